This is an optimization exercise on Yosys and OpenROAD, whose aim is small area, a short achievable clock period and few clock cycles per item, not a production implementation.
In this exercise RTL edits were held to simulation tests only and were not proved equivalent to the original.
The runs stand in the order in which they began. Some may have run side by side, so a run need not build on the results above it, and the first need not be the original design.
The series may have gaps, and a smaller design here may also do less where the tests do not look.
Power and IR drop assume default switching activity.

<file path="flow/config.mk">
export PLATFORM = sky130hd
export DESIGN_NAME = marver_judge
export DESIGN_NICKNAME = marver_judge
export VERILOG_FILES = /design/flow/design.v
export SDC_FILE = /design/flow/constraint.sdc
export NUM_CORES = 4
export LEC_CHECK = 0
export CAP_MARGIN = 40
export CORE_MARGIN = 2
export CORE_UTILIZATION = 40
export CTS_CLUSTER_DIAMETER = 60
export CTS_CLUSTER_SIZE = 20
export SLEW_MARGIN = 40
</file>
<file path="flow/constraint.sdc">
create_clock -name core_clock -period 20.0 [get_ports {clk}]
set_input_delay 4.0000 -clock core_clock [delete_from_list [all_inputs] [get_ports {clk}]]
set_output_delay 4.0000 -clock core_clock [all_outputs]
set_load 0.01 [all_outputs]
</file>
<file path="flow/design.v">
module marver_judge (
    input  wire         clk,
    input  wire         rst,
    input  wire         start,
    output wire         ready,
    output reg          done,
    output reg  [4:0]   rule_addr,
    input  wire [127:0] rule_data,
    input  wire [2:0]   src,           
    input  wire [47:0]  tend,
    input  wire [47:0]  last_tend,
    input  wire [16:0]  idur,
    input  wire [15:0]  cap_ofs,       
    input  wire         clock_suspect,
    input  wire [2:0]   reg_count,     
    input  wire [239:0] reg_v,         
    input  wire [239:0] last_reg,      
    input  wire [11:0]  rkind,         
    input  wire [23:0]  roll,          
    input  wire [17:0]  vexp,          
    input  wire [5:0]   vmap,          
    input  wire [1:0]   phase,
    input  wire         vf_valid,
    input  wire [31:0]  vf,            
    output reg  [7:0]   outcome,
    output reg  [7:0]   detail,
    output reg  [31:0]  fail_mask,
    output reg  [5:0]   skip_count,
    output reg  [2:0]   qual,          
    output reg  [5:0]   spike_mask,
    output reg  [5:0]   roll_mask,
    output reg  [6:0]   fill_count,
    output reg          fill_refused
);
    localparam K_RANGE = 4'd1, K_RATE = 4'd2, K_MONO = 4'd3, K_CONT = 4'd4,
               K_CLOCK = 4'd5, K_PHASE = 4'd6, K_CROSS = 4'd7;
    localparam A_REJECT = 2'd0, A_NOTE = 2'd1, A_REPAIR = 2'd2;
    localparam S_IDLE = 3'd0, S_DIV = 3'd1, S_SCAN = 3'd2, S_EVAL = 3'd3, S_DONE = 3'd4;
    reg [2:0]  state;
    reg [5:0]  cnt;       
    reg        rvalid;    
    reg [4:0]  ridx;      
    assign ready = (state == S_IDLE);
    function [63:0] pow10;
        input [3:0] e;
        case (e)
            4'd0:  pow10 = 64'd1;
            4'd1:  pow10 = 64'd10;
            4'd2:  pow10 = 64'd100;
            4'd3:  pow10 = 64'd1000;
            4'd4:  pow10 = 64'd10000;
            4'd5:  pow10 = 64'd100000;
            4'd6:  pow10 = 64'd1000000;
            4'd7:  pow10 = 64'd10000000;
            4'd8:  pow10 = 64'd100000000;
            4'd9:  pow10 = 64'd1000000000;
            4'd10: pow10 = 64'd10000000000;
            4'd11: pow10 = 64'd100000000000;
            4'd12: pow10 = 64'd1000000000000;
            default: pow10 = 64'd0;
        endcase
    endfunction
    wire signed [63:0] v   [0:5];
    wire signed [63:0] L   [0:5];
    wire signed [63:0] dr  [0:5];    
    wire signed [63:0] d   [0:5];    
    wire signed [63:0] q   [0:5];
    wire signed [63:0] span[0:5];
    wire        [1:0]  rk  [0:5];
    reg         [5:0]  rolled;
    reg         [4:0]  roll_idx [0:5];
    reg         [5:0]  mono_seen;
    genvar gx;
    generate
        for (gx = 0; gx < 6; gx = gx + 1) begin : g_reg
            assign v[gx]    = {{24{reg_v[40*gx+39]}}, reg_v[40*gx +: 40]};
            assign L[gx]    = {{24{last_reg[40*gx+39]}}, last_reg[40*gx +: 40]};
            assign rk[gx]   = rkind[2*gx +: 2];
            assign span[gx] = pow10(roll[4*gx +: 4]);
            assign dr[gx]   = v[gx] - L[gx];
            assign d[gx]    = rolled[gx] ? dr[gx] + span[gx] : dr[gx];
            assign q[gx]    = (rk[gx] == 2'd0) ? d[gx] : v[gx];
        end
    endgenerate
    wire        hist  = (last_tend != 48'd0) && (tend > last_tend);
    wire [47:0] delta = tend - last_tend;
    reg  [47:0] quo;
    reg  [17:0] rem;
    wire [17:0] rem_sh  = {rem[16:0], delta[47 - cnt]};
    wire [17:0] rem_sub = rem_sh - {1'b0, idur};
    wire        rem_ge  = (rem_sh >= {1'b0, idur});
    wire [15:0] n_div = (quo == 48'd0) ? 16'd1 :
                        (quo > 48'd65535) ? 16'd65535 : quo[15:0];
    wire [15:0] n     = hist ? n_div : 16'd1;
    wire        g_def = hist && (rem == 18'd0);
    wire [15:0] g     = n - 16'd1;
    wire [3:0] kind    = rule_data[127:124];
    wire [1:0] action  = rule_data[123:122];
    wire [2:0] ra      = rule_data[121:119];
    wire [2:0] rb      = rule_data[118:116];
    wire [1:0] opt     = rule_data[115:114];
    wire [5:0] srcmask = rule_data[109:104];
    wire signed [63:0] p1 = {{24{rule_data[79]}}, rule_data[79:40]};
    wire signed [63:0] p2 = {{24{rule_data[39]}}, rule_data[39:0]};
    wire live = (kind != 4'd0) && srcmask[src];
    wire signed [63:0] va = v[ra];
    wire signed [63:0] la = L[ra];
    wire signed [63:0] da = d[ra];
    wire signed [63:0] dra = dr[ra];
    wire signed [63:0] qa = q[ra];
    wire signed [63:0] qb = q[rb];
    wire [1:0] rka = rk[ra];
    wire [1:0] rkb = rk[rb];
    wire signed [57:0] p1n_w = $signed(rule_data[79:40]) * $signed({1'b0, n});
    wire signed [57:0] p2n_w = $signed(rule_data[39:0]) * $signed({1'b0, n});
    wire signed [63:0] p1n = {{6{p1n_w[57]}}, p1n_w};
    wire signed [63:0] p2n = {{6{p2n_w[57]}}, p2n_w};
    wire signed [63:0] span_a = span[ra];
    wire signed [63:0] dra_roll = dra + span_a;
    wire roll_ok = (ra < reg_count) && (rka == 2'd0) && (roll[4*ra +: 4] != 4'd0) && hist &&
                   (dra < -p1) && (dra_roll >= 0) && (dra_roll <= p2n);
    wire [63:0]        vscale = pow10({1'b0, vexp[3*ra +: 3]});
    wire signed [60:0] vm_w = $signed(va[39:0]) * $signed({1'b0, vscale[19:0]});
    wire signed [63:0] vm = {{3{vm_w[60]}}, vm_w};
    wire signed [63:0] vfs = {32'd0, vf};
    wire signed [63:0] dva = va - la;
    wire signed [63:0] abs_dva = dva[63] ? -dva : dva;
    wire signed [63:0] dq = qa - qb;
    wire signed [63:0] abs_dq = dq[63] ? -dq : dq;
    wire signed [63:0] cap = {{48{cap_ofs[15]}}, cap_ofs};
    wire need = (kind == K_RATE) || (kind == K_MONO) || (kind == K_CONT) ||
                ((kind == K_CROSS) && ((rka == 2'd0) || (rkb == 2'd0)));
    wire skip = (ra >= reg_count) ||
                ((kind == K_CROSS) && (rb >= reg_count)) ||
                (need && !hist) ||
                ((kind == K_MONO) && (rka != 2'd0)) ||
                ((kind == K_PHASE) && (!vf_valid || (phase == 2'd0) || !vmap[ra]));
    reg bad;
    always @(*) begin
        case (kind)
            K_RANGE: bad = (va < p1) || (va > p2);
            K_RATE:  bad = (rka == 2'd0) ? ((da < p1n) || (da > p2n)) : (abs_dva > p2);
            K_MONO:  bad = rolled[ra] ? (roll_idx[ra] == ridx) : (da < -p1);
            K_CONT:  bad = !g_def || (g >= 16'd1);
            K_CLOCK: bad = (cap < p1) || (cap > p2) || (opt[0] && clock_suspect);
            K_PHASE: bad = (vm > vfs + p1) || (vm < vfs - p2);
            K_CROSS: begin
                case (opt)
                    2'd0:    bad = qa > qb + p1;
                    2'd1:    bad = abs_dq > p1;
                    default: bad = qa + qb > p1n;
                endcase
            end
            default: bad = 1'b0;
        endcase
    end
    wire fail = live && !skip && bad;
    wire rejects = fail && ((action == A_REJECT) ||
                            ((action == A_REPAIR) &&
                             (((kind == K_RATE) && (rka == 2'd0)) ||
                              ((kind == K_MONO) && !(rolled[ra] && (roll_idx[ra] == ridx))))));
    reg        rej_seen;
    reg [4:0]  rej_idx;
    reg        cont_seen;
    reg [6:0]  cont_p1;
    reg        other_fail;
    reg [5:0]  spikes;
    wire edited = (spikes != 6'd0) || (rolled != 6'd0);
    wire fill_ok = g_def && (g >= 16'd1) && (g <= {9'd0, cont_p1});
    integer x;
    always @(posedge clk) begin
        if (rst) begin
            state     <= S_IDLE;
            done      <= 1'b0;
            cnt       <= 6'd0;
            rvalid    <= 1'b0;
            ridx      <= 5'd0;
            rule_addr <= 5'd0;
        end else begin
            done <= 1'b0;
            case (state)
                S_IDLE: begin
                    if (start) begin
                        state      <= S_DIV;
                        cnt        <= 6'd0;
                        quo        <= 48'd0;
                        rem        <= 18'd0;
                        rolled     <= 6'd0;
                        mono_seen  <= 6'd0;
                        for (x = 0; x < 6; x = x + 1) roll_idx[x] <= 5'd0;
                        fail_mask  <= 32'd0;
                        skip_count <= 6'd0;
                        rej_seen   <= 1'b0;
                        rej_idx    <= 5'd0;
                        cont_seen  <= 1'b0;
                        cont_p1    <= 7'd0;
                        other_fail <= 1'b0;
                        spikes     <= 6'd0;
                    end
                end
                S_DIV: begin
                    rem <= rem_ge ? rem_sub : rem_sh;
                    quo <= {quo[46:0], rem_ge};
                    if (cnt == 6'd47) begin
                        state     <= S_SCAN;
                        cnt       <= 6'd0;
                        rule_addr <= 5'd0;
                    end else begin
                        cnt <= cnt + 6'd1;
                    end
                end
                S_SCAN: begin
                    if (cnt < 6'd32) begin
                        rule_addr <= cnt[4:0] + 5'd1;
                        ridx      <= cnt[4:0];
                        rvalid    <= 1'b1;
                        cnt       <= cnt + 6'd1;
                    end else begin
                        rvalid    <= 1'b0;
                    end
                    if (rvalid && live && (kind == K_MONO) && (action == A_REPAIR) && !mono_seen[ra]) begin
                        mono_seen[ra] <= 1'b1;
                        if (roll_ok) begin
                            rolled[ra]   <= 1'b1;
                            roll_idx[ra] <= ridx;
                        end
                    end
                    if (rvalid && (ridx == 5'd31)) begin
                        state     <= S_EVAL;
                        cnt       <= 6'd0;
                        rvalid    <= 1'b0;
                        rule_addr <= 5'd0;
                    end
                end
                S_EVAL: begin
                    if (cnt < 6'd32) begin
                        rule_addr <= cnt[4:0] + 5'd1;
                        ridx      <= cnt[4:0];
                        rvalid    <= 1'b1;
                        cnt       <= cnt + 6'd1;
                    end else begin
                        rvalid    <= 1'b0;
                    end
                    if (rvalid) begin
                        if (live && skip)
                            skip_count <= skip_count + 6'd1;
                        if (fail) begin
                            fail_mask[ridx] <= 1'b1;
                            if (kind != K_CONT)
                                other_fail <= 1'b1;
                            if ((kind == K_RATE) && (action == A_REPAIR) && (rka != 2'd0))
                                spikes[ra] <= 1'b1;
                            if ((kind == K_CONT) && (action == A_REPAIR) && !cont_seen) begin
                                cont_seen <= 1'b1;
                                cont_p1   <= rule_data[46:40];
                            end
                        end
                        if (rejects && !rej_seen) begin
                            rej_seen <= 1'b1;
                            rej_idx  <= ridx;
                        end
                        if (ridx == 5'd31) begin
                            state  <= S_DONE;
                            rvalid <= 1'b0;
                        end
                    end
                end
                S_DONE: begin
                    if (rej_seen) begin
                        outcome      <= 8'h16;
                        detail       <= 8'h60 + {3'd0, rej_idx};
                        qual         <= 3'b000;
                        spike_mask   <= 6'd0;
                        roll_mask    <= 6'd0;
                        fill_count   <= 7'd0;
                        fill_refused <= 1'b0;
                    end else begin
                        outcome      <= edited ? 8'h02 : 8'h00;
                        detail       <= 8'h00;
                        qual         <= {edited, 1'b0, !other_fail};
                        spike_mask   <= spikes;
                        roll_mask    <= rolled;
                        fill_count   <= (cont_seen && fill_ok) ? g[6:0] : 7'd0;
                        fill_refused <= cont_seen && !fill_ok;
                    end
                    done  <= 1'b1;
                    state <= S_IDLE;
                end
                default: state <= S_IDLE;
            endcase
        end
    end
endmodule
</file>
<file path="flow/run.sh">
#!/bin/bash
# synth_recipe.tcl (not shown) runs the flow's synth.tcl, then flattens the netlist and writes it again
# the make line also repeats each setting of config.mk as NAME=value (left out here)
make -C /OpenROAD-flow-scripts/flow DESIGN_CONFIG=/design/flow/config.mk WORK_HOME=/design/flow/orfs CLKGATE_MAP_FILE= SYNTH_SCRIPT=/design/flow/synth_recipe.tcl finish
</file>
==> results of run 1 <==
## cell usage after synthesis (250+ instances only)
cell type,count,area share
nand4_1,293,0.011
clkbuf_1,854,0.019
nand2_1,2062,0.046
fa_1,1960,0.23
nor2b_1,250,0.0093
o21ai_0,992,0.030
ha_1,2274,0.17
inv_1,2837,0.063
a21o_1,846,0.038
nor2_1,1769,0.040
nor3_1,729,0.022
a21oi_1,1543,0.046
xor2_1,344,0.018
mux2i_1,286,0.017
nand3_1,273,0.0081
xnor2_1,736,0.038
## routing by layer
metal  vias up  global-route usage
met2     10180              0.6036
met5         -            0.002377
li1      78080                   -
met1     87190              0.5482
met3      2163              0.1131
met4        62              0.3368
## state kept, by name, indices dropped and copies added (netlist names), 3 cells and up
signal and flops:
mono_seen 6, cnt 6, rem 18, cont_p1 7, rolled 6, ridx 5
roll_idx 40, fail_mask 32, roll_mask 6, rule_addr 5, fill_count 7, state 3
spike_mask 6, quo 48, detail 6, skip_count 6, rej_idx 5, spikes 6
## stage by stage
| step | hold WS [ns] | setup TNS, ns |
|---|---|---|
| 5_1_grt | 0.5519 | 0 |
| 3_5_place_dp | 0.4884 | -45.13 |
| 6_report | 0.5072 | 0 |
| 3_3_place_gp | 0.4842 | -57.83 |
| 2_1_floorplan | 0.4956 | 0 |
| 4_1_cts | 0.5130 | 0 |
## worst reg2reg max path: cells and delay by family, from the launching register on
family / cells / cell delay, ns
flops: 1 / 0.41
buf+inv: 14 / 3.16
compound gates: 14 / 3.28
xor+xnor: 1 / 0.17
mux: 1 / 0.33
fa+ha+maj: 8 / 3.66
simple gates: 11 / 3.40
## cell families (layout without fill, tap and decap cells)
family,after synthesis,count (layout),share of synthesized area
other,1,107,0.00002233
adder cells (fa/ha/maj),4234,4234,0.4031
flip-flops,228,228,0.03952
multiplexers,372,372,0.02409
buffers and inverters,3898,5558,0.08763
AND/OR/NAND/NOR,6427,6427,0.1773
XOR/XNOR,1081,1081,0.05647
AO/OA/AOI/OAI,5433,5433,0.2118
## worst paths after layout
kind                  from             end  cells past startpoint  slack, ns
max reg2reg        quo[27]  roll_idx[2][3]                     49       5.30
min           rule_addr[1]    rule_addr[1]                      2       0.51
min reg2reg   rule_addr[1]    rule_addr[1]                      2       0.51
max          last_tend[39]  roll_idx[2][3]                     57       0.53
## area by class of cell
class | count | area share
antenna | 78 | 0.0009979
multi-input combinational | 17580 | 0.7568
sequential | 228 | 0.03393
clock buffer | 26 | 0.002783
timing repair buffer | 2605 | 0.1136
tap | 5497 | 0.03516
clock inverter | 9 | 0.0006461
inverter | 2918 | 0.05609
## timing repair
action,4_1_cts,5_1_grt
pin swaps,1,2
cloned,0,0
setup buffers,0,1
endpoints found under the setup margin,53,90
resized for setup,3,18
==> flow_summary.json, run 1 <==
{
  "io_pins": 926,
  "antenna_found_initial": 149,
  "tightest_slew_ns": 1.084,
  "max_cap_violations": 0,
  "clk_latency_ns": 0.57,
  "crit_top_cell": "buf_4",
  "regArea_um2": 6636,
  "htree_levels": 1,
  "clkSinkCount": 228,
  "fin_nets": 28430,
  "multi_input_area_um2": 148000,
  "wl_per_cell_um": 32.16,
  "top_layer_used": "met5",
  "async_reset_ff_frac": 0,
  "path_clk_slew_ns": 0.09,
  "most-common-layout-cells": "2829 x inv_1, 2270 x ha_1, 2052 x nand2_1, 1959 x fa_1, 1724 x nor2_1",
  "yosys_register_bits": 228,
  "clock-root-buffer": "clkbuf_16",
  "critPathRequiredTime_ns": 20.28,
  "start_util": 0.4024,
  "finalCoreUtilization": 0.4688,
  "hold_class": "register to register",
  "fin_area_um2": 195600,
  "grt_pass1_wl_um": 1290000,
  "setup_viol": 0,
  "dp_hpwl_um": 800200,
  "yosys_warnings": 1,
  "end_kind": "register",
  "worst_slack_ns": 0.5314,
  "wl_met3_um": 101000,
  "grt_use_total": 0.4270,
  "min_period_ns": 19.47,
  "critPathMaxStageDelay_ns": 0.58,
  "via_count": 177700,
  "wl_met2_um": 370700,
  "cts_buffer_depth": 3,
  "placed_cell_area_um2": 194400,
  "core_area_um2": 417200,
  "status": "timing/DRC/antenna clean",
  "drc_errors": 0,
  "grt_pass1_vias": 169800,
  "mostFrequentLayoutCell": "inv_1",
  "nFillCells": 42530,
  "synthFlopType": "edfxtp_1",
  "ys_seq_area_frac": 0.03952,
  "dp_cells": 28810,
  "grt_overflow": 0,
  "port_buffers": 890,
  "slowest_stage": "o21ai_0",
  "die-area_um2": 425000,
  "cp_top_family": "adder cells",
  "drt-pass1-iter-count": 14,
  "drt-total-wl_um": 930500,
  "numCtsBuffers": 20,
  "synth_edf_count": 207,
  "grt_setup_unrepaired": "false",
  "drv_slew": 0,
  "gp_congestion": 1.101,
  "timing.fmax_mhz": 51.36,
  "synth_area_um2": 167900,
  "cp.buffers_inverters": 17,
  "grt_max_degree": 80,
  "cp.arrival_ns": 19.75,
  "hold_viol_final": 0,
  "ant_nets": 0,
  "drive_above_1_share": 0.09729,
  "ys_types": 114,
  "cts_tree": "done",
  "cp_max_fo": 37,
  "syn_area_per_cell_um2": 7.747,
  "dieWidth_um": 651.9,
  "final_cell_count_no_fill": 28940,
  "min_period_over_period": 0.9734,
  "relSlewSlack": 0.2777,
  "synth_cells": 21670,
  "area_growth_syn_to_layout_pct": 16.49,
  "place_ws_ns": -0.8836,
  "hold_buffers": 0,
  "wl_met1_um": 367700,
  "placementRows": 237,
  "crit_path_start_kind": "primary input",
  "skew_ns": 0.03869,
  "drt_iter0_markers": 22760,
  "die_h_um": 651.9,
  "vias_per_cell": 6.140,
  "criticalPathCategory": "primary input to register"
}
Testbench counts, summed over its fixed seeds: cycles 222,728, items 1,920.
Power of run 1 is not shown: default switching activity piles up to over one toggle a cycle in this logic, so the estimate is an artifact.
==> inputs of run 2 (changes only) <==
==> flow/design.v (replaced) <==
module marver_judge (
    input  wire         clk,
    input  wire         rst,
    input  wire         start,
    output wire         ready,
    output reg          done,
    output reg  [4:0]   rule_addr,
    input  wire [127:0] rule_data,
    input  wire [2:0]   src,
    input  wire [47:0]  tend,
    input  wire [47:0]  last_tend,
    input  wire [16:0]  idur,
    input  wire [15:0]  cap_ofs,
    input  wire         clock_suspect,
    input  wire [2:0]   reg_count,
    input  wire [239:0] reg_v,
    input  wire [239:0] last_reg,
    input  wire [11:0]  rkind,
    input  wire [23:0]  roll,
    input  wire [17:0]  vexp,
    input  wire [5:0]   vmap,
    input  wire [1:0]   phase,
    input  wire         vf_valid,
    input  wire [31:0]  vf,
    output wire [7:0]   outcome,
    output wire [7:0]   detail,
    output reg  [31:0]  fail_mask,
    output reg  [5:0]   skip_count,
    output wire [2:0]   qual,
    output wire [5:0]   spike_mask,
    output wire [5:0]   roll_mask,
    output wire [6:0]   fill_count,
    output wire         fill_refused
);
    localparam K_RANGE = 4'd1, K_RATE = 4'd2, K_MONO = 4'd3, K_CONT = 4'd4,
               K_CLOCK = 4'd5, K_PHASE = 4'd6, K_CROSS = 4'd7;
    localparam A_REJECT = 2'd0, A_REPAIR = 2'd2;
    localparam S_IDLE = 2'd0, S_DIV = 2'd1, S_RUN = 2'd2;
    localparam DS = 3;               
    localparam DK = 3;               
    reg [1:0] state;
    assign ready = (state == S_IDLE);
    function [39:0] pow10;
        input [3:0] e;
        pow10 = (e == 4'd0)  ? 40'd1 :
                (e == 4'd1)  ? 40'd10 :
                (e == 4'd2)  ? 40'd100 :
                (e == 4'd3)  ? 40'd1000 :
                (e == 4'd4)  ? 40'd10000 :
                (e == 4'd5)  ? 40'd100000 :
                (e == 4'd6)  ? 40'd1000000 :
                (e == 4'd7)  ? 40'd10000000 :
                (e == 4'd8)  ? 40'd100000000 :
                (e == 4'd9)  ? 40'd1000000000 :
                (e == 4'd10) ? 40'd10000000000 :
                (e == 4'd11) ? 40'd100000000000 :
                (e == 4'd12) ? 40'd1000000000000 : 40'd0;
    endfunction
    function [15:0] pow5;
        input [2:0] e;
        pow5 = (e == 3'd0) ? 16'd1 :
               (e == 3'd1) ? 16'd5 :
               (e == 3'd2) ? 16'd25 :
               (e == 3'd3) ? 16'd125 :
               (e == 3'd4) ? 16'd625 :
               (e == 3'd5) ? 16'd3125 : 16'd15625;
    endfunction
    function [39:0] sel40;
        input [239:0] bus;
        input [2:0]   x;
        case (x)
            3'd0: sel40 = bus[39:0];
            3'd1: sel40 = bus[79:40];
            3'd2: sel40 = bus[119:80];
            3'd3: sel40 = bus[159:120];
            3'd4, 3'd6: sel40 = bus[199:160];
            default: sel40 = bus[239:200];
        endcase
    endfunction
    function [3:0] sel4;
        input [23:0] bus;
        input [2:0]  x;
        case (x)
            3'd0: sel4 = bus[3:0];
            3'd1: sel4 = bus[7:4];
            3'd2: sel4 = bus[11:8];
            3'd3: sel4 = bus[15:12];
            3'd4, 3'd6: sel4 = bus[19:16];
            default: sel4 = bus[23:20];
        endcase
    endfunction
    function [2:0] sel3;
        input [17:0] bus;
        input [2:0]  x;
        case (x)
            3'd0: sel3 = bus[2:0];
            3'd1: sel3 = bus[5:3];
            3'd2: sel3 = bus[8:6];
            3'd3: sel3 = bus[11:9];
            3'd4, 3'd6: sel3 = bus[14:12];
            default: sel3 = bus[17:15];
        endcase
    endfunction
    function [1:0] sel2;
        input [11:0] bus;
        input [2:0]  x;
        case (x)
            3'd0: sel2 = bus[1:0];
            3'd1: sel2 = bus[3:2];
            3'd2: sel2 = bus[5:4];
            3'd3: sel2 = bus[7:6];
            3'd4, 3'd6: sel2 = bus[9:8];
            default: sel2 = bus[11:10];
        endcase
    endfunction
    function sel1;
        input [5:0] bus;
        input [2:0] x;
        case (x)
            3'd0: sel1 = bus[0];
            3'd1: sel1 = bus[1];
            3'd2: sel1 = bus[2];
            3'd3: sel1 = bus[3];
            3'd4, 3'd6: sel1 = bus[4];
            default: sel1 = bus[5];
        endcase
    endfunction
    wire [47:0] delta = tend - last_tend;
    reg         hist, hinz, over, zq;
    reg  [16:0] idur_r;
    reg  [18:0] idur3_r;
    reg  [16:0] rem;
    reg  [17:0] qd;               
    reg  [1:0]  dcnt;
    reg  [16:0] r_t;
    reg  [17:0] q_t;
    reg  [18:0] sh;
    reg  [19:0] d1, d2, d3;
    integer k;
    always @(*) begin
        r_t = rem;
        q_t = qd;
        for (k = 0; k < DS; k = k + 1) begin
            sh  = {r_t, q_t[17:16]};
            d1  = {1'b0, sh} - {3'b000, idur_r};
            d2  = {1'b0, sh} - {2'b00, idur_r, 1'b0};
            d3  = {1'b0, sh} - {1'b0, idur3_r};
            q_t = {q_t[15:0], 2'b00};
            if (!d3[19])      begin r_t = d3[16:0]; q_t[1:0] = 2'd3; end
            else if (!d2[19]) begin r_t = d2[16:0]; q_t[1:0] = 2'd2; end
            else if (!d1[19]) begin r_t = d1[16:0]; q_t[1:0] = 2'd1; end
            else              begin r_t = sh[16:0]; end
        end
    end
    wire [16:0] dmid   = {rem[14:0], qd[17:16]};
    wire over_w = (dcnt == 2'd0) ? (hinz || (dmid >= idur_r)) : over;
    wire zq_w   = (dcnt == 2'd0) ? (!hinz && (dmid == 17'd0) && (idur_r[16] || (qd[15:0] < idur_r[15:0]))) : zq;
    wire [15:0] n_fin = !hist ? 16'd1 : over_w ? 16'hFFFF : zq_w ? 16'd1 : q_t[15:0];
    wire [15:0] n = qd[15:0];
    wire [15:0] g = n - 16'd1;
    wire gdef = hist && !over && (rem == 17'd0);
    reg        fetching;
    reg        dv;            
    reg [4:0]  didx;
    wire [3:0] kind    = rule_data[127:124];
    wire [1:0] action  = rule_data[123:122];
    wire [2:0] ra      = rule_data[121:119];
    wire [2:0] rb      = rule_data[118:116];
    wire [1:0] opt     = rule_data[115:114];
    wire [5:0] srcmask = rule_data[109:104];
    wire [39:0] p1     = rule_data[79:40];
    wire [39:0] p2     = rule_data[39:0];
    reg  [5:0] rolled;
    wire d_range = (kind == K_RANGE), d_rate = (kind == K_RATE), d_mono = (kind == K_MONO),
         d_cont = (kind == K_CONT), d_clock = (kind == K_CLOCK), d_phase = (kind == K_PHASE),
         d_cross = (kind == K_CROSS);
    wire d_live = (kind != 4'd0) && srcmask[src];
    reg         e_prep;
    reg  [2:0]  e_ra_q;
    wire [2:0]  xi = e_prep ? e_ra_q : (kind == K_CROSS) ? rb : ra;
    wire [39:0] va = sel40(reg_v, xi);
    wire [39:0] la = sel40(last_reg, xi);
    wire [1:0]  rkx = sel2(rkind, xi);
    wire        rkx0 = (rkx == 2'd0);
    wire        rlx = sel1(rolled, xi);
    wire [1:0]  rka = sel2(rkind, ra);
    wire [1:0]  rkb = sel2(rkind, rb);
    wire [3:0]  rca = sel4(roll, ra);
    wire [3:0]  rcx = sel4(roll, xi);
    wire [2:0]  ea  = sel3(vexp, ra);
    wire        rla = sel1(rolled, ra);
    wire        rlb = sel1(rolled, rb);
    wire        rka0 = (rka == 2'd0), rkb0 = (rkb == 2'd0);
    wire need = d_rate || d_mono || d_cont || (d_cross && (rka0 || rkb0));
    wire d_skip = (ra >= reg_count) || (d_cross && (rb >= reg_count)) || (need && !hist) ||
                  (d_mono && !rka0) ||
                  (d_phase && (!vf_valid || (phase == 2'd0) || !sel1(vmap, ra)));
    wire d_two = d_live && !d_skip && ((d_rate && rka0) || d_phase);
    wire d_xtwo = d_live && !d_skip && d_cross;     
    wire d_hold = d_two || d_xtwo;
    wire        va_hi = ~va[39] & (|va[38:33]);
    wire        va_lo =  va[39] & ~(&va[38:33]);
    wire [33:0] va_c  = va_hi ? {1'b0, {33{1'b1}}} : va_lo ? {1'b1, 33'd0} : va[33:0];
    reg  [41:0] va_s;
    always @(*) begin
        case (ea)
            3'd0: va_s = {{8{va_c[33]}}, va_c};
            3'd1: va_s = {{7{va_c[33]}}, va_c, 1'b0};
            3'd2: va_s = {{6{va_c[33]}}, va_c, 2'b0};
            3'd3: va_s = {{5{va_c[33]}}, va_c, 3'b0};
            3'd4: va_s = {{4{va_c[33]}}, va_c, 4'b0};
            3'd5: va_s = {{3{va_c[33]}}, va_c, 5'b0};
            default: va_s = {{2{va_c[33]}}, va_c, 6'b0};
        endcase
    end
    wire x_cross = e_prep || d_cross;
    wire signed [41:0] a_term = (d_clock && !e_prep) ? {{26{cap_ofs[15]}}, cap_ofs} :
                                {{2{va[39]}}, va};
    wire        use_la = x_cross ? rkx0 : (d_rate || d_mono);
    wire        use_sa = x_cross ? (rkx0 && rlx) : (d_mono || (d_rate && rka0 && rla));
    wire signed [41:0] l_term = use_la ? {{2{la[39]}}, la} : 42'd0;
    wire signed [41:0] s_term = use_sa ? {2'b00, pow10(rcx)} : 42'd0;
    wire signed [41:0] d_da = a_term - l_term + s_term;
    wire signed [41:0] d_qb = d_cross ? d_da : {10'd0, vf};
    wire signed [41:0] d_dx = d_phase ? va_s : d_da;
    reg         e_valid, e_sub, e_two;
    reg  [3:0]  e_kind;
    reg  [1:0]  e_act, e_opt;
    reg  [2:0]  e_ra, e_rb;
    reg         e_live, e_skip, e_rka0, e_rkb0, e_rla, e_rlb, e_cs, e_phase_b;
    reg  [4:0]  e_idx;
    reg  [3:0]  e_rc;
    reg  [2:0]  e_e;
    reg  signed [39:0] e_p1, e_p2;
    reg  signed [41:0] e_da, e_qb;
    reg         e_f0;
    wire e_range = (e_kind == K_RANGE), e_rate = (e_kind == K_RATE), e_mono = (e_kind == K_MONO),
         e_cont = (e_kind == K_CONT), e_clock = (e_kind == K_CLOCK), e_phase = (e_kind == K_PHASE),
         e_cross = (e_kind == K_CROSS);
    reg  [5:0] mono_seen;
    reg  [5:0] used_unrolled;
    wire e_rolled_a = rolled[e_ra];
    wire e_is_rec = e_mono && (e_act == A_REPAIR) && !mono_seen[e_ra];
    wire [44:0] x_da = {{3{e_da[41]}}, e_da};
    wire [44:0] x_qb = {{3{e_qb[41]}}, e_qb};
    wire [44:0] x_p1 = {{5{e_p1[39]}}, e_p1};
    wire [44:0] x_p2 = {{5{e_p2[39]}}, e_p2};
    wire [44:0] x_sp = {5'd0, pow10(e_rc)};
    wire        c1_i1 = e_rate || e_cross;
    wire        c1_ip = e_range || e_clock;
    wire [44:0] c1_t1 = x_da ^ {45{c1_i1}};
    wire [44:0] c1_t2 = (e_rate ? x_p2 : x_p1) ^ {45{c1_ip}};
    wire [44:0] c1_t3 = e_mono ? ~x_sp : e_cross ? x_qb : 45'd0;
    wire [1:0]  c1_k  = {1'b0, c1_i1} + {1'b0, c1_ip} + {1'b0, e_mono};
    wire [44:0] c1_s  = c1_t1 + c1_t2 + c1_t3 + {43'd0, c1_k};
    wire        c1 = c1_s[44];
    wire        c2_i1 = e_range || e_clock;
    wire [44:0] c2_t1 = x_da ^ {45{c2_i1}};
    wire [44:0] c2_t2 = e_cross ? x_p1 : e_mono ? 45'd0 : x_p2;
    wire [44:0] c2_t3 = e_cross ? ~x_qb : 45'd0;
    wire [1:0]  c2_k  = {1'b0, c2_i1} + {1'b0, e_cross};
    wire [44:0] c2_s  = c2_t1 + c2_t2 + c2_t3 + {43'd0, c2_k};
    wire        c2 = c2_s[44];
    wire [39:0] cp_a = e_phase ? e_da[39:0] : ((e_rate && e_sub) || e_mono) ? e_p2 : e_p1;
    wire [15:0] cp_b = e_phase ? pow5(e_e) : n;
    wire [17:0] bx   = {2'b00, cp_b};
    reg  [57:0] pp_sum;
    reg  [57:0] pp_row;
    reg  [40:0] pp_m, pp_r;
    reg  [57:0] pp_neg;
    reg  [57:0] pp_cst;
    reg  [2:0]  bd;
    integer j;
    always @(*) begin
        pp_sum = 58'd0;
        pp_neg = 58'd0;
        pp_cst = 58'd0;
        for (j = 0; j < 9; j = j + 1) begin
            bd = {bx[2*j+1], bx[2*j], (j == 0) ? 1'b0 : bx[2*j-1]};
            pp_m = ((bd[1] ^ bd[0]) ? {cp_a[39], cp_a} : 41'd0) |
                   (((bd == 3'b011) || (bd == 3'b100)) ? {cp_a, 1'b0} : 41'd0);
            pp_r = pp_m ^ {41{bd[2] & ~(bd[1] & bd[0])}};
            pp_neg[2*j] = bd[2] & ~(bd[1] & bd[0]);
            pp_row = {17'd0, ~pp_r[40], pp_r[39:0]} << (2*j);
            pp_sum = pp_sum + pp_row;
            pp_cst = pp_cst + (58'd1 << (40 + 2*j));
        end
    end
    wire [41:0] w1 = ~(e_phase ? e_qb : e_da);
    wire [41:0] w2 = e_cross ? ~e_qb : e_phase ? (e_sub ? {{2{e_p2[39]}}, e_p2} : ~{{2{e_p1[39]}}, e_p1}) : 42'd0;
    wire [1:0]  cp_k = (e_cross) ? 2'd2 : (e_rate && !e_sub) ? 2'd0 : 2'd1;
    wire [57:0] cp_s = pp_sum + pp_neg - pp_cst +
                       {16'd0, ~w1[41], w1[40:0]} + {16'd0, ~w2[41], w2[40:0]} -
                       (58'd1 << 42) + {56'd0, cp_k};
    wire        cp = cp_s[57];
    reg bad;
    always @(*) begin
        case (e_kind)
            K_RANGE: bad = c1 || c2;
            K_RATE:  bad = e_rka0 ? (e_f0 || cp) : (c1 || c2);
            K_MONO:  bad = (e_is_rec || !e_rolled_a) && c1;
            K_CONT:  bad = !gdef || (n != 16'd1);
            K_CLOCK: bad = c1 || c2 || e_cs;
            K_PHASE: bad = e_f0 || cp;
            K_CROSS: bad = (e_opt == 2'd0) ? c1 : (e_opt == 2'd1) ? (c1 || c2) : cp;
            default: bad = 1'b0;
        endcase
    end
    wire f0_now = !cp;
    wire e_fin = e_valid && !e_prep && (!e_two || e_sub);
    wire act   = e_live && !e_skip;
    wire fail  = act && bad;
    wire roll_ok = e_is_rec && act && (e_rc != 4'd0) && c1 && !c2 && !cp;
    wire rejects = fail && ((e_act == A_REJECT) ||
                            ((e_act == A_REPAIR) && ((e_rate && e_rka0) || (e_mono && !roll_ok))));
    reg [5:0] rolled_n, uu_n;
    always @(*) begin
        rolled_n = rolled;
        uu_n = used_unrolled;
        if (e_fin && e_live && e_is_rec) rolled_n[e_ra] = roll_ok;
        if (e_fin && act) begin
            if ((e_rate && e_rka0 && !e_rla) || (e_cross && e_rka0 && !e_rla) ||
                (e_mono && !e_is_rec && !e_rolled_a))
                uu_n[e_ra] = 1'b1;
            if (e_cross && e_rkb0 && !e_rlb)
                uu_n[e_rb] = 1'b1;
        end
    end
    reg        pass2;
    reg        rej_seen;
    reg [4:0]  rej_idx;
    reg        other_fail;
    reg [5:0]  spikes;
    reg        cont_seen, fill_ok;
    wire last = e_fin && (e_idx == 5'd31);
    wire redo = last && !pass2 && ((uu_n & rolled_n) != 6'd0);
    wire edited = (spikes != 6'd0) || (rolled != 6'd0);
    assign outcome      = rej_seen ? 8'h16 : edited ? 8'h02 : 8'h00;
    assign detail       = rej_seen ? (8'h60 + {3'd0, rej_idx}) : 8'h00;
    assign qual         = rej_seen ? 3'b000 : {edited, 1'b0, !other_fail};
    assign spike_mask   = rej_seen ? 6'd0 : spikes;
    assign roll_mask    = rej_seen ? 6'd0 : rolled;
    assign fill_count   = (!rej_seen && cont_seen && fill_ok) ? g[6:0] : 7'd0;
    assign fill_refused = !rej_seen && cont_seen && !fill_ok;
    wire fetch_go = (state == S_DIV) && (dcnt == DK - 2);
    always @(posedge clk) begin
            if (dv) begin
                e_ra_q  <= ra;
                e_two   <= d_two;
                e_kind  <= kind;
                e_act   <= action;
                e_opt   <= opt;
                e_ra    <= ra;
                e_rb    <= rb;
                e_live  <= d_live;
                e_skip  <= d_skip;
                e_rka0  <= rka0;
                e_rkb0  <= rkb0;
                e_rla   <= rla;
                e_rlb   <= rlb;
                e_cs    <= opt[0] && clock_suspect;
                e_idx   <= didx;
                e_rc    <= rca;
                e_e     <= ea;
                e_p1    <= p1;
                e_p2    <= p2;
                e_da    <= d_dx;
                e_qb    <= d_qb;
            end else if (e_prep) begin
                e_da    <= d_da;
                e_rla   <= rlx;
            end
            if (e_valid && e_two && !e_sub) e_f0 <= f0_now;
    end
    always @(posedge clk) begin
        if (rst) begin
            state     <= S_IDLE;
            done      <= 1'b0;
            rule_addr <= 5'd0;
            fetching  <= 1'b0;
            dv        <= 1'b0;
            e_valid   <= 1'b0;
            e_prep    <= 1'b0;
        end else begin
            done <= 1'b0;
            case (state)
                S_IDLE: begin
                    if (start) begin
                        state  <= S_DIV;
                        dcnt   <= 2'd0;
                        hist   <= (last_tend != 48'd0) && (tend > last_tend);
                        hinz    <= |delta[47:33];
                        rem     <= {2'b00, delta[32:18]};
                        qd      <= delta[17:0];
                        idur_r  <= idur;
                        idur3_r <= {2'b00, idur} + {1'b0, idur, 1'b0};
                        rolled <= 6'd0;
                        used_unrolled <= 6'd0;
                        mono_seen <= 6'd0;
                        pass2      <= 1'b0;
                        skip_count <= 6'd0;
                        rej_seen   <= 1'b0;
                        rej_idx    <= 5'd0;
                        other_fail <= 1'b0;
                        spikes     <= 6'd0;
                        cont_seen  <= 1'b0;
                        fill_ok    <= 1'b0;
                    end
                end
                S_DIV: begin
                    dcnt <= dcnt + 2'd1;
                    if (dcnt == 2'd0) begin
                        over <= over_w;
                        zq   <= zq_w;
                    end
                    rem <= r_t;
                    if (dcnt == DK - 1) begin
                        qd    <= {2'b00, n_fin};
                        state <= S_RUN;
                    end else begin
                        qd <= q_t;
                    end
                end
                default: ;
            endcase
            if (fetch_go || (fetching && !(dv && d_hold))) begin
                dv        <= 1'b1;
                didx      <= rule_addr;
                rule_addr <= rule_addr + 5'd1;
                fetching  <= (rule_addr != 5'd31);
            end else begin
                dv <= 1'b0;
            end
            if (dv) begin
                e_valid <= 1'b1;
                e_sub   <= 1'b0;
                e_prep  <= d_xtwo;
            end else if (e_prep) begin
                e_prep  <= 1'b0;
            end else if (e_valid && e_two && !e_sub) begin
                e_sub   <= 1'b1;
            end else begin
                e_valid <= 1'b0;
            end
            if (e_fin) begin
                fail_mask <= {fail, fail_mask[31:1]};
                if (e_live && e_skip) skip_count <= skip_count + 6'd1;
                if (fail) begin
                    if (!e_cont) other_fail <= 1'b1;
                    if (e_rate && (e_act == A_REPAIR) && !e_rka0) spikes[e_ra] <= 1'b1;
                    if (e_cont && (e_act == A_REPAIR) && !cont_seen) begin
                        cont_seen <= 1'b1;
                        fill_ok   <= gdef && (n != 16'd1) && (g <= {9'd0, e_p1[6:0]});
                    end
                end
                if (rejects && !rej_seen) begin
                    rej_seen <= 1'b1;
                    rej_idx  <= e_idx;
                end
                if (e_live && e_mono && (e_act == A_REPAIR)) mono_seen[e_ra] <= 1'b1;
                rolled        <= rolled_n;
                used_unrolled <= uu_n;
            end
            if (last) begin
                if (redo) begin
                    pass2      <= 1'b1;
                    fetching   <= 1'b1;
                    rule_addr  <= 5'd0;
                    skip_count <= 6'd0;
                    rej_seen   <= 1'b0;
                    other_fail <= 1'b0;
                    spikes     <= 6'd0;
                    cont_seen  <= 1'b0;
                    fill_ok    <= 1'b0;
                    mono_seen  <= 6'd0;
                end else begin
                    done  <= 1'b1;
                    state <= S_IDLE;
                end
            end
        end
    end
endmodule
==> run 2 against run 1 <==
- still clean on timing, DRC and antenna
- clock skew is 0.018 ns lower
- first-iteration DRC count decreased by 69%
- cell count shrank 65%
- global-route usage fell by 7.7 points
- critical path depth fell by 28
- die area fell by 62%
- clock-buffer cell count up 11
- core utilization increased by 1.5 points
- sequential cell count up 137
- final area down 61%
- via count down 66%
- critical endpoint is now e_da[38]
- largest cell class unchanged
- highest routed layer unchanged
==> flow_summary.json, run 2 <==
{
  "clock-root-buffer": "clkbuf_16",
  "drt_iter0_markers": 7017,
  "wl_per_cell_um": 29.27,
  "cts_tree": "done",
  "grt_overflow": 0,
  "grt_setup_unrepaired": "false",
  "hold_class": "register to register",
  "mostFrequentLayoutCell": "clkdlybuf4s50_1",
  "drt-total-wl_um": 292900,
  "synth_top_cell_by_area": "edfxtp_1",
  "hold_buffers": 0,
  "critPathRequiredTime_ns": 20.36,
  "numCtsBuffers": 36,
  "drv_slew": 0,
  "grt_pass1_wl_um": 416500,
  "worst_slack_ns": 7.799,
  "placementRows": 146,
  "max_cap_violations": 0,
  "wl_met2_um": 133700,
  "relSlewSlack": 0.3605,
  "yosys_warnings": 1,
  "wl_met1_um": 110200,
  "crit_top_cell": "a21oi_1",
  "most-common-layout-cells": "889 x clkdlybuf4s50_1, 600 x ha_1, 595 x inv_1, 580 x nand2_1, 507 x nor2_1",
  "io_pins": 926,
  "dp_hpwl_um": 239700,
  "ys_types": 106,
  "antenna_found_initial": 45,
  "syn_area_per_cell_um2": 8.812,
  "cp_top_family": "compound AO/OA/AOI/OAI gates",
  "regArea_um2": 10840,
  "clkSinkCount": 365,
  "min_period_over_period": 0.6101,
  "wl_met3_um": 27650,
  "grt_pass1_vias": 59850,
  "slowest_stage": "clkdlybuf4s50_1",
  "reg2regPathDepth": 34,
  "synthTopCellsByCount": "600 x ha_1, 595 x inv_1, 582 x nand2_1, 518 x nor2_1, 503 x a21oi_1",
  "skew_ns": 0.02037,
  "drc_errors": 0,
  "reg_top3": "e_da x42, e_qb x42",
  "r2r-start": "e_kind[2]",
  "dieWidth_um": 403.0,
  "cp.buffers_inverters": 5,
  "die_h_um": 403.0,
  "start_util": 0.4024,
  "synth_cells": 7225,
  "cp-endpoint": "e_da[38]",
  "drive_above_1_share": 0.06276,
  "nFillCells": 15140,
  "synth_edf_count": 353,
  "end_kind": "register",
  "timing.fmax_mhz": 81.96,
  "status": "timing/DRC/antenna clean",
  "gp_congestion": 1.022,
  "tns_ns": 0,
  "cp_max_fo": 91,
  "yosys_register_bits": 365,
  "crit_path_start_kind": "primary input",
  "rrSetupSlack_ns": 8.14,
  "crit_start": "rule_data[127]",
  "setup_viol": 0,
  "hold_viol_final": 0,
  "crit_cells": 29,
  "async_reset_ff_frac": 0,
  "via_count": 60970,
  "synth_area_um2": 63670,
  "die-area_um2": 162400,
  "min_period_ns": 12.20,
  "criticalPathCategory": "primary input to register",
  "area_growth_syn_to_layout_pct": 20.12,
  "tightest_slew_ns": 0.9325,
  "netlist.area_leader.share": 0.1665,
  "cts_buffer_depth": 3,
  "yosysMostFrequentCell": "ha_1",
  "reg2reg_to": "rej_idx[1]",
  "cts_setup_buffers": 0,
  "clk_latency_ns": 0.64,
  "synthFlopType": "edfxtp_1",
  "core_area_um2": 158200,
  "top_layer_used": "met5",
  "ant_nets": 0,
  "port_buffers": 890,
  "drt-pass1-iter-count": 9,
  "grt_use_total": 0.3500,
  "critPathMaxStageDelay_ns": 0.62,
  "fin_nets": 9801,
  "cp.arrival_ns": 12.56,
  "netlist_top_cells_area": "edfxtp_1 17%, fa_1 15%, ha_1 12%",
  "cts_resized": 0,
  "vias_per_cell": 6.093,
  "path_clk_slew_ns": 0.07,
  "grt_max_degree": 92,
  "multi_input_area_um2": 49320,
  "htree_levels": 2,
  "ys_seq_area_frac": 0.1703,
  "place_ws_ns": 7.165
}
run 2: cell count changes after synthesis, sizes merged, moves of 186 or more:
cell / change
nor3: -639
nand2b: -186
clkbuf: -516
fa: -1479
a21o: -682
o21ai: -635
inv: -2262
xnor2: -351
nand2: -1478
nand4: -241
nor2: -1249
ha: -1674
a21oi: -1041
run 2: how the worst min path moves through the flow:
stage / cells after the start / from / slack [ns] / to
5_1_grt: 0 / didx[4] / 0.43 / e_idx[4]
4_1_cts: 0 / didx[4] / 0.43 / e_idx[4]
6_report: 0 / didx[2] / 0.43 / e_idx[2]
3_5_place_dp: 0 / didx[4] / 0.41 / e_idx[4]
3_3_place_gp: 0 / didx[4] / 0.40 / e_idx[4]
2_1_floorplan: 0 / didx[0] / 0.40 / e_idx[0]
run 2: kinds of logic after synthesis:
family / share of synthesized area
DFF: 0.1703
adders and majority gates: 0.2692
buffers and inverters: 0.06312
AOI/OAI and AO/OA: 0.2048
other: 0.00005890
xor gates and xnor gates: 0.08309
and+or+nand+nor: 0.1281
muxes: 0.08136
run 2: per-stage QoR:
stage            util  area, µm²  hold WS [ns]  instances
2_1_floorplan       -      63690        0.4003       7231
3_3_place_gp   0.4725      74750        0.4015       9906
3_5_place_dp   0.4742      75010        0.4054       9910
4_1_cts        0.4824      76320        0.4303       9973
5_1_grt        0.4832      76450        0.4333       9996
6_report       0.4834      76470        0.4281      10010
run 2: final cells by class:
type	instances	share of cell area
Clock buffer	37	0.01211
Timing Repair Buffer	1036	0.1317
Multi-Input combinational cell	5837	0.6449
Tap cell	2072	0.03390
Antenna cell	31	0.001014
Clock inverter	26	0.004957
Inverter	602	0.02955
Sequential cell	365	0.1418
run 2: layer usage:
layer / track usage / up-vias
met5: 0 / -
met4: 0.2181 / 24
met3: 0.08018 / 593
met2: 0.5626 / 3284
met1: 0.4245 / 29770
li1: - / 27300
Testbench counts for the RTL of run 2, summed over its fixed seeds: cycles 76,380, items 1,920.
Power of run 2 is not shown: the default activity estimate is doubtful for this run.
==> inputs of run 3 (changes only) <==
==> flow/flow/run.sh (new file) <==
#!/bin/bash
# Standard layout (standard.sh, unchanged synthesis and steps); the
# port buffers are the library's smallest buffer instead of the delay cell
# buffer_ports picks by itself.
set -e
export BUFFER_PORTS_ARGS="-buffer_cell sky130_fd_sc_hd__buf_1"
bash standard.sh > standard.log 2>&1
==> flow/standard.sh (new file) <==
#!/bin/bash
# synth_recipe.tcl (not shown) runs the flow's synth.tcl, then flattens the netlist and writes it again
# the make line also repeats each setting of config.mk as NAME=value (left out here)
make -C /OpenROAD-flow-scripts/flow DESIGN_CONFIG=/design/flow/config.mk WORK_HOME=/design/flow/orfs CLKGATE_MAP_FILE= SYNTH_SCRIPT=/design/flow/synth_recipe.tcl "${@:-finish}"
removed: flow/run.sh
==> run 3 against run 2 <==
- highest routed layer unchanged
- via count did not move
- clock-buffer cell count rose by 3
- maximum frequency fell by 1.1%
- final area fell by 6.8%
- synthesized cell count did not move
- critical path type unchanged
==> flow_summary.json, run 3 <==
{
  "placementRows": 146,
  "ys_types": 106,
  "setup_viol": 0,
  "area_growth_syn_to_layout_pct": 11.89,
  "fin_nets": 9840,
  "vias_per_cell": 6.064,
  "die-area_um2": 162400,
  "die_h_um": 403.0,
  "synth_cells": 7225,
  "hold_viol_final": 0,
  "max_cap_violations": 0,
  "timing.fmax_mhz": 81.02,
  "mostFrequentLayoutCell": "buf_1",
  "netlist_top_cells_area": "edfxtp_1 17%, fa_1 15%, ha_1 12%",
  "antenna_found_initial": 39,
  "io_pins": 926,
  "hold_class": "register to register",
  "synthTopCellsByCount": "600 x ha_1, 595 x inv_1, 582 x nand2_1, 518 x nor2_1, 503 x a21oi_1",
  "syn_area_per_cell_um2": 8.812,
  "clkSinkCount": 365,
  "cp.arrival_ns": 12.82,
  "grt_overflow": 0,
  "hold_buffers": 0,
  "most-common-layout-cells": "888 x buf_1, 600 x ha_1, 595 x inv_1, 580 x nand2_1, 507 x nor2_1",
  "ys_seq_area_frac": 0.1703,
  "crit_start": "rule_data[125]",
  "drive_above_1_share": 0.06643,
  "netlist.area_leader.share": 0.1665,
  "core_area_um2": 158200,
  "min_period_over_period": 0.6171,
  "port_buffers": 890,
  "cts_resized": 0,
  "critPathRequiredTime_ns": 20.47,
  "cp_max_fo": 53,
  "criticalPathCategory": "primary input to register",
  "drc_errors": 0,
  "tightest_slew_ns": 0.9396,
  "crit_path_start_kind": "primary input",
  "grt_use_total": 0.3512,
  "clk_latency_ns": 0.64,
  "clock-root-buffer": "clkbuf_16",
  "start_util": 0.4024,
  "tns_ns": 0,
  "numCtsBuffers": 39,
  "path_clk_slew_ns": 0.08,
  "skew_ns": 0.03937,
  "drv_slew": 0,
  "yosys_register_bits": 365,
  "async_reset_ff_frac": 0,
  "cts_setup_buffers": 0,
  "cts_buffer_depth": 3,
  "synth_top_cell_by_area": "edfxtp_1",
  "slowest_stage": "buf_4",
  "status": "timing/DRC/antenna clean",
  "dp_hpwl_um": 242800,
  "grt_setup_unrepaired": "false",
  "htree_levels": 2,
  "dieWidth_um": 403.0,
  "hp-start": "didx[3]",
  "r2r-start": "e_kind[2]",
  "grt_pass1_vias": 59720,
  "synth_area_um2": 63670,
  "synthFlopType": "edfxtp_1",
  "dp_cells": 9946,
  "drt_iter0_markers": 6443,
  "drt-pass1-iter-count": 7,
  "grt_max_degree": 92,
  "critPathMaxStageDelay_ns": 0.59,
  "synth_edf_count": 353,
  "drt-total-wl_um": 294000,
  "grt_pass1_wl_um": 417300,
  "end_kind": "register",
  "via_count": 60970,
  "yosysMostFrequentCell": "ha_1",
  "finalCoreUtilization": 0.4503,
  "gp_congestion": 1.039,
  "cts_tree": "done",
  "final_cell_count_no_fill": 10060,
  "wl_per_cell_um": 29.24,
  "ant_nets": 0,
  "yosys_warnings": 1,
  "relSlewSlack": 0.3670,
  "reg_top3": "e_da x42, e_qb x42",
  "min_period_ns": 12.34
}
run 3: through the flow:
step | instance area (µm²) | setup slack, ns | hold WS, ns
5_1_grt | 71230 | 7.134 | 0.4315
4_1_cts | 71090 | 7.671 | 0.4221
2_1_floorplan | 63690 | 9.470 | 0.4003
6_report | 71240 | 7.658 | 0.4220
3_5_place_dp | 69650 | 7.014 | 0.4045
3_3_place_gp | 69410 | 6.894 | 0.4007
run 3: routing by layer:
metal,track usage,part of all wire,routed length [µm]
met1,0.4303,0.38,112700
met2,0.5594,0.45,131400
met3,0.07110,0.090,26590
met5,0,0.00015,44
met4,0.2337,0.079,23210
run 3: path summary, 6_finish.rpt:
| path | depth (start not counted) | slack, ns | end |
|---|---|---|---|
| worst max-delay path | 32 | 7.66 | e_da[40] |
| worst min-delay path | 0 | 0.42 | e_idx[3] |
| worst max register to register | 33 | 8.35 | spikes[1] |
| worst min register to register | 0 | 0.42 | e_idx[3] |
run 3: cell type report:
cell class | instances | area (µm²)
Antenna cell | 35 | 87.58
Clock buffer | 40 | 979.7
Clock inverter | 32 | 467.9
Fill cell | 15750 | 86960
Inverter | 602 | 2260
Multi-Input combinational cell | 5837 | 49170
Sequential cell | 365 | 10840
Tap cell | 2072 | 2592
Timing Repair Buffer | 1072 | 4838
run 3: cell families after synthesis:
kind of cell	after synthesis	share of synthesized area
mux	390	0.08136
xor+xnor	604	0.08309
buf+inv	1029	0.06312
other cells	1	0.00005890
simple gates	1768	0.1281
compound gates	1987	0.2048
flops	365	0.1703
fa+ha+maj	1081	0.2692
run 3: worst max-delay path, delay by kind of cell:
kind                       cells  cell delay (ns)
AOI/OAI and AO/OA             15             3.60
buffers and inverters          6             1.97
and+or+nand+nor                7             1.51
muxes                          2             0.82
adders and majority gates      2             0.82
Power of run 3 is not shown: the default activity estimate is doubtful for this run.
==> inputs of run 4 (changes only) <==
--- a/flow/design.v
+++ b/flow/design.v
@@ -56,14 +56,14 @@
                 (e == 4'd11) ? 40'd100000000000 :
                 (e == 4'd12) ? 40'd1000000000000 : 40'd0;
     endfunction
-    function [15:0] pow5;
+    function [15:0] pscale;
         input [2:0] e;
-        pow5 = (e == 3'd0) ? 16'd1 :
-               (e == 3'd1) ? 16'd5 :
-               (e == 3'd2) ? 16'd25 :
-               (e == 3'd3) ? 16'd125 :
-               (e == 3'd4) ? 16'd625 :
-               (e == 3'd5) ? 16'd3125 : 16'd15625;
+        pscale = (e == 3'd0) ? 16'd1 :
+                 (e == 3'd1) ? 16'd10 :
+                 (e == 3'd2) ? 16'd100 :
+                 (e == 3'd3) ? 16'd1000 :
+                 (e == 3'd4) ? 16'd10000 :
+                 (e == 3'd5) ? 16'd50000 : 16'd62500;
     endfunction
     function [39:0] sel40;
         input [239:0] bus;
@@ -176,8 +176,7 @@
          d_cross = (kind == K_CROSS);
     wire d_live = (kind != 4'd0) && srcmask[src];
     reg         e_prep;
-    reg  [2:0]  e_ra_q;
-    wire [2:0]  xi = e_prep ? e_ra_q : (kind == K_CROSS) ? rb : ra;
+    wire [2:0]  xi = e_prep ? e_rb : ra;
     wire [39:0] va = sel40(reg_v, xi);
     wire [39:0] la = sel40(last_reg, xi);
     wire [1:0]  rkx = sel2(rkind, xi);
@@ -201,18 +200,8 @@
     wire        va_hi = ~va[39] & (|va[38:33]);
     wire        va_lo =  va[39] & ~(&va[38:33]);
     wire [33:0] va_c  = va_hi ? {1'b0, {33{1'b1}}} : va_lo ? {1'b1, 33'd0} : va[33:0];
-    reg  [41:0] va_s;
-    always @(*) begin
-        case (ea)
-            3'd0: va_s = {{8{va_c[33]}}, va_c};
-            3'd1: va_s = {{7{va_c[33]}}, va_c, 1'b0};
-            3'd2: va_s = {{6{va_c[33]}}, va_c, 2'b0};
-            3'd3: va_s = {{5{va_c[33]}}, va_c, 3'b0};
-            3'd4: va_s = {{4{va_c[33]}}, va_c, 4'b0};
-            3'd5: va_s = {{3{va_c[33]}}, va_c, 5'b0};
-            default: va_s = {{2{va_c[33]}}, va_c, 6'b0};
-        endcase
-    end
+    wire [41:0] va_s = (ea == 3'd5) ? {{7{va_c[33]}}, va_c, 1'b0} :
+                       (ea == 3'd6) ? {{4{va_c[33]}}, va_c, 4'b0} : {{8{va_c[33]}}, va_c};
     wire x_cross = e_prep || d_cross;
     wire signed [41:0] a_term = (d_clock && !e_prep) ? {{26{cap_ofs[15]}}, cap_ofs} :
                                 {{2{va[39]}}, va};
@@ -221,7 +210,7 @@
     wire signed [41:0] l_term = use_la ? {{2{la[39]}}, la} : 42'd0;
     wire signed [41:0] s_term = use_sa ? {2'b00, pow10(rcx)} : 42'd0;
     wire signed [41:0] d_da = a_term - l_term + s_term;
-    wire signed [41:0] d_qb = d_cross ? d_da : {10'd0, vf};
+    wire signed [41:0] d_qb = {10'd0, vf};
     wire signed [41:0] d_dx = d_phase ? va_s : d_da;
     reg         e_valid, e_sub, e_two;
     reg  [3:0]  e_kind;
@@ -234,6 +223,7 @@
     reg  signed [39:0] e_p1, e_p2;
     reg  signed [41:0] e_da, e_qb;
     reg         e_f0;
+    reg         f_rtcr, f_rgcl, f_rate, f_mono, f_cross, f_phase, f_ap2, f_ap12, f_one, f_w1pos, f_k2;
     wire e_range = (e_kind == K_RANGE), e_rate = (e_kind == K_RATE), e_mono = (e_kind == K_MONO),
          e_cont = (e_kind == K_CONT), e_clock = (e_kind == K_CLOCK), e_phase = (e_kind == K_PHASE),
          e_cross = (e_kind == K_CROSS);
@@ -246,23 +236,16 @@
     wire [44:0] x_p1 = {{5{e_p1[39]}}, e_p1};
     wire [44:0] x_p2 = {{5{e_p2[39]}}, e_p2};
     wire [44:0] x_sp = {5'd0, pow10(e_rc)};
-    wire        c1_i1 = e_rate || e_cross;
-    wire        c1_ip = e_range || e_clock;
+    wire        c1_i1 = f_rtcr;
+    wire        c1_ip = f_rgcl;
     wire [44:0] c1_t1 = x_da ^ {45{c1_i1}};
-    wire [44:0] c1_t2 = (e_rate ? x_p2 : x_p1) ^ {45{c1_ip}};
-    wire [44:0] c1_t3 = e_mono ? ~x_sp : e_cross ? x_qb : 45'd0;
-    wire [1:0]  c1_k  = {1'b0, c1_i1} + {1'b0, c1_ip} + {1'b0, e_mono};
+    wire [44:0] c1_t2 = (f_rate ? x_p2 : x_p1) ^ {45{c1_ip}};
+    wire [44:0] c1_t3 = f_mono ? ~x_sp : f_cross ? x_qb : 45'd0;
+    wire [1:0]  c1_k  = {1'b0, c1_i1} + {1'b0, c1_ip} + {1'b0, f_mono};
     wire [44:0] c1_s  = c1_t1 + c1_t2 + c1_t3 + {43'd0, c1_k};
     wire        c1 = c1_s[44];
-    wire        c2_i1 = e_range || e_clock;
-    wire [44:0] c2_t1 = x_da ^ {45{c2_i1}};
-    wire [44:0] c2_t2 = e_cross ? x_p1 : e_mono ? 45'd0 : x_p2;
-    wire [44:0] c2_t3 = e_cross ? ~x_qb : 45'd0;
-    wire [1:0]  c2_k  = {1'b0, c2_i1} + {1'b0, e_cross};
-    wire [44:0] c2_s  = c2_t1 + c2_t2 + c2_t3 + {43'd0, c2_k};
-    wire        c2 = c2_s[44];
-    wire [39:0] cp_a = e_phase ? e_da[39:0] : ((e_rate && e_sub) || e_mono) ? e_p2 : e_p1;
-    wire [15:0] cp_b = e_phase ? pow5(e_e) : n;
+    wire [39:0] cp_a = f_phase ? e_da[39:0] : (f_ap2 || (f_ap12 && e_sub)) ? e_p2 : e_p1;
+    wire [15:0] cp_b = f_phase ? pscale(e_e) : f_one ? 16'd1 : n;
     wire [17:0] bx   = {2'b00, cp_b};
     reg  [57:0] pp_sum;
     reg  [57:0] pp_row;
@@ -286,9 +269,9 @@
             pp_cst = pp_cst + (58'd1 << (40 + 2*j));
         end
     end
-    wire [41:0] w1 = ~(e_phase ? e_qb : e_da);
-    wire [41:0] w2 = e_cross ? ~e_qb : e_phase ? (e_sub ? {{2{e_p2[39]}}, e_p2} : ~{{2{e_p1[39]}}, e_p1}) : 42'd0;
-    wire [1:0]  cp_k = (e_cross) ? 2'd2 : (e_rate && !e_sub) ? 2'd0 : 2'd1;
+    wire [41:0] w1 = (f_phase ? e_qb : e_da) ^ {42{!f_w1pos}};
+    wire [41:0] w2 = f_cross ? ~e_qb : f_phase ? (e_sub ? {{2{e_p2[39]}}, e_p2} : ~{{2{e_p1[39]}}, e_p1}) : 42'd0;
+    wire [1:0]  cp_k = f_k2 ? 2'd2 : f_rate ? ((f_ap12 && e_sub) ? 2'd1 : 2'd0) : 2'd1;
     wire [57:0] cp_s = pp_sum + pp_neg - pp_cst +
                        {16'd0, ~w1[41], w1[40:0]} + {16'd0, ~w2[41], w2[40:0]} -
                        (58'd1 << 42) + {56'd0, cp_k};
@@ -296,13 +279,13 @@
     reg bad;
     always @(*) begin
         case (e_kind)
-            K_RANGE: bad = c1 || c2;
-            K_RATE:  bad = e_rka0 ? (e_f0 || cp) : (c1 || c2);
+            K_RANGE: bad = c1 || cp;
+            K_RATE:  bad = e_rka0 ? (e_f0 || cp) : (c1 || cp);
             K_MONO:  bad = (e_is_rec || !e_rolled_a) && c1;
             K_CONT:  bad = !gdef || (n != 16'd1);
-            K_CLOCK: bad = c1 || c2 || e_cs;
+            K_CLOCK: bad = c1 || cp || e_cs;
             K_PHASE: bad = e_f0 || cp;
-            K_CROSS: bad = (e_opt == 2'd0) ? c1 : (e_opt == 2'd1) ? (c1 || c2) : cp;
+            K_CROSS: bad = (e_opt == 2'd0) ? c1 : (e_opt == 2'd1) ? (c1 || cp) : cp;
             default: bad = 1'b0;
         endcase
     end
@@ -310,7 +293,7 @@
     wire e_fin = e_valid && !e_prep && (!e_two || e_sub);
     wire act   = e_live && !e_skip;
     wire fail  = act && bad;
-    wire roll_ok = e_is_rec && act && (e_rc != 4'd0) && c1 && !c2 && !cp;
+    wire roll_ok = e_is_rec && act && (e_rc != 4'd0) && c1 && !e_da[41] && !cp;
     wire rejects = fail && ((e_act == A_REJECT) ||
                             ((e_act == A_REPAIR) && ((e_rate && e_rka0) || (e_mono && !roll_ok))));
     reg [5:0] rolled_n, uu_n;
@@ -345,7 +328,6 @@
     wire fetch_go = (state == S_DIV) && (dcnt == DK - 2);
     always @(posedge clk) begin
             if (dv) begin
-                e_ra_q  <= ra;
                 e_two   <= d_two;
                 e_kind  <= kind;
                 e_act   <= action;
@@ -366,9 +348,20 @@
                 e_p2    <= p2;
                 e_da    <= d_dx;
                 e_qb    <= d_qb;
+                f_rtcr  <= d_rate || d_cross;
+                f_rgcl  <= d_range || d_clock;
+                f_rate  <= d_rate;
+                f_mono  <= d_mono;
+                f_cross <= d_cross;
+                f_phase <= d_phase;
+                f_ap2   <= (d_rate && !rka0) || d_mono || d_range || d_clock;
+                f_ap12  <= d_rate && rka0;
+                f_one   <= d_range || d_clock || (d_rate && !rka0) || (d_cross && (opt == 2'd1));
+                f_w1pos <= (d_rate && !rka0) || (d_cross && (opt == 2'd1));
+                f_k2    <= d_cross && (opt != 2'd1);
             end else if (e_prep) begin
-                e_da    <= d_da;
-                e_rla   <= rlx;
+                e_qb    <= d_da;
+                e_rlb   <= rlx;
             end
             if (e_valid && e_two && !e_sub) e_f0 <= f0_now;
     end
==> run 4 against run 3 <==
- still clean
- critical path type is now register to register
- sequential cell count increased by 11
- highest routed layer unchanged
- setup slack improved by 0.66 ns
- register-to-register slack got worse by 0.03 ns
==> flow_summary.json, run 4 <==
{
  "yosys_warnings": 1,
  "gr-max-usage-layer": "met2",
  "cp-endpoint": "rem[15]",
  "r2r-start": "idur_r[1]",
  "multi_input_area_um2": 46320,
  "hold_buffers": 0,
  "die-area_um2": 155600,
  "synthFlopType": "edfxtp_1",
  "antenna_found_initial": 62,
  "cp.arrival_ns": 12.01,
  "grt_pass1_wl_um": 419500,
  "rrSetupSlack_ns": 8.32,
  "htree_levels": 2,
  "grt_pass1_vias": 56900,
  "ant_nets": 0,
  "cts_resized": 0,
  "grt_setup_unrepaired": "false",
  "drc_errors": 0,
  "drive_above_1_share": 0.05240,
  "die_h_um": 394.4,
  "clk_latency_ns": 0.68,
  "cts_setup_buffers": 0,
  "placementRows": 143,
  "clock-root-buffer": "clkbuf_16",
  "drt-total-wl_um": 298800,
  "yosysMostFrequentCell": "nand2_1",
  "hold_viol_final": 0,
  "crit_path_start_kind": "register",
  "grt_max_degree": 153,
  "port_buffers": 890,
  "drv_slew": 0,
  "async_reset_ff_frac": 0,
  "yosys_register_bits": 376,
  "start_util": 0.4019,
  "via_count": 59870,
  "io_pins": 926,
  "end_kind": "register",
  "critPathRequiredTime_ns": 20.33,
  "drt-pass1-iter-count": 6,
  "timing.fmax_mhz": 85.62,
  "crit_start": "idur_r[1]",
  "slowest_stage": "nor2_1",
  "fin_nets": 9605,
  "skew_ns": 0.06868,
  "setup_viol": 0,
  "cp_max_fo": 14,
  "hold_class": "register to register",
  "min_period_over_period": 0.5840,
  "reg_top3": "e_da x42, e_qb x42",
  "gr-usage-met2": 0.5748,
  "synth_top_cell_by_area": "edfxtp_1",
  "dieWidth_um": 394.4,
  "vias_per_cell": 6.063,
  "synth_cells": 7130,
  "critPathMaxStageDelay_ns": 0.67,
  "syn_area_per_cell_um2": 8.552,
  "netlist_top_cells_area": "edfxtp_1 17%, fa_1 14%, ha_1 11%",
  "synthTopCellsByCount": "714 x nand2_1, 612 x inv_1, 557 x ha_1, 483 x a21oi_1, 439 x fa_1",
  "hp-start": "didx[0]",
  "reg2regPathDepth": 32,
  "synth_edf_count": 354,
  "core_area_um2": 151700,
  "cts_tree": "done",
  "status": "timing/DRC/antenna clean",
  "tns_ns": 0,
  "wl_per_cell_um": 30.27,
  "min_period_ns": 11.68,
  "area_growth_syn_to_layout_pct": 12.28,
  "criticalPathCategory": "register to register",
  "mostFrequentLayoutCell": "buf_1",
  "dp_hpwl_um": 244600,
  "path_clk_slew_ns": 0.08,
  "ys_types": 94,
  "reg2reg_to": "rem[15]",
  "netlist.area_leader.share": 0.1743,
  "grt_use_total": 0.3717,
  "cts_buffer_depth": 3,
  "regArea_um2": 11070,
  "grtUsageMet1": 0.4885,
  "tightest_slew_ns": 0.9606,
  "grt_overflow": 0,
  "most-common-layout-cells": "890 x buf_1, 713 x nand2_1, 612 x inv_1, 557 x ha_1, 478 x a21oi_1",
  "clkSinkCount": 376,
  "numCtsBuffers": 48,
  "relSlewSlack": 0.3575,
  "synth_area_um2": 60970,
  "nFillCells": 15410,
  "drt_iter0_markers": 7064,
  "use_met3": 0.08303,
  "max_cap_violations": 0,
  "gp_congestion": 1.044,
  "ys_seq_area_frac": 0.1816
}
-- run 4: cell count changes in the layout (fill, tap and decap cells not counted), moves of 34 or more --
cell      delta
a211oi_1    +92
a311oi_1    +34
a31oi_1     +57
and2_0      +53
buf_4       -43
fa_1        -42
ha_1        -43
mux2_2      +41
mux2i_1     -57
mux4_2      -85
nand2_1    +133
nand3_1     -47
nor2_1     -133
-- run 4: final cells by class --
type / instances / share of cell area
diodes: 38 / 0.001389
repair buffers: 1022 / 0.06422
multi-input cells: 5701 / 0.6766
clock inverters: 38 / 0.006981
inverters: 618 / 0.03388
flip-flops and latches: 376 / 0.1618
well taps: 2030 / 0.03710
clock buffers: 51 / 0.01802
-- run 4: through the flow --
| step | utilization | worst slack [ns] | instance area (µm²) | cells | hold slack (ns) |
|---|---|---|---|---|---|
| after floorplan | - | 10.16 | 60990 | 7136 | 0.4003 |
| after global placement | 0.4379 | 8.332 | 66430 | 9745 | 0.4042 |
| after detailed placement | 0.4390 | 8.283 | 66610 | 9747 | 0.4074 |
| after CTS | 0.4503 | 8.380 | 68320 | 9836 | 0.3905 |
| after global routing | 0.4511 | 7.700 | 68450 | 9868 | 0.3995 |
| final | 0.4512 | 8.321 | 68460 | 9874 | 0.3781 |
-- run 4: critical path, delay by kind of cell, from the launching register on --
| family | cells | cell delay [ns] |
|---|---|---|
| AOI/OAI and AO/OA | 18 | 6.19 |
| buffers and inverters | 2 | 0.66 |
| DFF | 1 | 0.60 |
| and+or+nand+nor | 9 | 2.62 |
| adders and majority gates | 3 | 1.24 |
-- run 4: cells by family (layout without fill, tap and decap cells) --
kind of cell / count (synthesis) / count (layout) / share of synthesized area
compound gates: 2034 / 2034 / 0.2174
xor+xnor: 661 / 661 / 0.09495
fa+ha+maj: 996 / 996 / 0.2584
buf+inv: 1059 / 1729 / 0.06651
flops: 376 / 376 / 0.1816
mux: 288 / 288 / 0.05138
other cells: 1 / 45 / 0.00006150
simple gates: 1715 / 1715 / 0.1297
-- run 4: worst min path at each step --
stage	slack [ns]	cells after the start	end
2_1_floorplan	0.40	0	e_idx[0]
5_1_grt	0.40	0	e_idx[0]
6_report	0.38	0	e_idx[0]
3_5_place_dp	0.41	0	e_idx[0]
3_3_place_gp	0.40	0	e_idx[0]
4_1_cts	0.39	0	e_idx[0]
-- run 4: metal layers --
| layer | up-vias | wire length, µm |
|---|---|---|
| li1 | 26630 | - |
| met1 | 29480 | 120200 |
| met2 | 3178 | 132300 |
| met3 | 553 | 28820 |
| met4 | 22 | 17400 |
| met5 | - | 152 |
Testbench counts for the RTL of run 4, summed over its fixed seeds: cycles 76,380, items 1,920.
Power of run 4 is not shown: the default activity estimate is doubtful for this run.
==> inputs of run 5 (changes only) <==
--- a/flow/design.v
+++ b/flow/design.v
@@ -36,8 +36,8 @@
                K_CLOCK = 4'd5, K_PHASE = 4'd6, K_CROSS = 4'd7;
     localparam A_REJECT = 2'd0, A_REPAIR = 2'd2;
     localparam S_IDLE = 2'd0, S_DIV = 2'd1, S_RUN = 2'd2;
-    localparam DS = 3;               
-    localparam DK = 3;               
+    localparam DS = 2;               
+    localparam DK = 4;               
     reg [1:0] state;
     assign ready = (state == S_IDLE);
     function [39:0] pow10;
@@ -130,10 +130,10 @@
     reg  [16:0] idur_r;
     reg  [18:0] idur3_r;
     reg  [16:0] rem;
-    reg  [17:0] qd;               
-    reg  [1:0]  dcnt;
+    reg  [15:0] qd;               
+    reg  [2:0]  dcnt;
     reg  [16:0] r_t;
-    reg  [17:0] q_t;
+    reg  [15:0] q_t;
     reg  [18:0] sh;
     reg  [19:0] d1, d2, d3;
     integer k;
@@ -141,22 +141,22 @@
         r_t = rem;
         q_t = qd;
         for (k = 0; k < DS; k = k + 1) begin
-            sh  = {r_t, q_t[17:16]};
+            sh  = {r_t, q_t[15:14]};
             d1  = {1'b0, sh} - {3'b000, idur_r};
             d2  = {1'b0, sh} - {2'b00, idur_r, 1'b0};
             d3  = {1'b0, sh} - {1'b0, idur3_r};
-            q_t = {q_t[15:0], 2'b00};
+            q_t = {q_t[13:0], 2'b00};
             if (!d3[19])      begin r_t = d3[16:0]; q_t[1:0] = 2'd3; end
             else if (!d2[19]) begin r_t = d2[16:0]; q_t[1:0] = 2'd2; end
             else if (!d1[19]) begin r_t = d1[16:0]; q_t[1:0] = 2'd1; end
             else              begin r_t = sh[16:0]; end
         end
     end
-    wire [16:0] dmid   = {rem[14:0], qd[17:16]};
-    wire over_w = (dcnt == 2'd0) ? (hinz || (dmid >= idur_r)) : over;
-    wire zq_w   = (dcnt == 2'd0) ? (!hinz && (dmid == 17'd0) && (idur_r[16] || (qd[15:0] < idur_r[15:0]))) : zq;
-    wire [15:0] n_fin = !hist ? 16'd1 : over_w ? 16'hFFFF : zq_w ? 16'd1 : q_t[15:0];
-    wire [15:0] n = qd[15:0];
+    wire [16:0] dmid   = rem;
+    wire over_w = (dcnt == 3'd0) ? (hinz || (dmid >= idur_r)) : over;
+    wire zq_w   = (dcnt == 3'd0) ? (!hinz && (dmid == 17'd0) && (idur_r[16] || (qd < idur_r[15:0]))) : zq;
+    wire [15:0] n_fin = !hist ? 16'd1 : over_w ? 16'hFFFF : zq_w ? 16'd1 : q_t;
+    wire [15:0] n = qd;
     wire [15:0] g = n - 16'd1;
     wire gdef = hist && !over && (rem == 17'd0);
     reg        fetching;
@@ -197,6 +197,8 @@
     wire d_two = d_live && !d_skip && ((d_rate && rka0) || d_phase);
     wire d_xtwo = d_live && !d_skip && d_cross;     
     wire d_hold = d_two || d_xtwo;
+    wire d_needn = d_live && !d_skip && ((d_rate && rka0) || (d_mono && (action == A_REPAIR)) || d_cont ||
+                                         (d_cross && opt[1]));
     wire        va_hi = ~va[39] & (|va[38:33]);
     wire        va_lo =  va[39] & ~(&va[38:33]);
     wire [33:0] va_c  = va_hi ? {1'b0, {33{1'b1}}} : va_lo ? {1'b1, 33'd0} : va[33:0];
@@ -290,7 +292,10 @@
         endcase
     end
     wire f0_now = !cp;
-    wire e_fin = e_valid && !e_prep && (!e_two || e_sub);
+    reg  e_needn;
+    wire n_ready = (state == S_RUN);
+    wire e_go  = !e_needn || n_ready;
+    wire e_fin = e_valid && !e_prep && e_go && (!e_two || e_sub);
     wire act   = e_live && !e_skip;
     wire fail  = act && bad;
     wire roll_ok = e_is_rec && act && (e_rc != 4'd0) && c1 && !e_da[41] && !cp;
@@ -325,10 +330,15 @@
     assign roll_mask    = rej_seen ? 6'd0 : rolled;
     assign fill_count   = (!rej_seen && cont_seen && fill_ok) ? g[6:0] : 7'd0;
     assign fill_refused = !rej_seen && cont_seen && !fill_ok;
-    wire fetch_go = (state == S_DIV) && (dcnt == DK - 2);
+    wire fetch_go  = (state == S_IDLE) && start;
+    wire div_last  = (state == S_DIV) && (dcnt == DK - 1);
+    wire d_wait    = dv && d_needn && !(div_last || n_ready);
+    reg  fwait, fwait_two;
+    wire f_release = fwait && (fwait_two ? n_ready : div_last);
     always @(posedge clk) begin
             if (dv) begin
                 e_two   <= d_two;
+                e_needn <= d_needn;
                 e_kind  <= kind;
                 e_act   <= action;
                 e_opt   <= opt;
@@ -363,7 +373,7 @@
                 e_qb    <= d_da;
                 e_rlb   <= rlx;
             end
-            if (e_valid && e_two && !e_sub) e_f0 <= f0_now;
+            if (e_valid && !e_prep && e_go && e_two && !e_sub) e_f0 <= f0_now;
     end
     always @(posedge clk) begin
         if (rst) begin
@@ -371,6 +381,7 @@
             done      <= 1'b0;
             rule_addr <= 5'd0;
             fetching  <= 1'b0;
+            fwait     <= 1'b0;
             dv        <= 1'b0;
             e_valid   <= 1'b0;
             e_prep    <= 1'b0;
@@ -380,11 +391,11 @@
                 S_IDLE: begin
                     if (start) begin
                         state  <= S_DIV;
-                        dcnt   <= 2'd0;
+                        dcnt   <= 3'd0;
                         hist   <= (last_tend != 48'd0) && (tend > last_tend);
                         hinz    <= |delta[47:33];
-                        rem     <= {2'b00, delta[32:18]};
-                        qd      <= delta[17:0];
+                        rem     <= delta[32:16];
+                        qd      <= delta[15:0];
                         idur_r  <= idur;
                         idur3_r <= {2'b00, idur} + {1'b0, idur, 1'b0};
                         rolled <= 6'd0;
@@ -401,14 +412,14 @@
                     end
                 end
                 S_DIV: begin
-                    dcnt <= dcnt + 2'd1;
-                    if (dcnt == 2'd0) begin
+                    dcnt <= dcnt + 3'd1;
+                    if (dcnt == 3'd0) begin
                         over <= over_w;
                         zq   <= zq_w;
                     end
                     rem <= r_t;
                     if (dcnt == DK - 1) begin
-                        qd    <= {2'b00, n_fin};
+                        qd    <= n_fin;
                         state <= S_RUN;
                     end else begin
                         qd <= q_t;
@@ -416,12 +427,18 @@
                 end
                 default: ;
             endcase
-            if (fetch_go || (fetching && !(dv && d_hold))) begin
+            if (d_wait) begin
+                fwait     <= 1'b1;
+                fwait_two <= d_two;
+                dv        <= 1'b0;
+            end else if ((fwait && f_release && fetching) || (!fwait && (fetch_go || (fetching && !(dv && d_hold))))) begin
+                fwait     <= 1'b0;
                 dv        <= 1'b1;
                 didx      <= rule_addr;
                 rule_addr <= rule_addr + 5'd1;
                 fetching  <= (rule_addr != 5'd31);
             end else begin
+                if (f_release) fwait <= 1'b0;
                 dv <= 1'b0;
             end
             if (dv) begin
@@ -430,6 +447,8 @@
                 e_prep  <= d_xtwo;
             end else if (e_prep) begin
                 e_prep  <= 1'b0;
+            end else if (e_valid && !e_go) begin
+                e_valid <= 1'b1;
             end else if (e_valid && e_two && !e_sub) begin
                 e_sub   <= 1'b1;
             end else begin
==> run 5 against run 4 <==
- sequential cell count up 2
- synthesized cell count down 7.3%
- worst hold slack better by 0.049 ns
- routed wire length down 8.7%
- first-iteration DRC count down 10%
- maximum frequency up 2.6%
- clock skew up 0.0032 ns
- critical endpoint is now e_da[30]
- setup slack better by 0.29 ns
==> flow_summary.json, run 5 <==
{
  "status": "timing/DRC/antenna clean",
  "die_h_um": 384.7,
  "mostFrequentLayoutCell": "buf_1",
  "reg_top3": "e_da x42, e_qb x42",
  "synth-xor-area-share": 0.09293,
  "async_reset_ff_frac": 0,
  "synthAdderAreaFrac": 0.2633,
  "cp.arrival_ns": 11.73,
  "max_cap_violations": 0,
  "synth_comb_area_leader": "adder cells",
  "hold_viol_final": 0,
  "drt_iter0_markers": 6346,
  "numCtsBuffers": 41,
  "drt-total-wl_um": 272800,
  "dieWidth_um": 384.7,
  "hold_class": "register to register",
  "crit_top_cell": "buf_4",
  "ant_nets": 0,
  "synthFlopType": "edfxtp_1",
  "ys_seq_area_frac": 0.1919,
  "critPathMaxStageDelay_ns": 0.65,
  "vias_per_cell": 6.153,
  "synth_edf_count": 355,
  "netlist.area_leader.share": 0.1839,
  "tightest_slew_ns": 0.9410,
  "place_ws_ns": 8.134,
  "fin_nets": 9070,
  "via_count": 57000,
  "port_buffers": 890,
  "htree_levels": 2,
  "grt_pass1_vias": 53740,
  "drc_errors": 0,
  "antenna_found_initial": 68,
  "fin_area_um2": 65290,
  "grt_overflow": 0,
  "core_area_um2": 143700,
  "dp_hpwl_um": 222400,
  "criticalPathCategory": "primary input to register",
  "synth_area_um2": 57960,
  "area_growth_syn_to_layout_pct": 12.63,
  "placementRows": 139,
  "drv_slew": 0,
  "drive_above_1_share": 0.05533,
  "io_pins": 926,
  "most-common-layout-cells": "886 x buf_1, 579 x inv_1, 522 x ha_1, 458 x a21oi_1, 451 x nor2_1",
  "cp_max_fo": 59,
  "grt_max_degree": 125,
  "start_util": 0.4035,
  "min_period_over_period": 0.5693,
  "netlist_top_cells_area": "edfxtp_1 18%, fa_1 15%, ha_1 11%",
  "end_kind": "register",
  "gp_congestion": 1.039,
  "worst_slack_ns": 8.614,
  "skew_ns": 0.07191,
  "cts_tree": "done",
  "yosysMostFrequentCell": "inv_1",
  "grt_use_total": 0.3562,
  "synth-compound-area-share": 0.2319,
  "die-area_um2": 148000,
  "clkSinkCount": 378,
  "setup_viol": 0,
  "placed_cell_area_um2": 63600,
  "synthTopCellsByCount": "580 x inv_1, 522 x ha_1, 465 x nor2_1, 464 x a21oi_1, 436 x fa_1",
  "wl_per_cell_um": 29.45,
  "yosys_register_bits": 378,
  "critPathRequiredTime_ns": 20.34,
  "synth_cells": 6607,
  "min_period_ns": 11.39,
  "path_clk_slew_ns": 0.08,
  "synth_top_cell_by_area": "edfxtp_1",
  "nFillCells": 14360,
  "relSlewSlack": 0.3715,
  "timing.fmax_mhz": 87.82,
  "hold_buffers": 0,
  "cts_resized": 0,
  "cts_buffer_depth": 3,
  "grt_setup_unrepaired": "false",
  "yosys_warnings": 1,
  "tns_ns": 0,
  "ys_types": 104,
  "muxShareOfSynthArea": 0.03961,
  "clock-root-buffer": "clkbuf_16",
  "syn_area_per_cell_um2": 8.773,
  "drt-pass1-iter-count": 24,
  "grt_pass1_wl_um": 383100,
  "cts_setup_buffers": 0,
  "slowest_stage": "buf_4",
  "crit_path_start_kind": "primary input",
  "clk_latency_ns": 0.66,
  "synthSimpleGateAreaFrac": 0.1125
}
## run 5: cell count changes in the layout (fill, tap and decap cells not counted), moves of 44 or more
cell	previous run	this run
a22oi_1	299	349
nand2_1	713	418
and2_0	55	0
a21o_1	168	112
a221oi_1	15	80
mux2_2	67	23
nor2_1	374	451
a31oi_1	99	37
a211oi_1	141	56
## run 5: layout make-up
class | instances | area (µm²) | area share
clock buffer | 45 | 1051 | 0.01610
sequential | 378 | 11120 | 0.1704
inverter | 588 | 2207 | 0.03381
timing repair buffer | 1037 | 4524 | 0.06930
clock inverter | 29 | 429.2 | 0.006574
tap | 1903 | 2381 | 0.03647
multi-input combinational | 5224 | 43420 | 0.6651
antenna | 60 | 150.1 | 0.002300
## run 5: cells by family after synthesis
family / count (synthesis)
AO/OA/AOI/OAI: 2028
AND/OR/NAND/NOR: 1406
buffers and inverters: 1011
adder cells (fa/ha/maj): 958
XOR/XNOR: 615
flip-flops: 378
multiplexers: 210
other: 1
## run 5: per-layer routing
metal	vias up	global-route usage	wire, µm
met5	-	0.008447	99
met3	542	0.09248	29020
li1	25150	-	-
met4	16	0.2135	18430
met2	3348	0.5400	119700
met1	27950	0.4542	105500
## run 5: path summary, 6_finish.rpt
check                      start         end  slack [ns]  cells past startpoint
setup / recovery  rule_data[120]    e_da[30]        8.61                     25
hold / removal           didx[0]    e_idx[0]        0.43                      0
setup reg to reg         f_phase  rej_idx[2]        9.27                     27
hold reg to reg          didx[0]    e_idx[0]        0.43                      0
## run 5: through the flow
step           instances    util  hold WS (ns)
2_1_floorplan       6613       -        0.4003
3_3_place_gp        9125  0.4414        0.4007
3_5_place_dp        9129  0.4428        0.4077
4_1_cts             9203  0.4531        0.4255
5_1_grt             9241  0.4541        0.4332
6_report            9264  0.4545        0.4275
## run 5: worst max-delay path, delay by kind of cell
family | cells | cell delay [ns]
xor+xnor | 1 | 0.35
buf+inv | 5 | 1.79
simple gates | 5 | 2.14
fa+ha+maj | 2 | 0.75
compound gates | 12 | 2.58
Testbench counts for the RTL of run 5, summed over its fixed seeds: cycles 73,791, items 1,920.
Power of run 5 is not shown: the default activity estimate is doubtful for this run.
==> inputs of run 6 (changes only) <==
--- a/flow/config.mk
+++ b/flow/config.mk
@@ -5,9 +5,9 @@
 export SDC_FILE = /design/flow/constraint.sdc
 export NUM_CORES = 4
 export LEC_CHECK = 0
-export CAP_MARGIN = 40
+export CAP_MARGIN = 0
 export CORE_MARGIN = 2
 export CORE_UTILIZATION = 40
 export CTS_CLUSTER_DIAMETER = 60
 export CTS_CLUSTER_SIZE = 20
-export SLEW_MARGIN = 40
+export SLEW_MARGIN = 0
==> run 6 against run 5 <==
- maximum frequency down 0.40%
- setup slack lost 0.046 ns
- via count barely moved
- worst hold slack worse by 0.0030 ns
- register-to-register slack got worse by 0.57 ns
- largest cell class unchanged
==> flow_summary.json, run 6 <==
{
  "ys_seq_area_frac": 0.1919,
  "ant_nets": 0,
  "io_pins": 926,
  "fin_nets": 9064,
  "yosys_warnings": 1,
  "gp_congestion": 1.039,
  "synth_top_cell_by_area": "edfxtp_1",
  "synthAdderAreaFrac": 0.2633,
  "netlist_top_cells_area": "edfxtp_1 18%, fa_1 15%, ha_1 11%",
  "critPathRequiredTime_ns": 20.35,
  "mostFrequentLayoutCell": "buf_1",
  "grt_pass1_vias": 53820,
  "place_ws_ns": 8.118,
  "placementRows": 139,
  "async_reset_ff_frac": 0,
  "clkSinkCount": 378,
  "yosysMostFrequentCell": "inv_1",
  "synth-compound-area-share": 0.2319,
  "antenna_found_initial": 70,
  "cp-endpoint": "e_da[30]",
  "cts_resized": 0,
  "top_layer_used": "met5",
  "synth_area_um2": 57960,
  "dieWidth_um": 384.7,
  "netlist.area_leader.share": 0.1839,
  "die_h_um": 384.7,
  "drc_errors": 0,
  "cp.arrival_ns": 11.78,
  "synthFlopType": "edfxtp_1",
  "max_cap_violations": 0,
  "yosys_register_bits": 378,
  "tns_ns": 0,
  "fin_area_um2": 65050,
  "path_clk_slew_ns": 0.08,
  "worst_slack_ns": 8.568,
  "core_area_um2": 143700,
  "relSlewSlack": 0.1796,
  "muxShareOfSynthArea": 0.03961,
  "criticalPathCategory": "primary input to register",
  "reg2regPathDepth": 29,
  "crit_path_start_kind": "primary input",
  "synth_comb_area_leader": "adder cells",
  "numCtsBuffers": 40,
  "cp_max_fo": 59,
  "final_cell_count_no_fill": 9259,
  "drt-pass1-iter-count": 24,
  "syn_area_per_cell_um2": 8.773,
  "status": "timing/DRC/antenna clean",
  "cts_setup_buffers": 0,
  "grt_use_total": 0.3566,
  "via_count": 57020,
  "grt_overflow": 0,
  "wl_met1_um": 103700,
  "grt_pass1_wl_um": 383800,
  "end_kind": "register",
  "grt_max_degree": 125,
  "hold_viol_final": 0,
  "port_buffers": 890,
  "dp_cells": 9125,
  "timing.fmax_mhz": 87.47,
  "wl_met3_um": 30700,
  "reg2reg_to": "rej_idx[3]",
  "tightest_slew_ns": 1.229,
  "min_period_ns": 11.43,
  "synth-xor-area-share": 0.09293,
  "rrSetupSlack_ns": 8.70,
  "dp_hpwl_um": 221900,
  "wl_per_cell_um": 29.45,
  "cts_buffer_depth": 3,
  "cts_tree": "done",
  "wl_met2_um": 119100,
  "synthSimpleGateAreaFrac": 0.1125,
  "placed_cell_area_um2": 63400,
  "hold_class": "register to register",
  "drt_iter0_markers": 6693,
  "htree_levels": 2,
  "drt-total-wl_um": 272700,
  "synth_edf_count": 355,
  "hold_buffers": 0,
  "grt_setup_unrepaired": "false",
  "crit_start": "rule_data[120]",
  "reg_top3": "e_da x42, e_qb x42",
  "r2r-start": "f_phase",
  "clock-root-buffer": "clkbuf_16",
  "synth_cells": 6607,
  "ys_types": 104,
  "skew_ns": 0.05350,
  "die-area_um2": 148000,
  "most-common-layout-cells": "887 x buf_1, 580 x inv_1, 522 x ha_1, 458 x a21oi_1, 454 x nor2_1",
  "drv_slew": 0,
  "clk_latency_ns": 0.64,
  "start_util": 0.4035,
  "vias_per_cell": 6.159,
  "synthTopCellsByCount": "580 x inv_1, 522 x ha_1, 465 x nor2_1, 464 x a21oi_1, 436 x fa_1",
  "setup_viol": 0,
  "drive_above_1_share": 0.05182,
  "min_period_over_period": 0.5716,
  "area_growth_syn_to_layout_pct": 12.23
}
[run 6: cell counts after synthesis]
Identical to the previous run, type by type.
[run 6: routing by layer]
| layer | global-route usage | vias to the layer above |
|---|---|---|
| met2 | 0.5394 | 3283 |
| met1 | 0.4488 | 27950 |
| li1 | - | 25150 |
| met3 | 0.1040 | 617 |
| met4 | 0.2148 | 26 |
| met5 | 0 | - |
[run 6: critical path, cell delays in order]
cell and delay (ns):
clkbuf_2 0.07, buf_4 0.34, nor3b_1 0.69, or2_4 0.59, buf_4 0.48, buf_4 0.63
a221oi_1 0.23, a21oi_1 0.18, buf_4 0.25, a221oi_1 0.08, nor2_1 0.67, nand2_1 0.16
nand2_1 0.13, fa_1 0.42, ha_1 0.33, o21a_1 0.17, o21ai_0 0.08, a211oi_1 0.48
a41o_1 0.35, a31oi_1 0.19, o31ai_1 0.39, a21o_1 0.18, a21oi_1 0.07, xor2_1 0.35
o21ai_0 0.17
[run 6: cells by family after synthesis]
group / Yosys count
AOI/OAI and AO/OA: 2028
muxes: 210
buffers and inverters: 1011
DFF: 378
adders and majority gates: 958
and+or+nand+nor: 1406
xor gates and xnor gates: 615
other: 1
[run 6: worst min path at each step]
stage | startpoint | endpoint | slack [ns] | depth (start not counted)
4_1_cts | didx[3] | e_idx[3] | 0.42 | 0
3_3_place_gp | didx[1] | e_idx[1] | 0.40 | 0
3_5_place_dp | didx[2] | e_idx[2] | 0.41 | 0
2_1_floorplan | didx[0] | e_idx[0] | 0.40 | 0
5_1_grt | didx[3] | e_idx[3] | 0.43 | 0
6_report | didx[3] | e_idx[3] | 0.42 | 0
[run 6: stage by stage]
stage | hold slack (ns) | util
after floorplan | 0.4003 | -
after global placement | 0.4007 | 0.4414
after detailed placement | 0.4086 | 0.4414
after CTS | 0.4249 | 0.4517
after global routing | 0.4314 | 0.4524
final | 0.4245 | 0.4528
[run 6: final cells by class]
cell class	instances	area (µm²)
clock inverter	27	449.2
antenna	62	155.1
multi-input combinational	5224	43270
timing repair buffer	1032	4423
tap	1903	2381
sequential	378	11120
clock buffer	45	1041
fill	14380	78610
inverter	588	2207
Power of run 6 is not shown: the default activity estimate is doubtful for this run.
==> inputs of run 7 (changes only) <==
--- a/flow/design.v
+++ b/flow/design.v
@@ -127,8 +127,19 @@
     endfunction
     wire [47:0] delta = tend - last_tend;
     reg         hist, hinz, over, zq;
-    reg  [16:0] idur_r;
-    reg  [18:0] idur3_r;
+    reg  [2:0]  icode;
+    wire [16:0] idur_r  = (icode == 3'd0) ? 17'd60 :
+                          (icode == 3'd1) ? 17'd300 :
+                          (icode == 3'd2) ? 17'd600 :
+                          (icode == 3'd3) ? 17'd900 :
+                          (icode == 3'd4) ? 17'd1800 :
+                          (icode == 3'd5) ? 17'd3600 : 17'd86400;
+    wire [18:0] idur3_r = (icode == 3'd0) ? 19'd180 :
+                          (icode == 3'd1) ? 19'd900 :
+                          (icode == 3'd2) ? 19'd1800 :
+                          (icode == 3'd3) ? 19'd2700 :
+                          (icode == 3'd4) ? 19'd5400 :
+                          (icode == 3'd5) ? 19'd10800 : 19'd259200;
     reg  [16:0] rem;
     reg  [15:0] qd;               
     reg  [2:0]  dcnt;
@@ -396,8 +407,12 @@
                         hinz    <= |delta[47:33];
                         rem     <= delta[32:16];
                         qd      <= delta[15:0];
-                        idur_r  <= idur;
-                        idur3_r <= {2'b00, idur} + {1'b0, idur, 1'b0};
+                        icode   <= (idur == 17'd60)   ? 3'd0 :
+                                   (idur == 17'd300)  ? 3'd1 :
+                                   (idur == 17'd600)  ? 3'd2 :
+                                   (idur == 17'd900)  ? 3'd3 :
+                                   (idur == 17'd1800) ? 3'd4 :
+                                   (idur == 17'd3600) ? 3'd5 : 3'd6;
                         rolled <= 6'd0;
                         used_unrolled <= 6'd0;
                         mono_seen <= 6'd0;
--- a/flow/config.mk
+++ b/flow/config.mk
@@ -5,9 +5,9 @@
 export SDC_FILE = /design/flow/constraint.sdc
 export NUM_CORES = 4
 export LEC_CHECK = 0
-export CAP_MARGIN = 0
+export CAP_MARGIN = 40
 export CORE_MARGIN = 2
 export CORE_UTILIZATION = 40
 export CTS_CLUSTER_DIAMETER = 60
 export CTS_CLUSTER_SIZE = 20
-export SLEW_MARGIN = 0
+export SLEW_MARGIN = 40
==> run 7 against run 6 <==
- register-to-register slack better by 0.79 ns
- worst hold slack worse by 0.0030 ns
- global-route usage is 0.48 points higher
- critical path type unchanged
- still clean on timing, DRC and antenna
- critical path depth is 2 lower
- setup slack gained 0.096 ns
- routed wire length decreased by 3.7%
- sequential share of layout area fell by 0.77 points
- clock-buffer cell count is 5 lower
==> flow_summary.json, run 7 <==
{
  "hold_viol_final": 0,
  "cts_buffer_depth": 3,
  "tightest_slew_ns": 0.9455,
  "tns_ns": 0,
  "worst_slack_ns": 8.664,
  "via_count": 54230,
  "hold_buffers": 0,
  "status": "timing/DRC/antenna clean",
  "yosysMostFrequentCell": "nand2_1",
  "dp_cells": 8805,
  "cp.arrival_ns": 11.71,
  "fin_area_um2": 62230,
  "cts_resized": 0,
  "placed_cell_area_um2": 60590,
  "grt_pass1_wl_um": 371900,
  "dp_hpwl_um": 213400,
  "hp-start": "didx[0]",
  "p_leak_uw": 0.02495,
  "netlist.area_leader.share": 0.1760,
  "reg2regPathDepth": 31,
  "cp.buffers_inverters": 1,
  "path_clk_slew_ns": 0.08,
  "placementRows": 136,
  "crit_chain": "clkbuf_2, mux2_4, a21oi_4, a221oi_1, o21ai_0, o21ai_0, nor2b_1, a211o_1, o21bai_1, nor3b_1, fa_1, ha_1, and3_1, and3_1, nand2_1, a211oi_1, o211ai_1, a21boi_0, o221ai_1, o21ai_1, a21oi_1, a2bb2oi_1, o21ai_0",
  "io_pins": 926,
  "syn_area_per_cell_um2": 8.606,
  "critPathRequiredTime_ns": 20.37,
  "cp_max_fo": 49,
  "gp_congestion": 1.038,
  "die-area_um2": 140800,
  "wl_per_cell_um": 29.45,
  "mostFrequentLayoutCell": "buf_1",
  "r2r-start": "f_phase",
  "min_period_ns": 11.34,
  "synth_top_cell_by_area": "edfxtp_1",
  "grt_setup_unrepaired": "false",
  "drt_iter0_markers": 5789,
  "cellPowerDensity_nw_per_um2": 201.4,
  "ys_types": 106,
  "grt_overflow": 0,
  "final_cell_count_no_fill": 8916,
  "slowest_stage": "mux2_4",
  "synth_area_um2": 55120,
  "grt_pass1_vias": 52310,
  "rrSetupSlack_ns": 9.49,
  "synth_edf_count": 323,
  "vdd_ir_drop_max_mv": 0.3201,
  "timing.fmax_mhz": 88.21,
  "relSlewSlack": 0.3697,
  "criticalPathCategory": "primary input to register",
  "yosys_register_bits": 346,
  "drive_above_1_share": 0.05559,
  "hold_class": "register to register",
  "synthTopCellsByCount": "547 x nand2_1, 529 x inv_1, 462 x ha_1, 435 x fa_1, 433 x o21ai_0",
  "htree_levels": 2,
  "cts_setup_buffers": 0,
  "core_area_um2": 137200,
  "synth_cells": 6405,
  "drv_slew": 0,
  "reg_top3": "e_da x42, e_qb x42",
  "end_kind": "register",
  "yosys_warnings": 1,
  "nFillCells": 13750,
  "skew_ns": 0.05631,
  "drt-pass1-iter-count": 6,
  "whs_endpoint": "e_idx[0]",
  "drt-total-wl_um": 262600,
  "whs_path_depth": 0,
  "die_h_um": 375.2,
  "crit_top_cell": "o21ai_0",
  "grt_use_total": 0.3614,
  "clk_latency_ns": 0.65,
  "fin_nets": 8795,
  "min_period_over_period": 0.5668,
  "async_reset_ff_frac": 0,
  "drc_errors": 0,
  "netlist_top_cells_area": "edfxtp_1 18%, fa_1 16%, ha_1 10%",
  "most-common-layout-cells": "887 x buf_1, 543 x nand2_1, 529 x inv_1, 459 x ha_1, 435 x fa_1",
  "port_buffers": 890,
  "setup_viol": 0,
  "crit_path_start_kind": "primary input",
  "numCtsBuffers": 39,
  "max_cap_violations": 0,
  "clock-root-buffer": "clkbuf_16",
  "cts_tree": "done",
  "ant_nets": 0,
  "clkSinkCount": 346,
  "vias_per_cell": 6.082,
  "cp_top_family": "compound AO/OA/AOI/OAI gates",
  "dieWidth_um": 375.2,
  "antenna_found_initial": 53,
  "start_util": 0.4019,
  "area_growth_syn_to_layout_pct": 12.90,
  "grt_max_degree": 136,
  "synthFlopType": "edfxtp_1",
  "place_ws_ns": 8.096,
  "critPathMaxStageDelay_ns": 0.72,
  "reg2reg_to": "rej_idx[3]",
  "ys_seq_area_frac": 0.1843
}
[run 7: cell count changes after synthesis, moves of 21 or more]
cell / previous run / this run
inv_1: 580 / 529
o221ai_1: 32 / 9
edfxtp_1: 355 / 323
ha_1: 522 / 462
nand2_1: 420 / 547
o22ai_1: 100 / 69
o21ai_0: 360 / 433
o2111ai_1: 4 / 28
a21oi_1: 464 / 407
nor2_1: 465 / 378
nand3_1: 63 / 98
o211ai_1: 60 / 93
xor2_1: 206 / 227
xnor2_1: 409 / 332
[run 7: logic make-up (layout without fill, tap and decap cells)]
family	Yosys count	count (layout)	share of synthesized area
xor+xnor	559	559	0.08882
other cells	1	42	0.00006803
fa+ha+maj	897	897	0.2629
buf+inv	961	1637	0.06733
compound gates	1928	1928	0.2278
flops	346	346	0.1843
mux	218	218	0.04231
simple gates	1495	1495	0.1265
[run 7: worst max path at each step]
stage,start,cells past startpoint,endpoint,slack [ns]
2_1_floorplan,rule_data[119],26,e_da[40],10.15
3_3_place_gp,rule_data[119],21,e_da[41],8.03
3_5_place_dp,rule_data[119],23,e_da[39],8.10
4_1_cts,rule_data[119],23,e_da[39],8.79
5_1_grt,rule_data[119],26,e_da[40],8.30
6_report,rule_data[119],23,e_da[39],8.66
[run 7: power by group]
group	switching, µW	leakage (µW)	internal (µW)	total [µW]
sequential	138	0.00326	916	1050
combinational	6150	0.0210	4520	10700
clock	402	0.000693	411	813
[run 7: area by class of cell]
| class | count | area, µm² | share of cell area |
|---|---|---|---|
| antenna | 35 | 87.58 | 0.001407 |
| clock buffer | 40 | 979.7 | 0.01574 |
| sequential | 346 | 10160 | 0.1633 |
| multi-input combinational | 5104 | 41790 | 0.6716 |
| tap | 1794 | 2245 | 0.03607 |
| timing repair buffer | 1029 | 4484 | 0.07206 |
| clock inverter | 32 | 464.2 | 0.007459 |
| inverter | 536 | 2014 | 0.03237 |
[run 7: per-stage QoR]
stage	util	hold slack, ns	power (µW)
after detailed placement	0.4417	0.4045	11620
after CTS	0.4523	0.4231	12570
after global placement	0.4402	0.4026	11460
after floorplan	-	0.4003	8547
after global routing	0.4535	0.4335	14170
final	0.4537	0.4215	12540
[run 7: per-layer routing]
metal | vias to the layer above | GRT usage | part of all wire
met2 | 2831 | 0.5721 | 0.46
met4 | 18 | 0.2057 | 0.064
met3 | 459 | 0.08816 | 0.095
met1 | 26690 | 0.4496 | 0.38
li1 | 24230 | - | -
met5 | - | 0 | 0.00042
Testbench counts for the RTL of run 7, summed over its fixed seeds: cycles 73,791, items 1,920.
==> inputs of run 8 (changes only) <==
--- a/flow/config.mk
+++ b/flow/config.mk
@@ -7,7 +7,7 @@
 export LEC_CHECK = 0
 export CAP_MARGIN = 40
 export CORE_MARGIN = 2
-export CORE_UTILIZATION = 40
+export CORE_UTILIZATION = 55
 export CTS_CLUSTER_DIAMETER = 60
 export CTS_CLUSTER_SIZE = 20
 export SLEW_MARGIN = 40
==> run 8 against run 7 <==
- critical endpoint is now e_da[41]
- critical path depth did not move
- worst hold slack worse by 0.0078 ns
- synthesized area unchanged
- first-iteration DRC count increased by 45%
- core utilization up 16 points
- register-to-register slack got worse by 0.75 ns
- largest cell class unchanged
- still clean
==> flow_summary.json, run 8 <==
{
  "r2r-start": "f_phase",
  "synth_edf_count": 323,
  "htree_levels": 2,
  "synth_cells": 6405,
  "ys_types": 106,
  "timing.fmax_mhz": 87.73,
  "rrSetupSlack_ns": 8.74,
  "drt_iter0_markers": 8368,
  "crit_top_cell": "a21oi_1",
  "cp-endpoint": "e_da[41]",
  "yosys_register_bits": 346,
  "drc_errors": 0,
  "drive_above_1_share": 0.05139,
  "cts_setup_buffers": 0,
  "gp_congestion": 1.114,
  "cp_max_fo": 78,
  "fin_nets": 8771,
  "reg2regPathDepth": 27,
  "hold_viol_final": 0,
  "synth_area_um2": 55120,
  "crit_path_start_kind": "primary input",
  "synthFlopType": "edfxtp_1",
  "grt_pass1_wl_um": 369500,
  "grt_max_degree": 156,
  "crit_chain": "clkbuf_2, buf_4, mux2_4, nand2_4, buf_4, nor2_1, nor2_1, nand2b_1, nor3_1, fa_1, ha_1, a21o_1, a21oi_1, o21ai_0, a31oi_1, a211oi_1, o211ai_1, a21boi_0, o221ai_1, o21ai_1, a2111o_1, a21oi_1, a21oi_1",
  "reg_top3": "e_da x42, e_qb x42",
  "ys_seq_area_frac": 0.1843,
  "placementRows": 116,
  "relSlewSlack": 0.3494,
  "yosysMostFrequentCell": "nand2_1",
  "cp.arrival_ns": 11.78,
  "cts_resized": 0,
  "gr-usage-met2": 0.6784,
  "clk_latency_ns": 0.68,
  "grt_overflow": 0,
  "path_clk_slew_ns": 0.08,
  "synth_top_cell_by_area": "edfxtp_1",
  "hold_class": "register to register",
  "drt-total-wl_um": 262100,
  "cts_tree": "done",
  "use_met3": 0.2273,
  "netlist.area_leader.share": 0.1760,
  "syn_area_per_cell_um2": 8.606,
  "end_kind": "register",
  "tns_ns": 0,
  "mostFrequentLayoutCell": "buf_1",
  "grt_pass1_vias": 53020,
  "hold_buffers": 0,
  "vias_per_cell": 6.760,
  "dieWidth_um": 320.6,
  "status": "timing/DRC/antenna clean",
  "clock-root-buffer": "clkbuf_16",
  "critPathRequiredTime_ns": 20.38,
  "nFillCells": 8897,
  "criticalPathCategory": "primary input to register",
  "wl_per_cell_um": 31.15,
  "io_pins": 926,
  "synthTopCellsByCount": "547 x nand2_1, 529 x inv_1, 462 x ha_1, 435 x fa_1, 433 x o21ai_0",
  "cp_top_family": "compound AO/OA/AOI/OAI gates",
  "skew_ns": 0.06880,
  "yosys_warnings": 1,
  "drt-pass1-iter-count": 10,
  "start_util": 0.5528,
  "critPathMaxStageDelay_ns": 0.76,
  "netlist_top_cells_area": "edfxtp_1 18%, fa_1 16%, ha_1 10%",
  "die_h_um": 320.6,
  "min_period_ns": 11.40,
  "dp_hpwl_um": 208100,
  "setup_viol": 0,
  "via_count": 56880,
  "cts_buffer_depth": 3,
  "clkSinkCount": 346,
  "grtUsageMet1": 0.6277,
  "die-area_um2": 102800,
  "gr-max-usage-layer": "met2",
  "antenna_found_initial": 68,
  "reg2reg_to": "spikes[3]",
  "crit_start": "rule_data[121]",
  "most-common-layout-cells": "887 x buf_1, 544 x nand2_1, 529 x inv_1, 460 x ha_1, 435 x fa_1",
  "async_reset_ff_frac": 0,
  "max_cap_violations": 0,
  "port_buffers": 890,
  "cp.buffers_inverters": 3,
  "crit_cells": 23,
  "ant_nets": 0,
  "grt_use_total": 0.4961,
  "grt_setup_unrepaired": "false",
  "drv_slew": 0,
  "slowest_stage": "buf_4",
  "area_growth_syn_to_layout_pct": 11.34,
  "core_area_um2": 99710,
  "tightest_slew_ns": 0.9758,
  "min_period_over_period": 0.5699,
  "numCtsBuffers": 40
}
[run 8: layout make-up]
type,instances,area [µm²],area share
Antenna cell,52,130.1,0.002120
Clock inverter,32,432.9,0.007054
Multi-Input combinational cell,5104,41750,0.6803
Inverter,536,2014,0.03282
Tap cell,1298,1624,0.02646
Clock buffer,42,1008,0.01643
Timing Repair Buffer,1004,4247,0.06919
Sequential cell,346,10160,0.1656
[run 8: how the worst min path moves through the flow]
stage	slack, ns	start	depth (start not counted)	end
after detailed placement	0.40	didx[3]	0	e_idx[3]
after CTS	0.41	didx[3]	0	e_idx[3]
final	0.41	didx[3]	0	e_idx[3]
after floorplan	0.40	didx[0]	0	e_idx[0]
after global placement	0.40	didx[3]	0	e_idx[3]
after global routing	0.44	didx[3]	0	e_idx[3]
[run 8: metrics by stage]
stage / setup WS, ns / hold WS (ns) / area (µm²) / cells / util
global placement: 8.205 / 0.4025 / 59570 / 8285 / 0.5974
global route: 8.330 / 0.4356 / 61310 / 8390 / 0.6149
detailed placement: 8.206 / 0.4045 / 59730 / 8287 / 0.5991
CTS: 8.857 / 0.4144 / 61170 / 8361 / 0.6135
finish: 8.602 / 0.4138 / 61370 / 8414 / 0.6155
floorplan: 10.15 / 0.4003 / 55140 / 6411 / -
[run 8: logic make-up after synthesis]
kind of cell,share of synthesized area
AOI/OAI and AO/OA,0.2278
and+or+nand+nor,0.1265
buffers and inverters,0.06733
adders and majority gates,0.2629
xor gates and xnor gates,0.08882
DFF,0.1843
muxes,0.04231
other,0.00006803
[run 8: worst reg2reg max path, stage by stage (launching register included)]
cell      delay (ns)
edfxtp_1        0.39
buf_12          0.56
nor2_2          0.33
a21oi_1         0.49
inv_1           0.10
ha_1            0.26
nor2_4          0.64
buf_4           0.58
xnor2_1         0.21
fa_1            0.51
fa_1            0.60
fa_1            0.46
fa_1            0.51
inv_1           0.06
fa_1            0.54
inv_1           0.06
ha_1            0.29
nand4_1         0.21
nor4_2          0.75
o311ai_0        0.34
a211oi_1        0.70
o21ai_0         0.30
a211oi_4        0.73
inv_2           0.28
o21bai_1        0.36
and3b_1         0.51
nand3_1         0.17
a21oi_1         0.20
[run 8: metal layers]
layer / share of wire / routed length, µm
met1: 0.37 / 95940
met2: 0.40 / 103800
met3: 0.16 / 42400
met4: 0.075 / 19720
met5: 0.00065 / 171
Power of run 8 is not shown: the default activity estimate is doubtful for this run.
==> inputs of run 9 (changes only) <==
==> flow/run.sh (new file) <==
#!/bin/bash
# synth_recipe.tcl (not shown) runs the flow's synth.tcl, then flattens the netlist and writes it again
# the make line also repeats each setting of config.mk as NAME=value (left out here)
make -C /OpenROAD-flow-scripts/flow DESIGN_CONFIG=/design/flow/config.mk WORK_HOME=/design/flow/orfs CLKGATE_MAP_FILE= SYNTH_SCRIPT=/design/flow/synth_recipe.tcl finish
--- a/flow/config.mk
+++ b/flow/config.mk
@@ -7,7 +7,7 @@
 export LEC_CHECK = 0
 export CAP_MARGIN = 40
 export CORE_MARGIN = 2
-export CORE_UTILIZATION = 55
+export CORE_UTILIZATION = 40
 export CTS_CLUSTER_DIAMETER = 60
 export CTS_CLUSTER_SIZE = 20
 export SLEW_MARGIN = 40
removed: flow/flow/run.sh
removed: flow/standard.sh
==> run 9 against run 8 <==
- global-route usage shrank 14 points
- cell count grew 6.0%
- critical path depth is the same
- synthesized area is the same
- highest routed layer unchanged
- clock-buffer cell count grew 2
- sequential cell count is the same
- via count shrank 4.1%
- still clean on timing, DRC and antenna
- clock skew shrank 0.029 ns
- register-to-register slack gained 0.80 ns
- setup slack lost 0.16 ns
- maximum frequency shrank 1.4%
- first-iteration DRC count shrank 34%
==> flow_summary.json, run 9 <==
{
  "cts_resized": 0,
  "power.share.switching": 0.5281,
  "yosysMostFrequentCell": "nand2_1",
  "setup_viol": 0,
  "synthFlopType": "edfxtp_1",
  "min_period_ns": 11.56,
  "hold_class": "register to register",
  "cp_max_fo": 58,
  "synthTopCellsByCount": "547 x nand2_1, 529 x inv_1, 462 x ha_1, 435 x fa_1, 433 x o21ai_0",
  "yosys_warnings": 1,
  "drv_slew": 0,
  "wl_per_cell_um": 29.46,
  "pwr-share-comb": 0.850,
  "antenna_found_initial": 62,
  "area_growth_syn_to_layout_pct": 22.93,
  "cts_tree": "done",
  "synth_edf_count": 323,
  "criticalPathCategory": "primary input to register",
  "grt_pass1_wl_um": 372700,
  "ys_types": 106,
  "timing.fmax_mhz": 86.54,
  "ys_seq_area_frac": 0.1843,
  "via_count": 54560,
  "clock-root-buffer": "clkbuf_16",
  "drt-total-wl_um": 262800,
  "grt_use_total": 0.3605,
  "die-area_um2": 140800,
  "dp_hpwl_um": 212200,
  "reg2regPathDepth": 28,
  "vdd_ir_drop_max_mv": 0.3869,
  "io_pins": 926,
  "most-common-layout-cells": "888 x clkdlybuf4s50_1, 543 x nand2_1, 529 x inv_1, 455 x ha_1, 435 x fa_1",
  "grt_pass1_vias": 52860,
  "r2r-start": "f_phase",
  "tightest_slew_ns": 0.9341,
  "path_clk_slew_ns": 0.08,
  "grt_setup_unrepaired": "false",
  "dieWidth_um": 375.2,
  "synth_top_cell_by_area": "edfxtp_1",
  "crit_top_cell": "buf_4",
  "hold_buffers": 0,
  "mostFrequentLayoutCell": "clkdlybuf4s50_1",
  "worst_slack_ns": 8.445,
  "status": "timing/DRC/antenna clean",
  "whs_endpoint": "e_idx[2]",
  "whs_path_depth": 0,
  "grt_overflow": 0,
  "rrSetupSlack_ns": 9.54,
  "relSlewSlack": 0.3707,
  "p_seq_frac": 0.083,
  "clkSinkCount": 346,
  "cts_buffer_depth": 3,
  "end_kind": "register",
  "hp-start": "didx[2]",
  "total_power_uw": 12660,
  "yosys_register_bits": 346,
  "tns_ns": 0,
  "ant_nets": 0,
  "slowest_stage": "o21ai_0",
  "placementRows": 136,
  "vias_per_cell": 6.117,
  "hold_viol_final": 0,
  "core_area_um2": 137200,
  "drive_above_1_share": 0.05642,
  "syn_area_per_cell_um2": 8.606,
  "synth_cells": 6405,
  "drt_iter0_markers": 5515,
  "htree_levels": 2,
  "cp.arrival_ns": 11.95,
  "p_switching_uw": 6683,
  "port_buffers": 890,
  "cts_setup_buffers": 0,
  "reg_top3": "e_da x42, e_qb x42",
  "die_h_um": 375.2,
  "clk_latency_ns": 0.66,
  "place_ws_ns": 7.851,
  "skew_ns": 0.03934,
  "start_util": 0.4019,
  "drt-pass1-iter-count": 9,
  "netlist.area_leader.share": 0.1760,
  "hold_ws_ns": 0.4058,
  "critPathMaxStageDelay_ns": 0.77,
  "synth_area_um2": 55120,
  "critPathRequiredTime_ns": 20.40,
  "min_period_over_period": 0.5778,
  "drc_errors": 0,
  "numCtsBuffers": 42,
  "crit_path_start_kind": "primary input",
  "p_leak_uw": 0.02732,
  "reg2reg_to": "rej_idx[3]",
  "fin_nets": 8795,
  "gp_congestion": 1.027,
  "internal_power_uw": 5972,
  "async_reset_ff_frac": 0,
  "finalCoreUtilization": 0.4940,
  "grt_max_degree": 74,
  "max_cap_violations": 0,
  "crit_chain": "clkdlybuf4s50_1, buf_4, mux2_4, buf_4, nand2_4, buf_4, buf_4, o21ai_0, o21ai_0, fa_1, ha_1, a21o_1, a21oi_1, o21ai_0, a31oi_1, a211oi_1, o211ai_1, a21boi_0, o221ai_1, o21ai_1, a2111o_1, a21oi_1, a21oi_1",
  "pwr-share-clk": 0.066,
  "netlist_top_cells_area": "edfxtp_1 18%, fa_1 16%, ha_1 10%",
  "cellPowerDensity_nw_per_um2": 186.8
}
-- run 9: cell counts after synthesis --
No cell type changed its count.
-- run 9: power groups by stage --
stage                     Sequential (µW)  Clock (µW)  Combinational [µW]
final                                1050         838               10800
after global routing                 1060         874               12400
after CTS                            1050         852               10800
after detailed placement             1060           0               10600
after global placement               1060           0               10500
after floorplan                       996           0                7550
-- run 9: layout make-up --
type | instances | area [µm²]
clock inverter | 34 | 461.7
timing repair buffer | 1026 | 9928
sequential | 346 | 10160
tap | 1794 | 2245
multi-input combinational | 5104 | 41800
fill | 13100 | 69390
inverter | 536 | 2012
antenna | 36 | 90.09
clock buffer | 44 | 1059
-- run 9: how the worst max path moves through the flow --
| stage | startpoint | end | slack (ns) |
|---|---|---|---|
| 2_1_floorplan | rule_data[119] | e_da[40] | 10.15 |
| 3_3_place_gp | rule_data[119] | e_qb[41] | 7.57 |
| 3_5_place_dp | rule_data[119] | e_da[39] | 7.85 |
| 4_1_cts | rule_data[119] | e_qb[41] | 8.54 |
| 5_1_grt | rule_data[119] | e_qb[41] | 7.94 |
| 6_report | rule_data[119] | e_da[41] | 8.44 |
-- run 9: stage by stage --
stage | instances | instance area, µm²
finish | 8920 | 67760
floorplan | 6411 | 55140
global route | 8907 | 67730
global placement | 8799 | 65900
detailed placement | 8805 | 66120
CTS | 8883 | 67640
-- run 9: kinds of logic after synthesis --
group | synth area share
AOI/OAI and AO/OA | 0.2278
xor gates and xnor gates | 0.08882
adders and majority gates | 0.2629
buffers and inverters | 0.06733
DFF | 0.1843
muxes | 0.04231
other | 0.00006803
and+or+nand+nor | 0.1265
-- run 9: critical path: cells and delay by family --
family / cells / cell delay [ns]
and+or+nand+nor: 1 / 0.30
muxes: 1 / 0.45
buffers and inverters: 5 / 2.11
adders and majority gates: 2 / 0.82
AOI/OAI and AO/OA: 14 / 4.10
-- run 9: layer usage --
layer	vias to the layer above	part of all wire	track usage
met4	26	0.062	0.1931
met1	26840	0.38	0.4491
met3	489	0.098	0.08134
met5	-	0.00059	0
li1	24240	-	-
met2	2964	0.46	0.5805

-- static timing again, ports no longer ideal --
In the flow no input, the clock included, has a driving cell. The finished layouts below were timed again as built, in two steps. Step 1, drivers: a clkbuf_16 drives clk and a buf_2 each remaining input, both assumed. Step 2 moves the port delays by t, midway between the first and last clock arrival at a register: inputs arrive t later, outputs are due t later. That takes back most of the time a late clock gives input paths. Three values: ideal, step 1, step 2; two values: the first two.
run	t, ns	slack for setup (ns)	clock arrival spread, ns	worst data-port slew with drivers (ns)
run 1	0.609	0.531 / 0.562 / -0.047	0.038 / 0.039	0.46
run 2	0.706	7.799 / 7.649 / 6.943	0.025 / 0.024	0.35
run 3	0.702	7.658 / 7.530 / 6.828	0.040 / 0.040	0.37
run 4	0.706	8.321 / 8.321 / 8.067	0.072 / 0.072	0.29
run 5	0.695	8.614 / 8.655 / 7.960	0.075 / 0.075	0.35
run 6	0.677	8.568 / 8.608 / 7.930	0.055 / 0.055	0.38
run 7	0.695	8.664 / 8.615 / 7.920	0.073 / 0.073	0.37
run 8	0.721	8.602 / 8.626 / 7.906	0.069 / 0.069	0.30
run 9	0.703	8.445 / 8.484 / 7.782	0.040 / 0.039	0.37
Met with ideal ports but missed after step 2: setup timing in run 1. The setup slack of run 2, which loses most, moves by -0.150 ns with the drivers and by -0.856 ns with both steps.
